What follows belongs to an exercise in optimizing a design on an open flow for small area and a short achievable clock period; a production flow would make more cautious choices. RTL that was checked went through simulation tests only; none was proved equivalent to the original. Order is by start time. A run may have started before the one above it ended, and the first run may already hold edits. The series may have gaps, and a smaller design here may also do less where the tests do not look. Only the layout flow was run in run 4; the RTL was not checked for function there. Power figures rest on the tool's default switching activity, not on a simulated workload.

## flow/constraint.sdc

```tcl
create_clock -name core_clock -period 20.0 [get_ports {clk}]
set_input_delay 4.0000 -clock core_clock [delete_from_list [all_inputs] [get_ports {clk}]]
set_output_delay 4.0000 -clock core_clock [all_outputs]
set_load 0.01 [all_outputs]
```

## flow/design.v

```verilog
module filter_chain (
    input  wire        clk,
    input  wire        rst,
    input  wire        cfg_lane,         
    input  wire [2:0]  cfg_cic_order,    
    input  wire [12:0] cfg_cic_decim,    
    input  wire [5:0]  cfg_cic_shift,    
    input  wire [4:0]  cfg_fir_decim,    
    input  wire [5:0]  cfg_fir_taps,     
    input  wire [5:0]  cfg_fir_shift,    
    input  wire        cfg_dcb_en,
    input  wire [4:0]  cfg_dcb_k,        
    input  wire        coef_we,
    input  wire [4:0]  coef_addr,
    input  wire [23:0] coef_data,
    input  wire        start,
    output reg         running,
    input  wire        in_valid,
    input  wire        in_bit,
    input  wire [13:0] in_sample,
    output reg         out_valid,
    output reg  [23:0] out_data,
    output reg         out_ovf,
    output reg         out_settle,
    output reg         out_frozen
);
    localparam signed [64:0] SAT24_MAX = 65'sd8388607;
    localparam signed [64:0] SAT24_MIN = -65'sd8388608;
    reg  signed [63:0] integ [0:3];
    reg  signed [63:0] comb_dly [0:3];
    reg         [12:0] cic_cnt;
    reg                cic_fire;
    wire signed [63:0] cic_x = cfg_lane ? {{50{in_sample[13]}}, in_sample}
                                        : (in_bit ? 64'sd1 : -64'sd1);
    wire signed [63:0] integ_nxt0 = integ[0] + cic_x;
    wire signed [63:0] integ_nxt1 = integ[1] + integ_nxt0;
    wire signed [63:0] integ_nxt2 = integ[2] + integ_nxt1;
    wire signed [63:0] integ_nxt3 = integ[3] + integ_nxt2;
    wire accept = running && in_valid;
    reg  signed [63:0] comb_in0;
    always @(*) begin
        case (cfg_cic_order)
            3'd1:    comb_in0 = integ[0];
            3'd2:    comb_in0 = integ[1];
            3'd3:    comb_in0 = integ[2];
            default: comb_in0 = integ[3];
        endcase
    end
    wire signed [63:0] comb_out0 = comb_in0  - comb_dly[0];
    wire signed [63:0] comb_out1 = comb_out0 - comb_dly[1];
    wire signed [63:0] comb_out2 = comb_out1 - comb_dly[2];
    wire signed [63:0] comb_out3 = comb_out2 - comb_dly[3];
    reg  signed [63:0] cic_acc;
    always @(*) begin
        case (cfg_cic_order)
            3'd1:    cic_acc = comb_out0;
            3'd2:    cic_acc = comb_out1;
            3'd3:    cic_acc = comb_out2;
            default: cic_acc = comb_out3;
        endcase
    end
    wire signed [64:0] cic_round = (cfg_cic_shift == 6'd0) ? {cic_acc[63], cic_acc}
                                 : ({cic_acc[63], cic_acc} + (65'sd1 <<< (cfg_cic_shift - 6'd1)));
    wire signed [64:0] cic_shifted = cic_round >>> cfg_cic_shift;
    wire cic_hi = cic_shifted > SAT24_MAX;
    wire cic_lo = cic_shifted < SAT24_MIN;
    wire [23:0] cic_y = cic_hi ? 24'h7fffff : cic_lo ? 24'h800000 : cic_shifted[23:0];
    integer ci;
    reg         cic_out_valid;
    reg  [23:0] cic_out;
    reg         cic_out_ovf;
    always @(posedge clk) begin
        if (rst) begin
            running       <= 1'b0;
            cic_cnt       <= 13'd0;
            cic_fire      <= 1'b0;
            cic_out_valid <= 1'b0;
            cic_out       <= 24'd0;
            cic_out_ovf   <= 1'b0;
            for (ci = 0; ci < 4; ci = ci + 1) begin
                integ[ci]    <= 64'sd0;
                comb_dly[ci] <= 64'sd0;
            end
        end else begin
            if (start && !running)
                running <= 1'b1;
            cic_fire <= 1'b0;
            if (accept) begin
                integ[0] <= integ_nxt0;
                integ[1] <= integ_nxt1;
                integ[2] <= integ_nxt2;
                integ[3] <= integ_nxt3;
                if (cic_cnt == cfg_cic_decim - 13'd1) begin
                    cic_cnt  <= 13'd0;
                    cic_fire <= 1'b1;
                end else begin
                    cic_cnt <= cic_cnt + 13'd1;
                end
            end
            cic_out_valid <= cic_fire;
            if (cic_fire) begin
                comb_dly[0] <= comb_in0;
                comb_dly[1] <= comb_out0;
                comb_dly[2] <= comb_out1;
                comb_dly[3] <= comb_out2;
                cic_out     <= cic_y;
                cic_out_ovf <= cic_hi | cic_lo;
            end
        end
    end
    reg  [23:0] coef [0:31];
    reg  [23:0] dl [0:31];
    reg  [31:0] dl_ovf;
    reg  [4:0]  fir_cnt;
    reg  [6:0]  cic_seen;       
    reg         mac_busy;
    reg  [4:0]  mac_j;
    reg  signed [47:0] acc;
    reg         mac_ovf;
    reg         mac_settle;
    reg         fir_done;
    reg  signed [47:0] res_acc;   
    reg         res_ovf;
    reg         res_settle;
    always @(posedge clk) begin
        if (coef_we && !running)
            coef[coef_addr] <= coef_data;
    end
    wire signed [47:0] prod = $signed(coef[mac_j]) * $signed(dl[mac_j]);
    wire signed [48:0] acc_sum = {acc[47], acc} + {prod[47], prod};
    wire acc_hi = (acc_sum[48:47] == 2'b01);
    wire acc_lo = (acc_sum[48:47] == 2'b10);
    wire signed [47:0] acc_nxt = acc_hi ? {1'b0, {47{1'b1}}}
                               : acc_lo ? {1'b1, {47{1'b0}}} : acc_sum[47:0];
    wire [6:0] settle_span = {4'd0, cfg_cic_order} + {1'b0, cfg_fir_taps}
                           + (cfg_dcb_en ? {2'd0, cfg_fir_decim} : 7'd0);
    wire [6:0] cic_seen_nxt = (cic_seen == 7'd127) ? cic_seen : cic_seen + 7'd1;
    integer di;
    always @(posedge clk) begin
        if (rst) begin
            for (di = 0; di < 32; di = di + 1)
                dl[di] <= 24'd0;
            dl_ovf     <= 32'd0;
            fir_cnt    <= 5'd0;
            cic_seen   <= 7'd0;
            mac_busy   <= 1'b0;
            mac_j      <= 5'd0;
            acc        <= 48'sd0;
            mac_ovf    <= 1'b0;
            mac_settle <= 1'b0;
            fir_done   <= 1'b0;
            res_acc    <= 48'sd0;
            res_ovf    <= 1'b0;
            res_settle <= 1'b0;
        end else begin
            fir_done <= 1'b0;
            if (cic_out_valid) begin
                dl[0]  <= cic_out;
                for (di = 1; di < 32; di = di + 1)
                    dl[di] <= dl[di-1];
                dl_ovf   <= {dl_ovf[30:0], cic_out_ovf};
                cic_seen <= cic_seen_nxt;
                if (fir_cnt == cfg_fir_decim - 5'd1)
                    fir_cnt <= 5'd0;
                else
                    fir_cnt <= fir_cnt + 5'd1;
            end
            if (mac_busy) begin
                acc     <= acc_nxt;
                mac_ovf <= mac_ovf | acc_hi | acc_lo | dl_ovf[mac_j];
                if ({1'b0, mac_j} == cfg_fir_taps - 6'd1) begin
                    mac_busy   <= 1'b0;
                    fir_done   <= 1'b1;
                    res_acc    <= acc_nxt;
                    res_ovf    <= mac_ovf | acc_hi | acc_lo | dl_ovf[mac_j];
                    res_settle <= mac_settle;
                end else begin
                    mac_j <= mac_j + 5'd1;
                end
            end
            if (cic_out_valid && fir_cnt == cfg_fir_decim - 5'd1) begin
                mac_busy   <= 1'b1;
                mac_j      <= 5'd0;
                acc        <= 48'sd0;
                mac_ovf    <= 1'b0;
                mac_settle <= cic_seen_nxt < settle_span;
            end
        end
    end
    wire signed [48:0] fir_round = (cfg_fir_shift == 6'd0) ? {res_acc[47], res_acc}
                                 : ({res_acc[47], res_acc} + (49'sd1 <<< (cfg_fir_shift - 6'd1)));
    wire signed [48:0] fir_shifted = fir_round >>> cfg_fir_shift;
    wire fir_hi = fir_shifted > 49'sd8388607;
    wire fir_lo = fir_shifted < -49'sd8388608;
    wire [23:0] fir_y_nxt = fir_hi ? 24'h7fffff : fir_lo ? 24'h800000 : fir_shifted[23:0];
    reg         fir_valid;
    reg  [23:0] fir_y;
    reg         fir_ovf;
    reg         fir_settle;
    always @(posedge clk) begin
        if (rst) begin
            fir_valid  <= 1'b0;
            fir_y      <= 24'd0;
            fir_ovf    <= 1'b0;
            fir_settle <= 1'b0;
        end else begin
            fir_valid <= fir_done;
            if (fir_done) begin
                fir_y      <= fir_y_nxt;
                fir_ovf    <= res_ovf | fir_hi | fir_lo;
                fir_settle <= res_settle;
            end
        end
    end
    reg  signed [47:0] dcb_m;
    wire signed [48:0] m_round = {dcb_m[47], dcb_m} + 49'sd8388608;
    wire signed [24:0] m_int = m_round[48:24];
    wire signed [25:0] dcb_diff = {{2{fir_y[23]}}, fir_y} - {m_int[24], m_int};
    wire dcb_hi = dcb_diff > 26'sd8388607;
    wire dcb_lo = dcb_diff < -26'sd8388608;
    wire [23:0] dcb_y = dcb_hi ? 24'h7fffff : dcb_lo ? 24'h800000 : dcb_diff[23:0];
    wire signed [48:0] x_fix = {fir_y[23], fir_y, 24'd0};
    wire signed [48:0] m_err = x_fix - {dcb_m[47], dcb_m};
    wire signed [48:0] m_step = m_err >>> cfg_dcb_k;
    wire signed [48:0] m_nxt = {dcb_m[47], dcb_m} + m_step;
    always @(posedge clk) begin
        if (rst) begin
            dcb_m      <= 48'sd0;
            out_valid  <= 1'b0;
            out_data   <= 24'd0;
            out_ovf    <= 1'b0;
            out_settle <= 1'b0;
            out_frozen <= 1'b0;
        end else begin
            out_valid <= fir_valid;
            if (fir_valid) begin
                out_settle <= fir_settle;
                if (cfg_dcb_en) begin
                    out_data   <= dcb_y;
                    out_ovf    <= fir_ovf | dcb_hi | dcb_lo;
                    out_frozen <= fir_ovf;
                    if (!fir_ovf)
                        dcb_m <= m_nxt[47:0];
                end else begin
                    out_data   <= fir_y;
                    out_ovf    <= fir_ovf;
                    out_frozen <= 1'b0;
                end
            end
        end
    end
endmodule
```

## flow/run.sh

```bash
#!/bin/bash
# synth_recipe.tcl (not shown) runs the flow's synth.tcl, then flattens the netlist and writes it again
# the make line also repeats each setting of config.mk as NAME=value (left out here)
make -C /OpenROAD-flow-scripts/flow DESIGN_CONFIG=/design/flow/config.mk WORK_HOME=/design/flow/orfs CLKGATE_MAP_FILE= SYNTH_SCRIPT=/design/flow/synth_recipe.tcl finish
```

## flow/config.mk

```make
export PLATFORM = sky130hd
export DESIGN_NAME = filter_chain
export DESIGN_NICKNAME = filter_chain
export VERILOG_FILES = /design/flow/design.v
export SDC_FILE = /design/flow/constraint.sdc
export NUM_CORES = 4
export LEC_CHECK = 0
export CAP_MARGIN = 20
export CORE_MARGIN = 2
export CORE_UTILIZATION = 40
export SLEW_MARGIN = 20
```

==> results.cfg, run 1 <==
[floorplanning]
y_dimension_of_the_die_um = 653
floorplan.rows = 238
dieWidth_um = 653
core_sq_um = 420000
ioPinCount = 124
total_die_area_sq_um = 426000
initial_core_util_pct = 40.1

[worst_setup_path]
path_class = in2reg
worst_ep_required_time_ns = 20.77
reg2reg_slack_ns = 4.43
crit_path_max_fanout = 26
cp_common_cell = buf_4
r2r_start = integ[1][0]
endpoint_kind = flop
startpoint_type = input port
setup.worst_path.start = cfg_cic_order[1]
cp.arrival_ns = 19.75
crit_slowest_cell = or4b_4
cpPeakStageDelay_ns = 0.57

[routing]
route.detailed.drc = 0
route.final.wire_length_mm = 535
detail_route.first_pass.iterations = 12
via_per_inst = 5.73
detail-route-antenna-nets = 0
route.vias.total = 138426
detail_route.wl_per_cell_um = 22.2
drt_first_iter_violations = 12869

[synthesis]
ys_dominant_reg_cell = dfxtp_1
library_cells_used_by_synthesis = 117
ffs_latches_synth = 2348
synth_enable_flop_cells = 768
post_synth_instance_area_sq_um = 168000
synthCells = 18705
post-synth-top-area-fraction_pct = 18.8
mappedNetlistNets = 20376
ys_seq_area_share_pct = 32.5
ys_top_cells_by_area = dfxtp_1, edfxtp_1, fa_1
ys_warn_count = 4
netlist.top_cell.by_area = dfxtp_1
synth-async-reset-ratio_pct = 0
synth_area_per_cell_sq_um = 9.00

[sta]
finalSetupViolCount = 0
finalWorstPathRequiredPeriod_ns = 18.98
slew_violations = 0
setup_repair_after_global_routing_missed_its_margin = false
fmax_ghz = 0.0527
finalClockSkew_ns = 0.0660
final.period_utilization_pct = 94.9
worstMarginPinSlew_ns = 1.30
relSlewSlack_pct = 12.3
final_hold_viol_count = 0
totalNegativeSetupSlack_ns = 0

[clock_tree]
cts_hold_buf = 0
post_cts_repair_resize_count = 0
post-cts-setup-buffer-count = 0
cts-buffers-inserted = 276
cts.root.buffer_cell = clkbuf_16
cts_sink_count = 2348
clk_lat_worst_skew_ns = 0.95
clockBufferDepth = 4
tritoncts = built
h-tree-depth = 5
cts.clk_slew.worst_paths_ns = 0.06

[outcome]
outcome = timing/DRC/antenna clean

[grt]
globalRouteMet3Util_pct = 3.46
sum_of_overflow_across_all_layers_after_global_routing = 0
grt_pass1_wl_mm = 823
grt_met2_usage_pct = 38.6
globalRoute.busiestLayer = met2
grt_start_max_net_pins = 168
grt_antenna_before_repair = 32
global_route.usage.total_pct = 24.5
grt_pass1_vias = 133246
globalRouteMet1Util_pct = 34.6

[placed_design]
gp_routability_congestion = 0.966
detailedPlacementHpwl_mm = 380
port-buffer-count = 123
place_area_sq_um = 176000

[pwr]
swShare_pct = 47.1
net_switching_power_w = 0.0124
power_per_cell_area_nw_per_um2 = 142
internal_power_summed_over_all_cells_w = 0.0139
cellLeakagePower_nw = 69.8
max-vdd-ir-drop_v = 0.000192
power.share.sequential_pct = 19.2
clock_power_share_pct = 19.3
comb_power_share_pct = 61.5

[finish]
most-common-layout-cells = nor2_1, nand2_1, dfxtp_1, a21oi_1, mux2i_1
fill_cells = 40762
share_of_layout_cells_above_drive_strength_1_pct = 7.96
final_area_sq_um = 185000
final_nets = 20068
leading_cell_type_in_the_layout_fill_and_taps_excluded = nor2_1
syn2layout_area_growth_pct = 9.75

[worst_hold_path]
hp-start = acc[23]
hold_class = reg2reg

[job]
cap_violations = 0
-- stage by stage --
stage               total power [W]  setup WS, ns  hold slack (ns)  instances  utilization [%]
floorplan                    0.0163          1.24            0.425      18705                -
global placement             0.0209        0.0361            0.446      23632             41.8
detailed placement           0.0208     -0.000373            0.449      23636             41.9
CTS                          0.0260         0.923            0.460      24127             44.0
global route                 0.0279       0.00626            0.481      24134             44.0
finish                       0.0263          1.02            0.463      24138             44.0
-- registers in the layout, indices dropped and copies added (netlist names), 7 cells and up, named ones only --
signal and count:
cic_cnt 13, out_data 24, cic_out 24, dcb_m 48, comb_dly 256, cic_seen 7, res_acc 48, coef 768
dl_ovf 32, dl 768, fir_y 24, integ 256, acc 48
-- cell type report --
cell class,instances,area (sq um),share of cell area (%)
multi-input combinational,14134,106000,57.3
sequential,2348,54700,29.6
clock buffer,367,7600,4.11
tap,5520,6910,3.74
inverter,1162,4360,2.36
timing repair buffer,475,3970,2.15
clock inverter,124,1380,0.748
antenna,8,20.0,0.0108
-- final timing paths --
check / to / depth (start not counted)
hold reg to reg: acc[23] / 2
hold / removal: acc[23] / 2
setup reg to reg: cic_out[11] / 59
setup / recovery: cic_out[11] / 60
-- kinds of logic (layout without fill, tap and decap cells) --
family	after synthesis	count (layout)	synth area share, %
simple gates	5830	5830	15.0
compound gates	4290	4290	16.6
flops	2348	2348	32.5
buf+inv	2223	2128	5.10
mux	1686	1686	12.2
fa+ha+maj	1578	1578	14.7
xor+xnor	750	750	3.91
other cells	0	8	0
-- metal layers --
metal	vias up	part of all wire [%]
li1	65601	-
met5	-	0.041
met4	34	3.3
met3	797	6.3
met2	4201	45
met1	67793	46
-- power groups by stage --
stage	sequential (W)	combinational [W]	clock, W
after floorplan	0.00512	0.0112	0
after global placement	0.00514	0.0158	0
after detailed placement	0.00514	0.0157	0
after CTS	0.00504	0.0158	0.00519
after global routing	0.00504	0.0175	0.00536
final	0.00504	0.0162	0.00507
-- worst max-delay path, delay by kind of cell --
| kind | cells | cell delay, ns |
|---|---|---|
| muxes | 1 | 0.36 |
| buffers and inverters | 10 | 2.39 |
| AOI/OAI and AO/OA | 31 | 8.04 |
| and+or+nand+nor | 11 | 2.50 |
| adders and majority gates | 5 | 1.72 |
| xor gates and xnor gates | 2 | 0.64 |
-- synthesized netlist by cell type (58+ instances only) --
library cell and count:
a211oi_1 180, a21o_1 409, a21oi_1 1401, a221oi_1 132, a22o_1 118, a22oi_1 173
a31oi_1 113, and2_1 201, and3_1 100, buf_1 190, clkbuf_1 820, dfxtp_1 1580
edfxtp_1 768, fa_1 676, ha_1 900, inv_1 1152, mux2_2 150, mux2i_1 1264
mux4_2 271, nand2_1 1937, nand2b_1 137, nand3_1 265, nand4_1 150, nor2_1 2386
nor2b_1 112, nor3_1 243, o211ai_1 102, o21a_1 139, o21ai_0 680, o21bai_1 124
o22ai_1 107, o31ai_1 58, or2_2 65, or3_1 78, xnor2_1 498, xor2_1 250
==> inputs of run 2 (changes only) <==
==> flow/design.v (replaced) <==
module filter_chain (
    input  wire        clk,
    input  wire        rst,
    input  wire        cfg_lane,         
    input  wire [2:0]  cfg_cic_order,    
    input  wire [12:0] cfg_cic_decim,    
    input  wire [5:0]  cfg_cic_shift,    
    input  wire [4:0]  cfg_fir_decim,    
    input  wire [5:0]  cfg_fir_taps,     
    input  wire [5:0]  cfg_fir_shift,    
    input  wire        cfg_dcb_en,
    input  wire [4:0]  cfg_dcb_k,        
    input  wire        coef_we,
    input  wire [4:0]  coef_addr,
    input  wire [23:0] coef_data,
    input  wire        start,
    output reg         running,
    input  wire        in_valid,
    input  wire        in_bit,
    input  wire [13:0] in_sample,
    output reg         out_valid,
    output reg  [23:0] out_data,
    output reg         out_ovf,
    output reg         out_settle,
    output reg         out_frozen
);
    localparam W = 62;    
    reg  [2:0]  r_order;
    reg  [12:0] r_decim;
    reg  [5:0]  r_cshift;
    reg  [4:0]  r_fdecim;
    reg  [5:0]  r_taps;
    reg  [5:0]  r_fshift;
    reg         r_dcb_en;
    reg  [4:0]  r_dcb_k;
    always @(posedge clk) begin
        r_order  <= cfg_cic_order;
        r_decim  <= cfg_cic_decim;
        r_cshift <= cfg_cic_shift;
        r_fdecim <= cfg_fir_decim;
        r_taps   <= cfg_fir_taps;
        r_fshift <= cfg_fir_shift;
        r_dcb_en <= cfg_dcb_en;
        r_dcb_k  <= cfg_dcb_k;
    end
    reg  [12:0] d_decim_m1;     
    reg  [3:0]  d_fdecim_m1;    
    reg  [4:0]  d_taps_m1;      
    reg  [5:0]  d_taps;         
    reg  [2:0]  d_ipass;        
    reg  [3:0]  d_cact;         
    reg  [6:0]  d_span;         
    always @(posedge clk) begin
        d_decim_m1  <= r_decim - 13'd1;
        d_fdecim_m1 <= r_fdecim[3:0] - 4'd1;
        d_taps_m1   <= r_taps[4:0] - 5'd1;
        d_taps      <= r_taps;
        d_ipass[0]  <= r_order < 3'd4;
        d_ipass[1]  <= r_order < 3'd3;
        d_ipass[2]  <= r_order < 3'd2;
        d_cact[0]   <= 1'b1;
        d_cact[1]   <= r_order > 3'd1;
        d_cact[2]   <= r_order > 3'd2;
        d_cact[3]   <= r_order > 3'd3;
        d_span      <= {4'd0, r_order} + {1'b0, r_taps} + (r_dcb_en ? {2'd0, r_fdecim} : 7'd0);
    end
    reg clr;    
    always @(posedge clk) begin
        if (rst) begin
            running <= 1'b0;
            clr     <= 1'b0;
        end else begin
            clr <= start && !running;
            if (start && !running)
                running <= 1'b1;
        end
    end
    reg        v0;
    reg [13:0] x0;
    always @(posedge clk) begin
        if (rst)
            v0 <= 1'b0;
        else
            v0 <= running && in_valid;
        x0 <= cfg_lane ? in_sample : (in_bit ? 14'd1 : 14'h3fff);
    end
    reg  [W-1:0] i0, i1, i2, i3;
    reg          v1, v2, v3;
    reg  [12:0]  dcnt;
    reg          f1, f2, f3, f4, f5, f6;
    wire         f0 = v0 && (dcnt == d_decim_m1);
    wire [W-1:0] x0e = {{(W-14){x0[13]}}, x0};
    always @(posedge clk) begin
        if (rst) begin
            v1 <= 1'b0; v2 <= 1'b0; v3 <= 1'b0;
            f1 <= 1'b0; f2 <= 1'b0; f3 <= 1'b0; f4 <= 1'b0; f5 <= 1'b0; f6 <= 1'b0;
        end else begin
            v1 <= v0; v2 <= v1; v3 <= v2;
            f1 <= f0; f2 <= f1; f3 <= f2; f4 <= f3; f5 <= f4; f6 <= f5;
        end
    end
    always @(posedge clk) begin
        if (clr) begin
            i0 <= {W{1'b0}};
            i1 <= {W{1'b0}};
            i2 <= {W{1'b0}};
            i3 <= {W{1'b0}};
            dcnt <= 13'd0;
        end else begin
            if (v0) begin
                i0   <= (d_ipass[0] ? {W{1'b0}} : i0) + x0e;
                dcnt <= f0 ? 13'd0 : dcnt + 13'd1;
            end
            if (v1) i1 <= (d_ipass[1] ? {W{1'b0}} : i1) + i0;
            if (v2) i2 <= (d_ipass[2] ? {W{1'b0}} : i2) + i1;
            if (v3) i3 <= i3 + i2;
        end
    end
    reg  [W-1:0] cd0, cd1, cd2, cd3;    
    reg  [W-1:0] p1, p3;                
    wire [W-1:0] s0 = d_cact[0] ? cd0 : {W{1'b0}};
    wire [W-1:0] s1 = d_cact[1] ? cd1 : {W{1'b0}};
    wire [W-1:0] s2 = d_cact[2] ? cd2 : {W{1'b0}};
    wire [W-1:0] s3 = d_cact[3] ? cd3 : {W{1'b0}};
    wire [W-1:0] y0 = i3 - s0;
    wire [W-1:0] y1 = i3 - s0 - s1;
    wire [W-1:0] y2 = p1 - s2;
    wire [W-1:0] y3 = p1 - s2 - s3;
    always @(posedge clk) begin
        p1 <= y1;
        p3 <= y3;
        if (clr) begin
            cd0 <= {W{1'b0}};
            cd1 <= {W{1'b0}};
            cd2 <= {W{1'b0}};
            cd3 <= {W{1'b0}};
        end else begin
            if (f4) begin
                cd0 <= i3;
                cd1 <= y0;
            end
            if (f5) begin
                cd2 <= p1;
                cd3 <= y2;
            end
        end
    end
    wire [W:0] cv2 = {p3, 1'b0};
    wire [W:0] ceq = ~(cv2 ^ {(W+1){cv2[W]}});
    reg  [W+1:0] csuf;    
    integer cs_i;
    always @(*) begin
        csuf[W+1] = 1'b1;
        for (cs_i = W; cs_i >= 0; cs_i = cs_i - 1)
            csuf[cs_i] = csuf[cs_i + 1] & ceq[cs_i];
    end
    wire [6:0] cfit_at = 7'd25 + {1'b0, r_cshift};
    wire       cfit = (cfit_at > W) ? 1'b1 : csuf[cfit_at];
    wire [W:0] cw = $signed(cv2) >>> r_cshift;
    reg        cr_fit, cr_sgn;
    reg [25:0] cr_w;
    reg        cw_v;           
    always @(posedge clk) begin
        if (f6) begin
            cr_fit <= cfit;
            cr_sgn <= p3[W-1];
            cr_w   <= cw[25:0];
        end
    end
    wire [26:0] cr_sum = {cr_w[25], cr_w} + 27'd1;
    wire [25:0] cr_r   = cr_sum[26:1];
    wire        cr_hi  = cr_fit ? (!cr_r[25] && cr_r[24:23] != 2'b00) : !cr_sgn;
    wire        cr_lo  = cr_fit ? ( cr_r[25] && cr_r[24:23] != 2'b11) :  cr_sgn;
    wire [24:0] cic_x  = {cr_hi | cr_lo,
                          cr_hi ? 24'h7fffff : cr_lo ? 24'h800000 : cr_r[23:0]};
    reg  [24:0] ring [0:32];
    reg  [5:0]  hd;            
    reg  [24:0] pb;            
    reg         pb_v;
    reg  [6:0]  seen;          
    reg  [3:0]  fcnt;
    wire        opp  = (hd == {1'b0, d_taps_m1});    
    wire        ins  = (pb_v || cw_v) && opp;
    wire [24:0] isrc = pb_v ? pb : cic_x;
    wire        mfire = ins && (fcnt == d_fdecim_m1);
    wire [5:0]  hd_n = (ins || clr || hd >= d_taps) ? 6'd0 : hd + 6'd1;
    wire [6:0]  seen_n = (ins && seen != 7'd127) ? seen + 7'd1 : seen;
    integer ri;
    always @(posedge clk) begin
        ring[0] <= ins ? isrc : ring[d_taps];
        for (ri = 1; ri < 33; ri = ri + 1)
            ring[ri] <= ring[ri-1];
        hd <= hd_n;
    end
    always @(posedge clk) begin
        if (rst) begin
            cw_v <= 1'b0;
            pb_v <= 1'b0;
        end else begin
            if (f6 && cw_v && !(ins && !pb_v)) begin
                pb   <= cic_x;
                pb_v <= 1'b1;
            end else if (ins && pb_v)
                pb_v <= 1'b0;
            if (f6)
                cw_v <= 1'b1;
            else if (ins && !pb_v)
                cw_v <= 1'b0;
        end
    end
    always @(posedge clk) begin
        if (clr) begin
            seen <= 7'd0;
            fcnt <= 4'd0;
        end else begin
            seen <= seen_n;
            if (ins)
                fcnt <= (fcnt == d_fdecim_m1) ? 4'd0 : fcnt + 4'd1;
        end
    end
    reg [23:0] coef [0:31];
    always @(posedge clk) begin
        if (coef_we && !running)
            coef[coef_addr] <= coef_data;
    end
    reg  [23:0] cq;            
    reg         mact;          
    reg         msettle;
    always @(posedge clk) begin
        cq <= (hd_n < seen_n) ? coef[hd_n[4:0]] : 24'd0;
        if (rst)
            mact <= 1'b0;
        else if (ins)
            mact <= mfire;
        else if (hd == {1'b0, d_taps_m1})
            mact <= 1'b0;
        if (ins && mfire)
            msettle <= seen_n < d_span;
    end
    wire        hd_first = (hd == 6'd0);
    wire        hd_last  = (hd == {1'b0, d_taps_m1});
    reg  signed [47:0] prod;
    reg         pa, pfirst, plast, povf, psettle;
    always @(posedge clk) begin
        prod <= $signed(ring[0][23:0]) * $signed(cq);
        if (rst)
            pa <= 1'b0;
        else
            pa <= mact;
        pfirst  <= hd_first;
        plast   <= hd_last;
        povf    <= ring[0][24] && (hd < seen);
        psettle <= msettle;
    end
    reg  signed [47:0] acc;
    reg         aovf, asettle, adone;
    wire signed [47:0] acc_in = pfirst ? 48'sd0 : acc;
    wire signed [48:0] acc_sum = {acc_in[47], acc_in} + {prod[47], prod};
    wire acc_hi = (acc_sum[48:47] == 2'b01);
    wire acc_lo = (acc_sum[48:47] == 2'b10);
    always @(posedge clk) begin
        if (pa) begin
            acc  <= acc_hi ? {1'b0, {47{1'b1}}} : acc_lo ? {1'b1, {47{1'b0}}} : acc_sum[47:0];
            aovf <= (pfirst ? 1'b0 : aovf) | povf | acc_hi | acc_lo;
        end
        if (pa && plast)
            asettle <= psettle;
        if (rst)
            adone <= 1'b0;
        else
            adone <= pa && plast;
    end
    wire [48:0] fv2 = {acc, 1'b0};
    wire [48:0] feq = ~(fv2 ^ {49{fv2[48]}});
    reg  [49:0] fsuf;
    integer fs_i;
    always @(*) begin
        fsuf[49] = 1'b1;
        for (fs_i = 48; fs_i >= 0; fs_i = fs_i - 1)
            fsuf[fs_i] = fsuf[fs_i + 1] & feq[fs_i];
    end
    wire [6:0]  ffit_at = 7'd25 + {1'b0, r_fshift};
    wire        ffit = (ffit_at > 7'd48) ? 1'b1 : fsuf[ffit_at];
    wire [48:0] fw = $signed(fv2) >>> r_fshift;
    reg         fr_v, fr_fit, fr_sgn, fr_ovf, fr_settle;
    reg  [25:0] fr_w;
    always @(posedge clk) begin
        if (rst)
            fr_v <= 1'b0;
        else
            fr_v <= adone;
        if (adone) begin
            fr_fit    <= ffit;
            fr_sgn    <= acc[47];
            fr_w      <= fw[25:0];
            fr_ovf    <= aovf;
            fr_settle <= asettle;
        end
    end
    wire [26:0] fr_sum = {fr_w[25], fr_w} + 27'd1;
    wire [25:0] fr_r   = fr_sum[26:1];
    wire        fr_hi  = fr_fit ? (!fr_r[25] && fr_r[24:23] != 2'b00) : !fr_sgn;
    wire        fr_lo  = fr_fit ? ( fr_r[25] && fr_r[24:23] != 2'b11) :  fr_sgn;
    reg         fv;
    reg  [23:0] fy;
    reg         fy_ovf, fy_settle;
    always @(posedge clk) begin
        if (rst)
            fv <= 1'b0;
        else
            fv <= fr_v;
        if (fr_v) begin
            fy        <= fr_hi ? 24'h7fffff : fr_lo ? 24'h800000 : fr_r[23:0];
            fy_ovf    <= fr_ovf | fr_hi | fr_lo;
            fy_settle <= fr_settle;
        end
    end
    reg  [47:0] dm;
    wire [25:0] dd = {{2{fy[23]}}, fy} + {{2{~dm[47]}}, ~dm[47:24]} + {25'd0, ~dm[23]};
    wire        dd_hi = !dd[25] && dd[24:23] != 2'b00;
    wire        dd_lo =  dd[25] && dd[24:23] != 2'b11;
    wire [47:0] dm_sh = $signed(dm) >>> r_dcb_k;
    wire [47:0] dx_sh = {{24{fy[23]}}, fy} << (5'd24 - r_dcb_k);
    reg  [20:0] dlow;    
    integer dl_i;
    always @(*) begin
        dlow[0] = 1'b1;
        for (dl_i = 1; dl_i < 21; dl_i = dl_i + 1)
            dlow[dl_i] = dlow[dl_i - 1] & !dm[dl_i - 1];
    end
    wire        dz = dlow[r_dcb_k];
    wire [47:0] dm_nxt = dm + ~dm_sh + dx_sh + {47'd0, dz};
    always @(posedge clk) begin
        if (clr)
            dm <= 48'd0;
        else if (fv && !fy_ovf)
            dm <= dm_nxt;
        if (rst)
            out_valid <= 1'b0;
        else
            out_valid <= fv;
        if (fv) begin
            out_settle <= fy_settle;
            if (r_dcb_en) begin
                out_data   <= dd_hi ? 24'h7fffff : dd_lo ? 24'h800000 : dd[23:0];
                out_ovf    <= fy_ovf | dd_hi | dd_lo;
                out_frozen <= fy_ovf;
            end else begin
                out_data   <= fy;
                out_ovf    <= fy_ovf;
                out_frozen <= 1'b0;
            end
        end
    end
endmodule
==> results.cfg, run 2 <==
[sta]
finalWorstPathRequiredPeriod_ns = 8.08
fmax_ghz = 0.124
totalNegativeSetupSlack_ns = 0
worstMarginPinSlew_ns = 1.21
relSlewSlack_pct = 19.1
finalClockSkew_ns = 0.0843
setup_ws_ns = 11.92
final_hold_viol_count = 0
setup_repair_after_global_routing_missed_its_margin = false
slew_violations = 0
finalSetupViolCount = 0
final.period_utilization_pct = 40.4

[placed_design]
place_area_sq_um = 163000
detailedPlacementHpwl_mm = 304
placement.setup.worst_slack_ns = 12.00
gp_routability_congestion = 0.897
port-buffer-count = 123

[finish]
largest_registers = ring x825, coef x768
syn2layout_area_growth_pct = 10.4
final_nets = 17140
largest_register_ff_count = 825
leading_cell_type_in_the_layout_fill_and_taps_excluded = dfxtp_1
share_of_layout_cells_above_drive_strength_1_pct = 7.36
max_flop_register = ring
final_area_sq_um = 173000
most-common-layout-cells = dfxtp_1, nand2_1, nor2_1, a21oi_1, edfxtp_1

[synthesis]
yosys-top-cells-count = dfxtp_1, nand2_1, nor2_1, a21oi_1, edfxtp_1
synth_most_common_cell = dfxtp_1
synth_area_per_cell_sq_um = 9.92
synthCells = 15826
library_cells_used_by_synthesis = 104
post_synth_instance_area_sq_um = 157000
ys_seq_area_share_pct = 40.4
synth-async-reset-ratio_pct = 0
ys_dominant_reg_cell = dfxtp_1
post-synth-top-area-fraction_pct = 21.6
mappedNetlistNets = 17373
netlist.top_cell.by_area = dfxtp_1
ys_top_cells_by_area = dfxtp_1, edfxtp_1, fa_1
synth_enable_flop_cells = 980
ffs_latches_synth = 2674
ys_warn_count = 2

[clock_tree]
h-tree-depth = 5
cts.root.buffer_cell = clkbuf_16
tritoncts = built
cts_sink_count = 2674
post-cts-setup-buffer-count = 0
clk_lat_worst_skew_ns = 0.92
cts.clk_slew.worst_paths_ns = 0.06
clockBufferDepth = 4
cts_hold_buf = 0
cts-buffers-inserted = 299
post_cts_repair_resize_count = 0

[routing]
detail_route.wl_per_cell_um = 20.6
drt_first_iter_violations = 8596
highest_layer = met5
route.detailed.drc = 0
routed_length_on_met1_mm = 199
detailroute.wirelength.met3_mm = 21.2
detail-route-antenna-nets = 0
route.vias.total = 116499
met2_length_mm = 200
route.final.wire_length_mm = 434
detail_route.first_pass.iterations = 6
via_per_inst = 5.53

[floorplanning]
dieWidth_um = 630
y_dimension_of_the_die_um = 630
total_die_area_sq_um = 397000
ioPinCount = 124
initial_core_util_pct = 40.1
floorplan.rows = 230
core_sq_um = 392000

[grt]
sum_of_overflow_across_all_layers_after_global_routing = 0
grt_pass1_vias = 114850
grt_start_max_net_pins = 139
grt_pass1_wl_mm = 676
grt_antenna_before_repair = 36
global_route.usage.total_pct = 21.3

[worst_setup_path]
endpoint = prod[46]
crit_path_max_fanout = 24
worst-r2r-cell-count = 21
startpoint_type = flop
r2r_start = cq[0]
worst_ep_required_time_ns = 20.72
endpoint_kind = flop
r2r-end = prod[46]
cp.arrival_ns = 8.80
reg2reg_slack_ns = 11.92
setup.worst_path.start = cq[0]
path_class = reg2reg

[worst_hold_path]
hold_class = reg2reg
hold_depth = 0

[outcome]
outcome = timing/DRC/antenna clean

[job]
cap_violations = 0
[run 2: changes by cell type in the layout (fill, tap and decap cells not counted), moves of 89 or more]
cell      previous run  this run
nor2_1            2316      1067
mux2i_1           1262       667
nand2_1           1934      1479
a21oi_1           1377      1027
nor2b_1            112       386
inv_1             1146       904
edfxtp_1           768       980
buf_4              339       202
mux4_2             271       139
ha_1               897       781
dfxtp_1           1572      1664
o21ai_1             24       113
[run 2: cell type report]
type / count / area (sq um)
diodes: 42 / 105
multi-input cells: 11369 / 87200
clock buffers: 396 / 8390
fillers: 37199 / 218000
well taps: 5220 / 6530
flip-flops and latches: 2674 / 63400
repair buffers: 331 / 2770
clock inverters: 135 / 1350
inverters: 918 / 3450
[run 2: worst max-delay path, cell delays in order, from the launching register on]
cell and delay, ns:
dfxtp_1 0.90, nand2_1 0.20, inv_1 0.17, fa_1 0.55, fa_1 0.56, fa_1 0.54, inv_1 0.05, fa_1 0.48
fa_1 0.53, fa_1 0.50, inv_1 0.05, fa_1 0.44, ha_1 0.48, nand3_1 0.18, nor4_1 0.35, nand3_1 0.24
a41oi_1 0.52, o41ai_1 0.24, or2_2 0.36, o21ai_0 0.24, o21ai_0 0.16, xnor2_1 0.14
[run 2: how the worst min path moves through the flow]
stage                             from  slack (ns)      endpoint
after global routing      ring[14][15]        0.28  ring[15][15]
after floorplan                msettle        0.32       psettle
after global placement         msettle        0.33       psettle
after CTS                 ring[14][15]        0.28  ring[15][15]
after detailed placement       msettle        0.33       psettle
final                     ring[14][15]        0.30  ring[15][15]
[run 2: layer usage]
metal | global-route usage, % | vias up
met5 | 0 | -
li1 | - | 56268
met2 | 35.0 | 3071
met1 | 29.4 | 56421
met3 | 2.20 | 733
met4 | 7.01 | 6
[run 2: logic make-up (layout without fill, tap and decap cells)]
group           Yosys count  in the layout  share of synthesized area (%)
xor+xnor                675            675                           3.78
simple gates           4347           4347                           13.0
compound gates         3941           3941                           16.5
other cells               0             42                              0
mux                     944            944                           7.24
fa+ha+maj              1462           1462                           14.8
flops                  2674           2674                           40.4
buf+inv                1783           1780                           4.30
[run 2: per-stage QoR]
stage	utilization [%]	instances	hold slack (ns)
after global placement	41.7	20509	0.330
after floorplan	-	15826	0.323
final	44.2	21085	0.296
after CTS	44.2	21040	0.282
after detailed placement	41.7	20509	0.333
after global routing	44.2	21082	0.284
Power of run 2 is not shown: default switching activity piles up to over one toggle a cycle in this logic, so the estimate is an artifact.
==> inputs of run 3 (changes only) <==
==> flow/design.v (replaced) <==
module filter_chain (
    input  wire        clk,
    input  wire        rst,
    input  wire        cfg_lane,         
    input  wire [2:0]  cfg_cic_order,    
    input  wire [12:0] cfg_cic_decim,    
    input  wire [5:0]  cfg_cic_shift,    
    input  wire [4:0]  cfg_fir_decim,    
    input  wire [5:0]  cfg_fir_taps,     
    input  wire [5:0]  cfg_fir_shift,    
    input  wire        cfg_dcb_en,
    input  wire [4:0]  cfg_dcb_k,        
    input  wire        coef_we,
    input  wire [4:0]  coef_addr,
    input  wire [23:0] coef_data,
    input  wire        start,
    output reg         running,
    input  wire        in_valid,
    input  wire        in_bit,
    input  wire [13:0] in_sample,
    output reg         out_valid,
    output reg  [23:0] out_data,
    output reg         out_ovf,
    output reg         out_settle,
    output reg         out_frozen
);
    localparam W = 62;    
    function [2*W-1:0] csa62;
        input [W-1:0] a, b, c;
        csa62 = {((a & b) | (a & c) | (b & c)) << 1, a ^ b ^ c};
    endfunction
    function [97:0] csa49;
        input [48:0] a, b, c;
        csa49 = {((a & b) | (a & c) | (b & c)) << 1, a ^ b ^ c};
    endfunction
    reg  [2:0]  r_order;
    reg  [12:0] r_decim;
    reg  [5:0]  r_cshift;
    reg  [4:0]  r_fdecim;
    reg  [5:0]  r_taps;
    reg  [5:0]  r_fshift;
    reg         r_dcb_en;
    reg  [4:0]  r_dcb_k;
    always @(posedge clk) begin
        r_order  <= cfg_cic_order;
        r_decim  <= cfg_cic_decim;
        r_cshift <= cfg_cic_shift;
        r_fdecim <= cfg_fir_decim;
        r_taps   <= cfg_fir_taps;
        r_fshift <= cfg_fir_shift;
        r_dcb_en <= cfg_dcb_en;
        r_dcb_k  <= cfg_dcb_k;
    end
    reg  [12:0] d_decim_m1;     
    reg  [3:0]  d_fdecim_m1;    
    reg  [5:0]  d_taps_m1;      
    reg  [5:0]  d_taps;         
    reg  [2:0]  d_ipass;        
    reg  [4:1]  d_n;            
    reg  [6:0]  d_span;         
    reg  [4:0]  d_mk;           
    reg  [4:0]  d_mkn;          
    reg  [4:0]  d_xk;           
    always @(posedge clk) begin
        d_decim_m1  <= r_decim - 13'd1;
        d_fdecim_m1 <= r_fdecim[3:0] - 4'd1;
        d_taps_m1   <= r_taps - 6'd1;
        d_taps      <= r_taps;
        d_ipass[0]  <= r_order < 3'd4;
        d_ipass[1]  <= r_order < 3'd3;
        d_ipass[2]  <= r_order < 3'd2;
        d_n[1]      <= r_order == 3'd1;
        d_n[2]      <= r_order == 3'd2;
        d_n[3]      <= r_order == 3'd3;
        d_n[4]      <= r_order == 3'd4;
        d_span      <= {4'd0, r_order} + {1'b0, r_taps} + (r_dcb_en ? {2'd0, r_fdecim} : 7'd0);
        d_mk        <= r_dcb_k - 5'd4;
        d_mkn       <= ~(cfg_dcb_k - 5'd4);
        d_xk        <= 5'd24 - r_dcb_k;
    end
    reg clr;    
    always @(posedge clk) begin
        if (rst) begin
            running <= 1'b0;
            clr     <= 1'b0;
        end else begin
            clr <= start && !running;
            if (start && !running)
                running <= 1'b1;
        end
    end
    reg        v0;
    reg [13:0] x0;
    always @(posedge clk) begin
        if (rst)
            v0 <= 1'b0;
        else
            v0 <= running && in_valid;
        x0 <= cfg_lane ? in_sample : (in_bit ? 14'd1 : 14'h3fff);
    end
    reg  [W-1:0] i0, i1, i2, i3;
    reg          v1, v2, v3;
    reg  [12:0]  dcnt;
    reg          f1, f2, f3, f4, f5, f6, f7, f8;
    wire         f0 = v0 && (dcnt == d_decim_m1);
    wire [W-1:0] x0e = {{(W-14){x0[13]}}, x0};
    always @(posedge clk) begin
        if (rst) begin
            v1 <= 1'b0; v2 <= 1'b0; v3 <= 1'b0;
            f1 <= 1'b0; f2 <= 1'b0; f3 <= 1'b0; f4 <= 1'b0;
            f5 <= 1'b0; f6 <= 1'b0; f7 <= 1'b0; f8 <= 1'b0;
        end else begin
            v1 <= v0; v2 <= v1; v3 <= v2;
            f1 <= f0; f2 <= f1; f3 <= f2; f4 <= f3;
            f5 <= f4; f6 <= f5; f7 <= f6; f8 <= f7;
        end
    end
    wire [W-1:0] i0_s = i0 + x0e;
    wire [W-1:0] i1_s, i2_s, i3_s;
    fc_add #(.W(W)) u_i1 (.a(i1), .b(i0), .ci(1'b0), .s(i1_s));
    fc_add #(.W(W)) u_i2 (.a(i2), .b(i1), .ci(1'b0), .s(i2_s));
    fc_add #(.W(W)) u_i3 (.a(i3), .b(i2), .ci(1'b0), .s(i3_s));
    always @(posedge clk) begin
        if (clr) begin
            i0 <= {W{1'b0}};
            i1 <= {W{1'b0}};
            i2 <= {W{1'b0}};
            i3 <= {W{1'b0}};
            dcnt <= 13'd0;
        end else begin
            if (d_ipass[0])
                i0 <= x0e;
            else if (v0)
                i0 <= i0_s;
            if (d_ipass[1])
                i1 <= i0;
            else if (v1)
                i1 <= i1_s;
            if (d_ipass[2])
                i2 <= i1;
            else if (v2)
                i2 <= i2_s;
            if (v3)
                i3 <= i3_s;
            if (v0)
                dcnt <= f0 ? 13'd0 : dcnt + 13'd1;
        end
    end
    reg  [W-1:0] cd0, cd1, cd2, cd3;
    reg  [W-1:0] q0, q1, q2, q3;
    wire [W-1:0] q0_s, q1_s, q2_s, q3_s;
    fc_add #(.W(W)) u_q0 (.a(i3), .b(~cd0), .ci(1'b1), .s(q0_s));
    fc_add #(.W(W)) u_q1 (.a(q0), .b(~cd1), .ci(1'b1), .s(q1_s));
    fc_add #(.W(W)) u_q2 (.a(q1), .b(~cd2), .ci(1'b1), .s(q2_s));
    fc_add #(.W(W)) u_q3 (.a(q2), .b(~cd3), .ci(1'b1), .s(q3_s));
    always @(posedge clk) begin
        q0 <= q0_s;
        q1 <= q1_s;
        q2 <= q2_s;
        q3 <= q3_s;
        if (clr) begin
            cd0 <= {W{1'b0}};
            cd1 <= {W{1'b0}};
            cd2 <= {W{1'b0}};
            cd3 <= {W{1'b0}};
        end else begin
            if (f4)
                cd0 <= i3;
            if (f5 && d_n[4:2] != 3'b000)
                cd1 <= q0;
            if (f6 && d_n[4:3] != 2'b00)
                cd2 <= q1;
            if (f7 && d_n[4])
                cd3 <= q2;
        end
    end
    wire [W:0] cv2 = {q3, 1'b0};
    wire [W:0] ceq = ~(cv2 ^ {(W+1){cv2[W]}});
    reg  [W+1:0] csuf;    
    integer cs_i;
    always @(*) begin
        csuf[W+1] = 1'b1;
        for (cs_i = W; cs_i >= 0; cs_i = cs_i - 1)
            csuf[cs_i] = csuf[cs_i + 1] & ceq[cs_i];
    end
    wire [6:0] cfit_at = 7'd25 + {1'b0, r_cshift};
    wire       cfit = (cfit_at > W) ? 1'b1 : csuf[cfit_at];
    wire [W:0] cw = $signed(cv2) >>> r_cshift;
    reg        cr_fit, cr_sgn;
    reg [25:0] cr_w;
    always @(posedge clk) begin
        if (f8) begin
            cr_fit <= cfit;
            cr_sgn <= q3[W-1];
            cr_w   <= cw[25:0];
        end
    end
    wire [26:0] cr_sum = {cr_w[25], cr_w} + 27'd1;
    wire [25:0] cr_r   = cr_sum[26:1];
    wire        cr_hi  = cr_fit ? (!cr_r[25] && cr_r[24:23] != 2'b00) : !cr_sgn;
    wire        cr_lo  = cr_fit ? ( cr_r[25] && cr_r[24:23] != 2'b11) :  cr_sgn;
    wire [24:0] cic_x  = {cr_hi | cr_lo,
                          cr_hi ? 24'h7fffff : cr_lo ? 24'h800000 : cr_r[23:0]};
    reg  [24:0] ring [0:32];
    reg  [5:0]  hd, hdp;       
    reg  [24:0] pb;            
    reg         pb_v;
    reg         cw_v;          
    reg  [6:0]  seen;          
    reg  [3:0]  fcnt;
    wire        opp   = (hd == d_taps_m1);    
    wire        ins   = (pb_v || cw_v) && opp;
    wire [24:0] isrc  = pb_v ? pb : cic_x;
    wire        mfire = ins && (fcnt == d_fdecim_m1);
    wire        hd_z  = ins || clr || (hd >= d_taps);
    wire [6:0]  seen_n = (ins && seen != 7'd127) ? seen + 7'd1 : seen;
    wire        pb_ld = f8 && cw_v && !(ins && !pb_v);
    integer ri;
    always @(posedge clk) begin
        ring[0] <= ins ? isrc : ring[d_taps];
        for (ri = 1; ri < 33; ri = ri + 1)
            ring[ri] <= ring[ri-1];
        hd  <= hd_z ? 6'd0 : hdp;
        hdp <= hd_z ? 6'd1 : hdp + 6'd1;
        if (pb_ld)
            pb <= cic_x;
    end
    always @(posedge clk) begin
        if (rst) begin
            cw_v <= 1'b0;
            pb_v <= 1'b0;
        end else begin
            if (pb_ld)
                pb_v <= 1'b1;
            else if (ins && pb_v)
                pb_v <= 1'b0;
            if (f8)
                cw_v <= 1'b1;
            else if (ins && !pb_v)
                cw_v <= 1'b0;
        end
    end
    always @(posedge clk) begin
        if (clr) begin
            seen <= 7'd0;
            fcnt <= 4'd0;
        end else begin
            seen <= seen_n;
            if (ins)
                fcnt <= (fcnt == d_fdecim_m1) ? 4'd0 : fcnt + 4'd1;
        end
    end
    reg [23:0] coef [0:31];
    reg        cb_we;
    reg [4:0]  cb_a;
    reg [23:0] cb_d;
    always @(posedge clk) begin
        cb_we <= coef_we && !running;
        cb_a  <= coef_addr;
        cb_d  <= coef_data;
        if (cb_we)
            coef[cb_a] <= cb_d;
    end
    reg  [11:0] cq_n, cq_1, cq_2;    
    reg         cqv;           
    reg         mact;          
    reg         msettle;
    wire        nxt_v = hd_z || (hdp < {1'b0, seen});
    wire [23:0] nxt_c = nxt_v ? (hd_z ? coef[0] : coef[hdp[4:0]]) : 24'd0;
    wire [24:0] bc    = {nxt_c, 1'b0};
    reg  [11:0] bd_n, bd_1, bd_2;
    integer bdi;
    always @(*) begin
        for (bdi = 0; bdi < 12; bdi = bdi + 1) begin
            bd_n[bdi] = bc[2*bdi+2];
            bd_1[bdi] = bc[2*bdi+1] ^ bc[2*bdi];
            bd_2[bdi] = (bc[2*bdi+2] && !bc[2*bdi+1] && !bc[2*bdi]) ||
                        (!bc[2*bdi+2] && bc[2*bdi+1] && bc[2*bdi]);
        end
    end
    always @(posedge clk) begin
        cq_n <= bd_n;
        cq_1 <= bd_1;
        cq_2 <= bd_2;
        cqv <= nxt_v;
        if (rst)
            mact <= 1'b0;
        else if (ins)
            mact <= mfire;
        else if (opp)
            mact <= 1'b0;
        if (ins && mfire)
            msettle <= seen_n < d_span;
    end
    wire [23:0] bx  = ring[0][23:0];
    wire [25:0] bx1 = {{2{bx[23]}}, bx};
    wire [25:0] bx2 = {bx[23], bx, 1'b0};
    reg  [48:0] brow [0:12];
    reg  [25:0] bsel;
    integer bi;
    always @(*) begin
        for (bi = 0; bi < 12; bi = bi + 1) begin
            bsel = (cq_1[bi] ? bx1 : cq_2[bi] ? bx2 : 26'd0) ^ {26{cq_n[bi]}};
            if (bi == 0)
                brow[bi] = {21'd0, !bsel[25], bsel[25], bsel[25], bsel[24:0]};
            else
                brow[bi] = ({20'd0, 1'b1, !bsel[25], bsel[24:0], 1'b0, cq_n[bi-1]} << (2*bi - 2));
        end
        brow[12] = {26'd0, cq_n[11], 22'd0};
    end
    wire [97:0] ml1a = csa49(brow[0],  brow[1],  brow[2]);
    wire [97:0] ml1b = csa49(brow[3],  brow[4],  brow[5]);
    wire [97:0] ml1c = csa49(brow[6],  brow[7],  brow[8]);
    wire [97:0] ml1d = csa49(brow[9],  brow[10], brow[11]);
    wire [97:0] ml2a = csa49(ml1a[48:0], ml1a[97:49], ml1b[48:0]);
    wire [97:0] ml2b = csa49(ml1b[97:49], ml1c[48:0], ml1c[97:49]);
    wire [97:0] ml2c = csa49(ml1d[48:0], ml1d[97:49], brow[12]);
    wire [97:0] ml3a = csa49(ml2a[48:0], ml2a[97:49], ml2b[48:0]);
    wire [97:0] ml3b = csa49(ml2b[97:49], ml2c[48:0], ml2c[97:49]);
    wire [97:0] ml4  = csa49(ml3a[48:0], ml3a[97:49], ml3b[48:0]);
    wire [97:0] ml6  = csa49(ml4[48:0], ml4[97:49], ml3b[97:49]);
    reg  [48:0] ps, pc;        
    reg         pa, plast, povf, psettle;
    always @(posedge clk) begin
        ps <= ml6[48:0];
        pc <= ml6[97:49];
        if (rst)
            pa <= 1'b0;
        else
            pa <= mact;
        plast   <= opp;
        povf    <= ring[0][24] && cqv;
        psettle <= msettle;
    end
    reg  signed [47:0] acc, res;
    reg         aovf, rovf, rsettle, adone;
    wire [97:0] acc_cs  = csa49({acc[47], acc}, ps, pc);
    wire [48:0] acc_sum = acc_cs[48:0] + acc_cs[97:49];
    wire acc_hi = (acc_sum[48:47] == 2'b01);
    wire acc_lo = (acc_sum[48:47] == 2'b10);
    wire [47:0] acc_sat = acc_hi ? {1'b0, {47{1'b1}}} : acc_lo ? {1'b1, {47{1'b0}}} : acc_sum[47:0];
    wire        aovf_n  = aovf | povf | acc_hi | acc_lo;
    always @(posedge clk) begin
        if (clr) begin
            acc  <= 48'd0;
            aovf <= 1'b0;
        end else if (pa) begin
            acc  <= plast ? 48'd0 : acc_sat;
            aovf <= plast ? 1'b0 : aovf_n;
        end
        if (pa && plast) begin
            res     <= acc_sat;
            rovf    <= aovf_n;
            rsettle <= psettle;
        end
        if (rst)
            adone <= 1'b0;
        else
            adone <= pa && plast;
    end
    wire [48:0] fv2 = {res, 1'b0};
    wire [48:0] feq = ~(fv2 ^ {49{fv2[48]}});
    reg  [49:0] fsuf;
    integer fs_i;
    always @(*) begin
        fsuf[49] = 1'b1;
        for (fs_i = 48; fs_i >= 0; fs_i = fs_i - 1)
            fsuf[fs_i] = fsuf[fs_i + 1] & feq[fs_i];
    end
    wire [6:0]  ffit_at = 7'd25 + {1'b0, r_fshift};
    wire        ffit = (ffit_at > 7'd48) ? 1'b1 : fsuf[ffit_at];
    wire [48:0] fw = $signed(fv2) >>> r_fshift;
    reg         fr_v, fr_fit, fr_sgn, fr_ovf, fr_settle;
    reg  [25:0] fr_w;
    always @(posedge clk) begin
        if (rst)
            fr_v <= 1'b0;
        else
            fr_v <= adone;
        if (adone) begin
            fr_fit    <= ffit;
            fr_sgn    <= res[47];
            fr_w      <= fw[25:0];
            fr_ovf    <= rovf;
            fr_settle <= rsettle;
        end
    end
    wire [26:0] fr_sum = {fr_w[25], fr_w} + 27'd1;
    wire [25:0] fr_r   = fr_sum[26:1];
    wire        fr_hi  = fr_fit ? (!fr_r[25] && fr_r[24:23] != 2'b00) : !fr_sgn;
    wire        fr_lo  = fr_fit ? ( fr_r[25] && fr_r[24:23] != 2'b11) :  fr_sgn;
    reg         fv;
    reg  [23:0] fy;
    reg  [47:0] fyx;           
    wire [23:0] fy_n = fr_hi ? 24'h7fffff : fr_lo ? 24'h800000 : fr_r[23:0];
    reg         fy_ovf, fy_settle;
    always @(posedge clk) begin
        if (rst)
            fv <= 1'b0;
        else
            fv <= fr_v;
        if (fr_v) begin
            fy        <= fy_n;
            fyx       <= {{24{fy_n[23]}}, fy_n} << d_xk;
            fy_ovf    <= fr_ovf | fr_hi | fr_lo;
            fy_settle <= fr_settle;
        end
    end
    reg  [47:0] dm;
    wire [25:0] dd = {{2{fy[23]}}, fy} + {{2{~dm[47]}}, ~dm[47:24]} + {25'd0, ~dm[23]};
    wire        dd_hi = !dd[25] && dd[24:23] != 2'b00;
    wire        dd_lo =  dd[25] && dd[24:23] != 2'b11;
    reg  [47:0] dm_sh;
    integer dsj, dsi;
    always @(*) begin
        dm_sh = {{4{dm[47]}}, dm[47:4]};
        for (dsj = 0; dsj < 5; dsj = dsj + 1)
            for (dsi = 0; dsi < 48; dsi = dsi + 1)
                if (dsi < 24 ? d_mk[dsj] : !d_mkn[dsj])
                    dm_sh[dsi] = (dsi + (1 << dsj) < 48) ? dm_sh[dsi + (1 << dsj)] : dm[47];
    end
    wire [47:0] dx_sh = fyx;
    reg  [20:0] dlow;    
    integer dl_i;
    always @(*) begin
        dlow[0] = 1'b1;
        for (dl_i = 1; dl_i < 21; dl_i = dl_i + 1)
            dlow[dl_i] = dlow[dl_i - 1] & !dm[dl_i - 1];
    end
    wire        dz = dlow[r_dcb_k];
    wire [47:0] dm_s = dm ^ ~dm_sh ^ dx_sh;
    wire [47:0] dm_c = {(dm & ~dm_sh) | (dm & dx_sh) | (~dm_sh & dx_sh), dz};
    wire [47:0] dm_nxt = dm_s + dm_c;
    always @(posedge clk) begin
        if (clr)
            dm <= 48'd0;
        else if (fv && !fy_ovf)
            dm <= dm_nxt;
        if (rst)
            out_valid <= 1'b0;
        else
            out_valid <= fv;
        if (fv) begin
            out_settle <= fy_settle;
            if (r_dcb_en) begin
                out_data   <= dd_hi ? 24'h7fffff : dd_lo ? 24'h800000 : dd[23:0];
                out_ovf    <= fy_ovf | dd_hi | dd_lo;
                out_frozen <= fy_ovf;
            end else begin
                out_data   <= fy;
                out_ovf    <= fy_ovf;
                out_frozen <= 1'b0;
            end
        end
    end
endmodule
module fc_add #(parameter W = 62) (
    input  wire [W-1:0] a,
    input  wire [W-1:0] b,
    input  wire         ci,
    output wire [W-1:0] s
);
    localparam TOP = (W > 32) ? 32 : (W > 16) ? 16 : (W > 8) ? 8 : (W > 4) ? 4 : 2;
    reg [W-1:0] g, p, gg, pp;
    integer l, i;
    always @(*) begin
        g = a & b;
        p = a ^ b;
        g[0] = g[0] | (p[0] & ci);
        gg = g;
        pp = p;
        for (l = 1; l < W; l = l * 2)
            for (i = 2*l - 1; i < W; i = i + 2*l) begin
                gg[i] = gg[i] | (pp[i] & gg[i-l]);
                pp[i] = pp[i] & pp[i-l];
            end
        for (l = TOP / 2; l >= 1; l = l / 2)
            for (i = 3*l - 1; i < W; i = i + 2*l) begin
                gg[i] = gg[i] | (pp[i] & gg[i-l]);
                pp[i] = pp[i] & pp[i-l];
            end
    end
    assign s = p ^ {gg[W-2:0], ci};
endmodule
==> flow/config.mk (replaced) <==
export PLATFORM = sky130hd
export DESIGN_NAME = filter_chain
export DESIGN_NICKNAME = filter_chain
export VERILOG_FILES = /design/flow/design.v
export SDC_FILE = /design/flow/constraint.sdc
export NUM_CORES = 4
export LEC_CHECK = 0
export CAP_MARGIN = 40
export CORE_MARGIN = 2
export CORE_UTILIZATION = 55
export SLEW_MARGIN = 50
==> results.cfg, run 3 <==
[outcome]
outcome = timing/DRC/antenna clean

[floorplanning]
y_dimension_of_the_die_um = 529
ioPinCount = 124
core_sq_um = 274000
total_die_area_sq_um = 279000
dieWidth_um = 529
floorplan.rows = 192
initial_core_util_pct = 55.3

[routing]
detail-route-antenna-nets = 0
via_per_inst = 5.93
drt_first_iter_violations = 8710
route.final.wire_length_mm = 412
route.detailed.drc = 0
detail_route.first_pass.iterations = 7
route.vias.total = 106882
detail_route.wl_per_cell_um = 22.9

[placed_design]
gp_routability_congestion = 0.918
place_area_sq_um = 157000
port-buffer-count = 123
detailedPlacementHpwl_mm = 286

[worst_setup_path]
worst-r2r-cell-count = 22
path_class = reg2reg
worst_ep_required_time_ns = 20.80
r2r-end = dm[38]
endpoint_kind = flop
r2r_start = d_xk[0]
endpoint = dm[38]
startpoint_type = flop
cp.arrival_ns = 7.73
setup.worst_path.start = d_xk[0]
crit_path_max_fanout = 37
reg2reg_slack_ns = 13.07

[finish]
syn2layout_area_growth_pct = 10.8
multiInputGateArea_sq_um = 74000
max_flop_register = ring
share_of_layout_cells_above_drive_strength_1_pct = 9.36
leading_cell_type_in_the_layout_fill_and_taps_excluded = dfxtp_1
largest_registers = ring x825, coef x768
largest_register_ff_count = 825
final_area_sq_um = 168000
final_nets = 15540
most-common-layout-cells = dfxtp_1, nand2_1, inv_1, a21oi_1, edfxtp_1
total_area_of_sequential_cells_sq_um = 70500
fill_cells = 22281

[sta]
relSlewSlack_pct = 49.1
finalSetupViolCount = 0
totalNegativeSetupSlack_ns = 0
finalClockSkew_ns = 0.0687
fmax_ghz = 0.144
final_hold_viol_count = 0
setup_repair_after_global_routing_missed_its_margin = false
final.period_utilization_pct = 34.7
slew_violations = 0
worstMarginPinSlew_ns = 0.760
finalWorstPathRequiredPeriod_ns = 6.93

[clock_tree]
cts.clk_slew.worst_paths_ns = 0.06
clk_lat_worst_skew_ns = 0.94
post_cts_repair_resize_count = 0
cts.root.buffer_cell = clkbuf_16
cts_sink_count = 3003
cts_hold_buf = 0
cts-buffers-inserted = 319
h-tree-depth = 5
post-cts-setup-buffer-count = 0
clockBufferDepth = 4
tritoncts = built

[synthesis]
ys_top_cells_by_area = dfxtp_1, edfxtp_1, fa_1
synth_enable_flop_cells = 1028
netlist.top_cell.by_area = dfxtp_1
ys_warn_count = 4
synth_area_per_cell_sq_um = 10.6
yosys-top-cells-count = dfxtp_1, nand2_1, inv_1, a21oi_1, edfxtp_1
synth_most_common_cell = dfxtp_1
post-synth-top-area-fraction_pct = 26.1
synth-async-reset-ratio_pct = 0
ys_dominant_reg_cell = dfxtp_1
ys_seq_area_share_pct = 46.5
library_cells_used_by_synthesis = 101
synthCells = 14234
mappedNetlistNets = 15608
post_synth_instance_area_sq_um = 151000
ffs_latches_synth = 3003

[grt]
grt_antenna_before_repair = 21
globalRouteMet1Util_pct = 37.9
globalRoute.busiestLayer = met2
globalRouteMet3Util_pct = 3.47
grt_start_max_net_pins = 98
grt_pass1_wl_mm = 633
grt_met2_usage_pct = 48.8
global_route.usage.total_pct = 29.1
grt_pass1_vias = 106735
sum_of_overflow_across_all_layers_after_global_routing = 0

[pwr]
cellLeakagePower_nw = 65.9
power_per_cell_area_nw_per_um2 = 155
total_power_w = 0.0259
max-vdd-ir-drop_v = 0.000440

[worst_hold_path]
hold_class = reg2reg

[job]
cap_violations = 0
run 3: cell families (layout without fill, tap and decap cells):
family          Yosys count  count (layout)  synth area share (%)
xor+xnor                788             788                  4.58
simple gates           3228            3228                  9.30
compound gates         3235            3235                  13.6
mux                     728             728                  7.65
fa+ha+maj              1310            1310                  13.5
other cells               0              16                     0
buf+inv                1942            2138                  4.84
flops                  3003            3003                  46.5
run 3: routing by layer:
layer / up-vias / part of all wire [%]
met5: - / 0.0056
met4: 4 / 4.9
met1: 52656 / 42
met3: 829 / 5.7
met2: 3361 / 48
li1: 50032 / -
run 3: final cells by class:
type	instances	area share [%]
clock buffer	424	5.30
inverter	1205	2.70
sequential	3003	42.0
timing repair buffer	348	1.92
antenna	16	0.0239
clock inverter	161	1.24
tap	3589	2.68
multi-input combinational	9289	44.1
run 3: worst min-delay path by stage:
stage,start,endpoint,slack (ns),cells past startpoint
floorplan,msettle,psettle,0.32,0
global placement,ring[12][24],ring[13][24],0.33,0
detailed placement,msettle,psettle,0.33,0
CTS,ring[15][18],ring[16][18],0.28,0
global route,ring[15][18],ring[16][18],0.28,0
finish,ring[15][18],ring[16][18],0.29,0
run 3: stage by stage:
step	worst slack, ns	util, %	instances	hold slack (ns)
floorplan	14.43	-	14234	0.323
global placement	13.03	57.1	17420	0.333
detailed placement	13.11	57.2	17430	0.331
CTS	13.09	61.3	18015	0.279
global route	12.71	61.3	18028	0.279
finish	13.07	61.3	18035	0.293
run 3: power by group:
group	switching, W	internal, W
registers	0.000584	0.00722
logic	0.00698	0.00501
clock network	0.00253	0.00361
run 3: worst max-delay path, cell delays in order (launching register included):
cell,delay (ns)
dfxtp_2,0.69
buf_4,0.53
inv_2,0.43
mux4_2,0.54
nor2_1,0.11
a21oi_1,0.05
mux2i_1,0.22
fa_1,0.46
inv_1,0.07
ha_1,0.17
inv_1,0.07
fa_1,0.43
nand2b_1,0.20
a21oi_1,0.43
o21bai_1,0.15
a311oi_1,0.51
o211ai_1,0.21
a21oi_1,0.31
nor2_1,0.20
o21a_1,0.23
o21ai_0,0.17
mux2_2,0.35
a31o_2,0.20
==> inputs of run 4 (changes only) <==
--- a/flow/design.v
+++ b/flow/design.v
@@ -33,24 +33,17 @@
         input [48:0] a, b, c;
         csa49 = {((a & b) | (a & c) | (b & c)) << 1, a ^ b ^ c};
     endfunction
-    reg  [2:0]  r_order;
-    reg  [12:0] r_decim;
     reg  [5:0]  r_cshift;
-    reg  [4:0]  r_fdecim;
-    reg  [5:0]  r_taps;
     reg  [5:0]  r_fshift;
     reg         r_dcb_en;
     reg  [4:0]  r_dcb_k;
     always @(posedge clk) begin
-        r_order  <= cfg_cic_order;
-        r_decim  <= cfg_cic_decim;
         r_cshift <= cfg_cic_shift;
-        r_fdecim <= cfg_fir_decim;
-        r_taps   <= cfg_fir_taps;
         r_fshift <= cfg_fir_shift;
         r_dcb_en <= cfg_dcb_en;
         r_dcb_k  <= cfg_dcb_k;
     end
+    wire [4:0]  r_dcb_k_m4 = r_dcb_k - 5'd4;
     reg  [12:0] d_decim_m1;     
     reg  [3:0]  d_fdecim_m1;    
     reg  [5:0]  d_taps_m1;      
@@ -58,24 +51,30 @@
     reg  [2:0]  d_ipass;        
     reg  [4:1]  d_n;            
     reg  [6:0]  d_span;         
-    reg  [4:0]  d_mk;           
-    reg  [4:0]  d_mkn;          
+    reg  [2:0]  d_ka [0:3];     
+    reg  [1:0]  d_kb [0:3];     
     reg  [4:0]  d_xk;           
     always @(posedge clk) begin
-        d_decim_m1  <= r_decim - 13'd1;
-        d_fdecim_m1 <= r_fdecim[3:0] - 4'd1;
-        d_taps_m1   <= r_taps - 6'd1;
-        d_taps      <= r_taps;
-        d_ipass[0]  <= r_order < 3'd4;
-        d_ipass[1]  <= r_order < 3'd3;
-        d_ipass[2]  <= r_order < 3'd2;
-        d_n[1]      <= r_order == 3'd1;
-        d_n[2]      <= r_order == 3'd2;
-        d_n[3]      <= r_order == 3'd3;
-        d_n[4]      <= r_order == 3'd4;
-        d_span      <= {4'd0, r_order} + {1'b0, r_taps} + (r_dcb_en ? {2'd0, r_fdecim} : 7'd0);
-        d_mk        <= r_dcb_k - 5'd4;
-        d_mkn       <= ~(cfg_dcb_k - 5'd4);
+        d_decim_m1  <= cfg_cic_decim - 13'd1;
+        d_fdecim_m1 <= cfg_fir_decim[3:0] - 4'd1;
+        d_taps_m1   <= cfg_fir_taps - 6'd1;
+        d_taps      <= cfg_fir_taps;
+        d_ipass[0]  <= cfg_cic_order < 3'd4;
+        d_ipass[1]  <= cfg_cic_order < 3'd3;
+        d_ipass[2]  <= cfg_cic_order < 3'd2;
+        d_n[1]      <= cfg_cic_order == 3'd1;
+        d_n[2]      <= cfg_cic_order == 3'd2;
+        d_n[3]      <= cfg_cic_order == 3'd3;
+        d_n[4]      <= cfg_cic_order == 3'd4;
+        d_span      <= {4'd0, cfg_cic_order} + {1'b0, cfg_fir_taps} + (r_dcb_en ? {2'd0, cfg_fir_decim} : 7'd0);
+        d_ka[0]     <= r_dcb_k_m4[4:2];
+        d_kb[0]     <= r_dcb_k_m4[1:0];
+        d_ka[1]     <= r_dcb_k_m4[4:2] ^ 3'b111;
+        d_kb[1]     <= r_dcb_k_m4[1:0] ^ 2'b11;
+        d_ka[2]     <= r_dcb_k_m4[4:2] ^ 3'b101;
+        d_kb[2]     <= r_dcb_k_m4[1:0] ^ 2'b01;
+        d_ka[3]     <= r_dcb_k_m4[4:2] ^ 3'b010;
+        d_kb[3]     <= r_dcb_k_m4[1:0] ^ 2'b10;
         d_xk        <= 5'd24 - r_dcb_k;
     end
     reg clr;    
@@ -410,14 +409,25 @@
     wire [25:0] dd = {{2{fy[23]}}, fy} + {{2{~dm[47]}}, ~dm[47:24]} + {25'd0, ~dm[23]};
     wire        dd_hi = !dd[25] && dd[24:23] != 2'b00;
     wire        dd_lo =  dd[25] && dd[24:23] != 2'b11;
-    reg  [47:0] dm_sh;
-    integer dsj, dsi;
+    localparam [11:0] KA_MASK = 12'b010_101_111_000;
+    localparam [7:0]  KB_MASK = 8'b10_01_11_00;
+    reg  [47:0] dm_t, dm_sh;
+    reg  [2:0]  dsa;
+    reg  [1:0]  dsb;
+    integer dsi, dsc, dsx;
     always @(*) begin
-        dm_sh = {{4{dm[47]}}, dm[47:4]};
-        for (dsj = 0; dsj < 5; dsj = dsj + 1)
-            for (dsi = 0; dsi < 48; dsi = dsi + 1)
-                if (dsi < 24 ? d_mk[dsj] : !d_mkn[dsj])
-                    dm_sh[dsi] = (dsi + (1 << dsj) < 48) ? dm_sh[dsi + (1 << dsj)] : dm[47];
+        for (dsi = 0; dsi < 48; dsi = dsi + 1) begin
+            dsc = dsi / 12;
+            dsa = d_ka[dsc] ^ KA_MASK[3*dsc +: 3];
+            dsx = dsi + 4 + 4 * dsa;
+            dm_t[dsi] = (dsx < 48) ? dm[dsx] : dm[47];
+        end
+        for (dsi = 0; dsi < 48; dsi = dsi + 1) begin
+            dsc = dsi / 12;
+            dsb = d_kb[dsc] ^ KB_MASK[2*dsc +: 2];
+            dsx = dsi + dsb;
+            dm_sh[dsi] = (dsx < 48) ? dm_t[dsx] : dm[47];
+        end
     end
     wire [47:0] dx_sh = fyx;
     reg  [20:0] dlow;    
==> flow/flow/run.sh (new file) <==
#!/bin/bash
set -euo pipefail
export SETUP_SLACK_MARGIN=14.3
bash standard.sh > standard.log 2>&1
==> flow/standard.sh (new file) <==
#!/bin/bash
# synth_recipe.tcl (not shown) runs the flow's synth.tcl, then flattens the netlist and writes it again
# the make line also repeats each setting of config.mk as NAME=value (left out here)
make -C /OpenROAD-flow-scripts/flow DESIGN_CONFIG=/design/flow/config.mk WORK_HOME=/design/flow/orfs CLKGATE_MAP_FILE= SYNTH_SCRIPT=/design/flow/synth_recipe.tcl "${@:-finish}"
--- a/flow/config.mk
+++ b/flow/config.mk
@@ -5,7 +5,7 @@
 export SDC_FILE = /design/flow/constraint.sdc
 export NUM_CORES = 4
 export LEC_CHECK = 0
-export CAP_MARGIN = 40
+export CAP_MARGIN = 20
 export CORE_MARGIN = 2
 export CORE_UTILIZATION = 55
-export SLEW_MARGIN = 50
+export SLEW_MARGIN = 20
removed: flow/run.sh
==> results.cfg, run 4 <==
[outcome]
outcome = timing/DRC/antenna clean

[sta]
worstMarginPinSlew_ns = 1.25
finalClockSkew_ns = 0.0863
final_hold_viol_count = 0
setup_repair_after_global_routing_missed_its_margin = true
relSlewSlack_pct = 16.5
final.period_utilization_pct = 28.1
totalNegativeSetupSlack_ns = 0
setup_ws_ns = 14.39
finalWorstPathRequiredPeriod_ns = 5.61
fmax_ghz = 0.178
finalSetupViolCount = 0
slew_violations = 0

[synthesis]
synthCells = 14171
netlist.top_cell.by_area = dfxtp_1
ys_seq_area_share_pct = 46.0
post-synth-top-area-fraction_pct = 25.7
mappedNetlistNets = 15548
ffs_latches_synth = 2977
synth-async-reset-ratio_pct = 0
ys_dominant_reg_cell = dfxtp_1
synth_enable_flop_cells = 1028
synth_area_per_cell_sq_um = 10.7
library_cells_used_by_synthesis = 105
post_synth_instance_area_sq_um = 152000
ys_top_cells_by_area = dfxtp_1, edfxtp_1, fa_1
synth_most_common_cell = dfxtp_1
yosys-top-cells-count = dfxtp_1, nand2_1, a21oi_1, inv_1, edfxtp_1
ys_warn_count = 12

[clock_tree]
cts_sink_count = 2977
cts_hold_buf = 0
h-tree-depth = 5
clockBufferDepth = 4
cts-buffers-inserted = 316
tritoncts = built
cts.root.buffer_cell = clkbuf_16
clk_lat_worst_skew_ns = 0.94
cts.clk_slew.worst_paths_ns = 0.06

[routing]
via_per_inst = 5.89
route.final.wire_length_mm = 409
drt_first_iter_violations = 8810
detail_route.wl_per_cell_um = 22.6
route.detailed.drc = 0
detail-route-antenna-nets = 0
detail_route.first_pass.iterations = 6
route.vias.total = 106399

[floorplanning]
y_dimension_of_the_die_um = 530
ioPinCount = 124
core_sq_um = 276000
total_die_area_sq_um = 281000
floorplan.rows = 193
dieWidth_um = 530
initial_core_util_pct = 55.1

[worst_setup_path]
crit_slowest_cell = dfxtp_1
endpoint_kind = primary output
cp.arrival_ns = 1.61
critical_path.cell_chain = dlygate4sd2_1
worstPathBufferInverterCount = 1
critPathTopFamily = flip-flops
cpPeakStageDelay_ns = 0.39
startpoint_type = flop
worst_ep_required_time_ns = 16.00
crit_path_max_fanout = 5
path_class = reg2out

[pwr]
power_per_cell_area_nw_per_um2 = 161
total_power_w = 0.0271
max-vdd-ir-drop_v = 0.000293
cellLeakagePower_nw = 66.3

[job]
cap_violations = 0

[grt]
grt_antenna_before_repair = 14
global_route.usage.total_pct = 28.8
grt_pass1_wl_mm = 631
grt_start_max_net_pins = 136
grt_pass1_vias = 105969
sum_of_overflow_across_all_layers_after_global_routing = 0

[finish]
max_flop_register = ring
share_of_layout_cells_above_drive_strength_1_pct = 9.66
leading_cell_type_in_the_layout_fill_and_taps_excluded = dfxtp_1
largest_registers = ring x825, coef x768
most-common-layout-cells = dfxtp_1, nand2_1, a21oi_1, inv_1, edfxtp_1
final_area_sq_um = 168000
largest_register_ff_count = 825
final_nets = 15453
syn2layout_area_growth_pct = 10.6

[placed_design]
detailedPlacementHpwl_mm = 282
port-buffer-count = 123
gp_routability_congestion = 0.909
placement.setup.worst_slack_ns = 13.10
place_area_sq_um = 157000

[worst_hold_path]
hold_class = reg2reg
==> run 4: changes by cell type in the layout (fill, tap and decap cells not counted), sizes merged, moves of 30 or more <==
cell	before	now
a21oi	1105	1066
nand2b	55	95
mux4	340	379
clkdlybuf4s50	122	92
inv	1219	1081
nand2	1382	1262
a21o	218	307
nor3	108	141
==> run 4: path summary, 6_finish.rpt <==
| path | from | end | slack (ns) | cells after the start |
|---|---|---|---|---|
| min | ring[22][5] | ring[23][5] | 0.29 | 0 |
| min reg2reg | ring[22][5] | ring[23][5] | 0.29 | 0 |
| max reg2reg | d_ka[1][2] | dm[42] | 14.44 | 23 |
| max | running | running | 14.39 | 1 |
==> run 4: cell type report <==
class	count	area [sq um]
Antenna cell	9	22.5
Clock buffer	434	9160
Clock inverter	150	1880
Fill cell	22516	108000
Inverter	1074	4050
Multi-Input combinational cell	9356	75500
Sequential cell	2977	70000
Tap cell	3705	4640
Timing Repair Buffer	351	2990
==> run 4: stage by stage <==
step                util (%)  std cells  hold WS, ns
global route            61.0      18050        0.291
detailed placement      56.9      17452        0.336
floorplan                  -      14171        0.323
global placement        56.9      17451        0.333
CTS                     60.9      18039        0.279
finish                  61.0      18056        0.289
==> run 4: kinds of logic (layout without fill, tap and decap cells) <==
logic type                 after synthesis  in the layout  share of synthesized area, %
AOI/OAI and AO/OA                     3259           3259                          13.7
xor gates and xnor gates               789            789                          4.55
adders and majority gates             1310           1310                          13.5
buffers and inverters                 1838           2009                          4.60
DFF                                   2977           2977                          46.0
muxes                                  785            785                          8.33
other                                    0              9                             0
and+or+nand+nor                       3213           3213                          9.38
==> run 4: per-layer routing <==
metal / share of wire (%) / wire length [um] / GRT usage, % / vias to the layer above
met3: 6.1 / 25000 / 4.19 / 670
met5: 0.0066 / 27 / 0 / -
met1: 44 / 178000 / 39.1 / 52376
met4: 3.3 / 13300 / 9.47 / 4
li1: - / - / - / 50049
met2: 47 / 192000 / 47.5 / 3300
==> run 4: what timing repair did <==
action / 4_1_cts / 5_1_grt
setup buffers: 3 / 8
endpoints found under the hold margin: 0 / 0
endpoints found under the setup margin: 65 / 19
pin swaps: 1 / 0
gates resized for setup: 48 / 20
==> run 4: power breakdown <==
group / leakage, nW / internal [W] / switching (W)
sequential: 25.4 / 0.00722 / 0.000648
combinational: 35.5 / 0.00543 / 0.00762
clock: 5.43 / 0.00364 / 0.00251
total: 66.3 / 0.0163 / 0.0108
==> inputs of run 5 (changes only) <==
--- a/flow/design.v
+++ b/flow/design.v
@@ -33,59 +33,73 @@
         input [48:0] a, b, c;
         csa49 = {((a & b) | (a & c) | (b & c)) << 1, a ^ b ^ c};
     endfunction
+    reg  [2:0]  r_order;
+    reg  [12:0] r_decim;
     reg  [5:0]  r_cshift;
+    reg  [4:0]  r_fdecim;
+    reg  [5:0]  r_taps;
     reg  [5:0]  r_fshift;
     reg         r_dcb_en;
     reg  [4:0]  r_dcb_k;
     always @(posedge clk) begin
+        r_order  <= cfg_cic_order;
+        r_decim  <= cfg_cic_decim;
         r_cshift <= cfg_cic_shift;
+        r_fdecim <= cfg_fir_decim;
+        r_taps   <= cfg_fir_taps;
         r_fshift <= cfg_fir_shift;
         r_dcb_en <= cfg_dcb_en;
         r_dcb_k  <= cfg_dcb_k;
     end
     wire [4:0]  r_dcb_k_m4 = r_dcb_k - 5'd4;
+    wire [4:0]  r_dcb_x    = 5'd20 - r_dcb_k;
     reg  [12:0] d_decim_m1;     
     reg  [3:0]  d_fdecim_m1;    
     reg  [5:0]  d_taps_m1;      
     reg  [5:0]  d_taps;         
-    reg  [2:0]  d_ipass;        
+    reg  [3:0]  d_ipass;        
+    reg         d_d1;           
     reg  [4:1]  d_n;            
     reg  [6:0]  d_span;         
-    reg  [2:0]  d_ka [0:3];     
-    reg  [1:0]  d_kb [0:3];     
-    reg  [4:0]  d_xk;           
-    always @(posedge clk) begin
-        d_decim_m1  <= cfg_cic_decim - 13'd1;
-        d_fdecim_m1 <= cfg_fir_decim[3:0] - 4'd1;
-        d_taps_m1   <= cfg_fir_taps - 6'd1;
-        d_taps      <= cfg_fir_taps;
-        d_ipass[0]  <= cfg_cic_order < 3'd4;
-        d_ipass[1]  <= cfg_cic_order < 3'd3;
-        d_ipass[2]  <= cfg_cic_order < 3'd2;
-        d_n[1]      <= cfg_cic_order == 3'd1;
-        d_n[2]      <= cfg_cic_order == 3'd2;
-        d_n[3]      <= cfg_cic_order == 3'd3;
-        d_n[4]      <= cfg_cic_order == 3'd4;
-        d_span      <= {4'd0, cfg_cic_order} + {1'b0, cfg_fir_taps} + (r_dcb_en ? {2'd0, cfg_fir_decim} : 7'd0);
-        d_ka[0]     <= r_dcb_k_m4[4:2];
-        d_kb[0]     <= r_dcb_k_m4[1:0];
-        d_ka[1]     <= r_dcb_k_m4[4:2] ^ 3'b111;
-        d_kb[1]     <= r_dcb_k_m4[1:0] ^ 2'b11;
-        d_ka[2]     <= r_dcb_k_m4[4:2] ^ 3'b101;
-        d_kb[2]     <= r_dcb_k_m4[1:0] ^ 2'b01;
-        d_ka[3]     <= r_dcb_k_m4[4:2] ^ 3'b010;
-        d_kb[3]     <= r_dcb_k_m4[1:0] ^ 2'b10;
-        d_xk        <= 5'd24 - r_dcb_k;
+    reg  [4:0]  d_ka0, d_ka1n;  
+    reg  [3:0]  d_kb0, d_kb1n;  
+    reg  [4:0]  d_xa;           
+    reg  [3:0]  d_xb;           
+    always @(posedge clk) begin
+        d_decim_m1  <= r_decim - 13'd1;
+        d_fdecim_m1 <= r_fdecim[3:0] - 4'd1;
+        d_taps_m1   <= r_taps - 6'd1;
+        d_taps      <= r_taps;
+        d_ipass[0]  <= r_order < 3'd4 || r_decim == 13'd1;
+        d_ipass[1]  <= r_order < 3'd3 || r_decim == 13'd1;
+        d_ipass[2]  <= r_order < 3'd2 || r_decim == 13'd1;
+        d_ipass[3]  <= r_decim == 13'd1;
+        d_d1        <= r_decim == 13'd1;
+        d_n[1]      <= r_order == 3'd1;
+        d_n[2]      <= r_order == 3'd2;
+        d_n[3]      <= r_order == 3'd3;
+        d_n[4]      <= r_order == 3'd4;
+        d_span      <= {4'd0, r_order} + {1'b0, r_taps} + (r_dcb_en ? {2'd0, r_fdecim} : 7'd0);
+        d_ka0       <= 5'd1 << r_dcb_k_m4[4:2];
+        d_ka1n      <= ~(5'd1 << r_dcb_k_m4[4:2]);
+        d_kb0       <= 4'd1 << r_dcb_k_m4[1:0];
+        d_kb1n      <= ~(4'd1 << r_dcb_k_m4[1:0]);
+        d_xa        <= 5'd1 << r_dcb_x[4:2];
+        d_xb        <= 4'd1 << r_dcb_x[1:0];
     end
     reg clr;    
+    reg idle;   
     always @(posedge clk) begin
         if (rst) begin
             running <= 1'b0;
+            idle    <= 1'b1;
             clr     <= 1'b0;
         end else begin
-            clr <= start && !running;
-            if (start && !running)
+            clr <= start && idle;
+            if (start && idle) begin
                 running <= 1'b1;
+                idle    <= 1'b0;
+            end
         end
     end
     reg        v0;
@@ -94,7 +108,7 @@
         if (rst)
             v0 <= 1'b0;
         else
-            v0 <= running && in_valid;
+            v0 <= !idle && in_valid;
         x0 <= cfg_lane ? in_sample : (in_bit ? 14'd1 : 14'h3fff);
     end
     reg  [W-1:0] i0, i1, i2, i3;
@@ -139,41 +153,46 @@
                 i2 <= i1;
             else if (v2)
                 i2 <= i2_s;
-            if (v3)
+            if (d_ipass[3])
+                i3 <= i2;
+            else if (v3)
                 i3 <= i3_s;
             if (v0)
                 dcnt <= f0 ? 13'd0 : dcnt + 13'd1;
         end
     end
     reg  [W-1:0] cd0, cd1, cd2, cd3;
-    reg  [W-1:0] q0, q1, q2, q3;
-    wire [W-1:0] q0_s, q1_s, q2_s, q3_s;
-    fc_add #(.W(W)) u_q0 (.a(i3), .b(~cd0), .ci(1'b1), .s(q0_s));
-    fc_add #(.W(W)) u_q1 (.a(q0), .b(~cd1), .ci(1'b1), .s(q1_s));
-    fc_add #(.W(W)) u_q2 (.a(q1), .b(~cd2), .ci(1'b1), .s(q2_s));
-    fc_add #(.W(W)) u_q3 (.a(q2), .b(~cd3), .ci(1'b1), .s(q3_s));
-    always @(posedge clk) begin
-        q0 <= q0_s;
-        q1 <= q1_s;
-        q2 <= q2_s;
-        q3 <= q3_s;
+    reg  [W-1:0] qa, qb;
+    reg          sa_a, sa_bn, sb_a, sb_bn;    
+    wire [W-1:0] ua_a = sa_a  ? qa  : i3;
+    wire [W-1:0] ua_b = sa_bn ? cd0 : cd1;
+    wire [W-1:0] ub_a = sb_a  ? qb  : qa;
+    wire [W-1:0] ub_b = sb_bn ? cd2 : cd3;
+    always @(posedge clk) begin
+        sa_a  <= f4 && !d_d1;
+        sa_bn <= !(f4 && !d_d1);
+        sb_a  <= f6 && !d_d1;
+        sb_bn <= !(f6 && !d_d1);
+        qa <= ua_a - ua_b;
+        qb <= ub_a - ub_b;
         if (clr) begin
             cd0 <= {W{1'b0}};
             cd1 <= {W{1'b0}};
             cd2 <= {W{1'b0}};
             cd3 <= {W{1'b0}};
-        end else begin
+        end else if (!d_d1) begin
             if (f4)
                 cd0 <= i3;
             if (f5 && d_n[4:2] != 3'b000)
-                cd1 <= q0;
+                cd1 <= qa;
             if (f6 && d_n[4:3] != 2'b00)
-                cd2 <= q1;
+                cd2 <= qa;
             if (f7 && d_n[4])
-                cd3 <= q2;
+                cd3 <= qb;
         end
     end
-    wire [W:0] cv2 = {q3, 1'b0};
+    wire         cf = d_d1 ? f6 : f8;
+    wire [W:0] cv2 = {qb, 1'b0};
     wire [W:0] ceq = ~(cv2 ^ {(W+1){cv2[W]}});
     reg  [W+1:0] csuf;    
     integer cs_i;
@@ -188,9 +207,9 @@
     reg        cr_fit, cr_sgn;
     reg [25:0] cr_w;
     always @(posedge clk) begin
-        if (f8) begin
+        if (cf) begin
             cr_fit <= cfit;
-            cr_sgn <= q3[W-1];
+            cr_sgn <= qb[W-1];
             cr_w   <= cw[25:0];
         end
     end
@@ -213,7 +232,7 @@
     wire        mfire = ins && (fcnt == d_fdecim_m1);
     wire        hd_z  = ins || clr || (hd >= d_taps);
     wire [6:0]  seen_n = (ins && seen != 7'd127) ? seen + 7'd1 : seen;
-    wire        pb_ld = f8 && cw_v && !(ins && !pb_v);
+    wire        pb_ld = cf && cw_v && !(ins && !pb_v);
     integer ri;
     always @(posedge clk) begin
         ring[0] <= ins ? isrc : ring[d_taps];
@@ -233,7 +252,7 @@
                 pb_v <= 1'b1;
             else if (ins && pb_v)
                 pb_v <= 1'b0;
-            if (f8)
+            if (cf)
                 cw_v <= 1'b1;
             else if (ins && !pb_v)
                 cw_v <= 1'b0;
@@ -254,7 +273,7 @@
     reg [4:0]  cb_a;
     reg [23:0] cb_d;
     always @(posedge clk) begin
-        cb_we <= coef_we && !running;
+        cb_we <= coef_we && idle;
         cb_a  <= coef_addr;
         cb_d  <= coef_data;
         if (cb_we)
@@ -390,7 +409,6 @@
     wire        fr_lo  = fr_fit ? ( fr_r[25] && fr_r[24:23] != 2'b11) :  fr_sgn;
     reg         fv;
     reg  [23:0] fy;
-    reg  [47:0] fyx;           
     wire [23:0] fy_n = fr_hi ? 24'h7fffff : fr_lo ? 24'h800000 : fr_r[23:0];
     reg         fy_ovf, fy_settle;
     always @(posedge clk) begin
@@ -400,7 +418,6 @@
             fv <= fr_v;
         if (fr_v) begin
             fy        <= fy_n;
-            fyx       <= {{24{fy_n[23]}}, fy_n} << d_xk;
             fy_ovf    <= fr_ovf | fr_hi | fr_lo;
             fy_settle <= fr_settle;
         end
@@ -409,27 +426,39 @@
     wire [25:0] dd = {{2{fy[23]}}, fy} + {{2{~dm[47]}}, ~dm[47:24]} + {25'd0, ~dm[23]};
     wire        dd_hi = !dd[25] && dd[24:23] != 2'b00;
     wire        dd_lo =  dd[25] && dd[24:23] != 2'b11;
-    localparam [11:0] KA_MASK = 12'b010_101_111_000;
-    localparam [7:0]  KB_MASK = 8'b10_01_11_00;
     reg  [47:0] dm_t, dm_sh;
-    reg  [2:0]  dsa;
-    reg  [1:0]  dsb;
-    integer dsi, dsc, dsx;
+    reg  [4:0]  dsa;
+    reg  [3:0]  dsb;
+    integer dsi, dsj;
     always @(*) begin
         for (dsi = 0; dsi < 48; dsi = dsi + 1) begin
-            dsc = dsi / 12;
-            dsa = d_ka[dsc] ^ KA_MASK[3*dsc +: 3];
-            dsx = dsi + 4 + 4 * dsa;
-            dm_t[dsi] = (dsx < 48) ? dm[dsx] : dm[47];
+            dsa = (dsi < 24) ? d_ka0 : ~d_ka1n;
+            dm_t[dsi] = 1'b0;
+            for (dsj = 0; dsj < 5; dsj = dsj + 1)
+                dm_t[dsi] = dm_t[dsi] | (dsa[dsj] & ((dsi + 4 + 4*dsj < 48) ? dm[dsi + 4 + 4*dsj] : dm[47]));
         end
         for (dsi = 0; dsi < 48; dsi = dsi + 1) begin
-            dsc = dsi / 12;
-            dsb = d_kb[dsc] ^ KB_MASK[2*dsc +: 2];
-            dsx = dsi + dsb;
-            dm_sh[dsi] = (dsx < 48) ? dm_t[dsx] : dm[47];
+            dsb = (dsi < 24) ? d_kb0 : ~d_kb1n;
+            dm_sh[dsi] = 1'b0;
+            for (dsj = 0; dsj < 4; dsj = dsj + 1)
+                dm_sh[dsi] = dm_sh[dsi] | (dsb[dsj] & ((dsi + dsj < 48) ? dm_t[dsi + dsj] : dm[47]));
+        end
+    end
+    wire [47:0] dx_e = {{24{fy[23]}}, fy};
+    reg  [47:0] dx_t, dx_sh;
+    integer dxi, dxj;
+    always @(*) begin
+        for (dxi = 0; dxi < 48; dxi = dxi + 1) begin
+            dx_t[dxi] = 1'b0;
+            for (dxj = 0; dxj < 5; dxj = dxj + 1)
+                dx_t[dxi] = dx_t[dxi] | (d_xa[dxj] & ((dxi - 4 - 4*dxj >= 0) ? dx_e[dxi - 4 - 4*dxj] : 1'b0));
+        end
+        for (dxi = 0; dxi < 48; dxi = dxi + 1) begin
+            dx_sh[dxi] = 1'b0;
+            for (dxj = 0; dxj < 4; dxj = dxj + 1)
+                dx_sh[dxi] = dx_sh[dxi] | (d_xb[dxj] & ((dxi - dxj >= 0) ? dx_t[dxi - dxj] : 1'b0));
         end
     end
-    wire [47:0] dx_sh = fyx;
     reg  [20:0] dlow;    
     integer dl_i;
     always @(*) begin
==> flow/flow/run.sh (replaced) <==
#!/bin/bash
# Layout: the standard flow (standard.sh) with two changes to how the
# layout is made; the clock, its period and the constraints are the design's.
# - timing repair aims at a setup slack margin larger than the clock period
#   leaves, so the repair sizes up and buffers the longest paths;
# - the port buffers are buf_4 cells.
# Each tool's output goes to a log file in this folder.
set -euo pipefail
export SETUP_SLACK_MARGIN=14.9
export BUFFER_PORTS_ARGS="-buffer_cell sky130_fd_sc_hd__buf_4"
bash standard.sh > standard.log 2>&1
==> results.cfg, run 5 <==
[sta]
setup_repair_after_global_routing_missed_its_margin = true
finalClockSkew_ns = 0.0891
final_hold_viol_count = 0
worstMarginPinSlew_ns = 1.21
final.period_utilization_pct = 27.3
relSlewSlack_pct = 19.3
finalWorstPathRequiredPeriod_ns = 5.45
hold-worst-slack_ns = 0.325
totalNegativeSetupSlack_ns = 0
fmax_ghz = 0.183
slew_violations = 0
finalSetupViolCount = 0

[floorplanning]
y_dimension_of_the_die_um = 517
core_sq_um = 262000
ioPinCount = 124
dieWidth_um = 517
initial_core_util_pct = 55.2
floorplan.rows = 188
total_die_area_sq_um = 267000

[finish]
utilization_pct = 61.0
max_flop_register = ring
leading_cell_type_in_the_layout_fill_and_taps_excluded = dfxtp_1
final_area_sq_um = 160000
final_nets = 14613
largest_register_ff_count = 825
syn2layout_area_growth_pct = 10.5
share_of_layout_cells_above_drive_strength_1_pct = 11.6
largest_registers = ring x825, coef x768
most-common-layout-cells = dfxtp_1, nand2_1, a21oi_1, edfxtp_1, nor2_1

[clock_tree]
clockBufferDepth = 4
clk_lat_worst_skew_ns = 0.94
cts_sink_count = 2851
cts.root.buffer_cell = clkbuf_16
cts.clk_slew.worst_paths_ns = 0.06
h-tree-depth = 5
cts_hold_buf = 0
tritoncts = built
cts-buffers-inserted = 303

[routing]
routed_length_on_met1_mm = 176
detail-route-antenna-nets = 0
detail_route.first_pass.iterations = 9
route.vias.total = 104861
route.detailed.drc = 0
detailroute.wirelength.met3_mm = 26.1
route.final.wire_length_mm = 396
highest_layer = met5
detail_route.wl_per_cell_um = 23.0
via_per_inst = 6.08
met2_length_mm = 182
drt_first_iter_violations = 9577

[outcome]
outcome = timing/DRC/antenna clean

[synthesis]
mappedNetlistNets = 14752
library_cells_used_by_synthesis = 101
synthCells = 13612
synth_area_per_cell_sq_um = 10.6
netlist.top_cell.by_area = dfxtp_1
ffs_latches_synth = 2851
synth_enable_flop_cells = 980
synth-async-reset-ratio_pct = 0
ys_dominant_reg_cell = dfxtp_1
synth_most_common_cell = dfxtp_1
ys_seq_area_share_pct = 46.2
ys_warn_count = 4
yosys-top-cells-count = dfxtp_1, nand2_1, a21oi_1, edfxtp_1, nor2_1
post-synth-top-area-fraction_pct = 25.9
post_synth_instance_area_sq_um = 145000
ys_top_cells_by_area = dfxtp_1, edfxtp_1, fa_1

[grt]
grt_antenna_before_repair = 12
sum_of_overflow_across_all_layers_after_global_routing = 0
grt_pass1_vias = 103234
grt_start_max_net_pins = 150
global_route.usage.total_pct = 29.1
grt_pass1_wl_mm = 609

[worst_setup_path]
path_class = reg2out
worst_ep_required_time_ns = 16.00
critPathTopFamily = flip-flops
critical_path.cell_chain = buf_6
worstPathBufferInverterCount = 1
crit_slowest_cell = edfxtp_1
crit_path_max_fanout = 1
startpoint_type = flop
endpoint_kind = primary output
cpPeakStageDelay_ns = 0.41
cp.arrival_ns = 1.45

[pwr]
max-vdd-ir-drop_v = 0.000297
power_per_cell_area_nw_per_um2 = 160
cellLeakagePower_nw = 63.5

[job]
cap_violations = 0

[placed_design]
detailedPlacementHpwl_mm = 265
port-buffer-count = 123
gp_routability_congestion = 0.907
place_area_sq_um = 149000

[worst_hold_path]
hold_class = reg2reg
[run 5: stage by stage]
stage / total power [W] / instances / worst slack, ns
3_3_place_gp: 0.0200 / 16637 / 14.49
6_report: 0.0255 / 17240 / 14.55
5_1_grt: 0.0280 / 17239 / 14.49
2_1_floorplan: 0.0164 / 13612 / 15.27
4_1_cts: 0.0259 / 17195 / 14.47
3_5_place_dp: 0.0202 / 16642 / 14.47
[run 5: cell type report]
class | count | area, sq um
repair buffers | 356 | 3010
flip-flops and latches | 2851 | 67000
inverters | 638 | 2400
clock inverters | 107 | 1080
fillers | 21627 | 102000
clock buffers | 444 | 8850
diodes | 6 | 15.0
multi-input cells | 9323 | 73000
well taps | 3515 | 4400
[run 5: worst paths after layout]
check,startpoint,end,slack [ns],cells after the start
max,out_data[22],out_data[22],14.55,1
max reg2reg,dm[35],dm[47],14.88,19
min,ring[11][13],ring[12][13],0.33,0
min reg2reg,ring[11][13],ring[12][13],0.33,0
[run 5: cells by family (layout without fill, tap and decap cells)]
logic type / after synthesis / in the layout / synth area share (%)
fa+ha+maj: 1064 / 1064 / 11.4
xor+xnor: 768 / 768 / 4.65
other cells: 0 / 6 / 0
compound gates: 3472 / 3475 / 15.7
buf+inv: 1442 / 1545 / 3.78
flops: 2851 / 2851 / 46.2
simple gates: 3188 / 3189 / 9.63
mux: 827 / 827 / 8.65
[run 5: power breakdown]
group	internal, W	switching (W)	leakage (nW)
Combinational	0.00525	0.00697	34.2
Clock	0.00328	0.00234	4.90
Sequential	0.00694	0.000754	24.4
Total	0.0155	0.0101	63.5
[run 5: repair_timing]
item | CTS | global route
resized for setup | 49 | 97
endpoints found under the setup margin | 88 | 145
pin swaps | 2 | 30
gates cloned | 1 | 3
setup buffers | 1 | 31
[run 5: metal layers]
| metal | vias to the layer above | track usage [%] |
|---|---|---|
| li1 | 48951 | - |
| met1 | 51647 | 41.1 |
| met2 | 3544 | 46.7 |
| met3 | 713 | 4.09 |
| met4 | 6 | 8.85 |
| met5 | - | 0 |
==> inputs of run 6 (changes only) <==
==> flow/run.sh (new file) <==
#!/bin/bash
# synth_recipe.tcl (not shown) runs the flow's synth.tcl, then flattens the netlist and writes it again
# the make line also repeats each setting of config.mk as NAME=value (left out here)
make -C /OpenROAD-flow-scripts/flow DESIGN_CONFIG=/design/flow/config.mk WORK_HOME=/design/flow/orfs CLKGATE_MAP_FILE= SYNTH_SCRIPT=/design/flow/synth_recipe.tcl finish
removed: flow/flow/run.sh
removed: flow/standard.sh
==> results.cfg, run 6 <==
[clock_tree]
h-tree-depth = 5
clk_lat_worst_skew_ns = 0.91
tritoncts = built
post-cts-setup-buffer-count = 0
cts.clk_slew.worst_paths_ns = 0.06
cts_hold_buf = 0
cts.root.buffer_cell = clkbuf_16
cts-buffers-inserted = 308
cts_sink_count = 2851
post_cts_repair_resize_count = 0
clockBufferDepth = 4

[finish]
syn2layout_area_growth_pct = 10.3
final_area_sq_um = 160000
largest_register_ff_count = 825
final_nets = 14583
most-common-layout-cells = dfxtp_1, nand2_1, a21oi_1, edfxtp_1, nor2_1
leading_cell_type_in_the_layout_fill_and_taps_excluded = dfxtp_1
multiInputGateArea_sq_um = 72600
fill_cells = 21688
total_area_of_sequential_cells_sq_um = 67000
share_of_layout_cells_above_drive_strength_1_pct = 10.1
max_flop_register = ring
largest_registers = ring x825, coef x768

[outcome]
outcome = timing/DRC/antenna clean

[routing]
detail_route.wl_per_cell_um = 22.9
via_per_inst = 6.08
route.detailed.drc = 0
route.final.wire_length_mm = 393
detail-route-antenna-nets = 0
detail_route.first_pass.iterations = 11
route.vias.total = 104604
drt_first_iter_violations = 9710

[synthesis]
post_synth_instance_area_sq_um = 145000
ys_top_cells_by_area = dfxtp_1, edfxtp_1, fa_1
synth_enable_flop_cells = 980
synth_most_common_cell = dfxtp_1
netlist.top_cell.by_area = dfxtp_1
yosys-top-cells-count = dfxtp_1, nand2_1, a21oi_1, edfxtp_1, nor2_1
mappedNetlistNets = 14752
synthCells = 13612
ys_seq_area_share_pct = 46.2
ys_dominant_reg_cell = dfxtp_1
ffs_latches_synth = 2851
synth_area_per_cell_sq_um = 10.6
synth-async-reset-ratio_pct = 0
library_cells_used_by_synthesis = 101
post-synth-top-area-fraction_pct = 25.9
ys_warn_count = 4

[worst_setup_path]
endpoint = running
r2r_start = d_xa[0]
critical_path.cell_chain = clkdlybuf4s50_1
critPathTopFamily = buffers and inverters
setup.worst_path.start = running
r2r-end = dm[47]
worstPathBufferInverterCount = 1
cp.arrival_ns = 1.81
crit_slowest_cell = clkdlybuf4s50_1
worst-r2r-cell-count = 18
startpoint_type = flop
path_class = reg2out
cpPeakStageDelay_ns = 0.56
worst_ep_required_time_ns = 16.00
endpoint_kind = primary output
crit_path_max_fanout = 2
path_depth = 1
reg2reg_slack_ns = 14.35

[sta]
setup_repair_after_global_routing_missed_its_margin = false
final.period_utilization_pct = 29.0
finalClockSkew_ns = 0.0688
slew_violations = 0
totalNegativeSetupSlack_ns = 0
finalWorstPathRequiredPeriod_ns = 5.81
relSlewSlack_pct = 24.2
finalSetupViolCount = 0
final_hold_viol_count = 0
fmax_ghz = 0.172
worstMarginPinSlew_ns = 1.14

[floorplanning]
dieWidth_um = 517
floorplan.rows = 188
ioPinCount = 124
core_sq_um = 262000
y_dimension_of_the_die_um = 517
initial_core_util_pct = 55.2
total_die_area_sq_um = 267000

[placed_design]
detailedPlacementHpwl_mm = 264
gp_routability_congestion = 0.936
place_area_sq_um = 149000
port-buffer-count = 123

[worst_hold_path]
hold_class = reg2reg

[pwr]
max-vdd-ir-drop_v = 0.000421
power_per_cell_area_nw_per_um2 = 164
cellLeakagePower_nw = 63.3

[job]
cap_violations = 0

[grt]
grt_pass1_wl_mm = 607
grt_start_max_net_pins = 93
grt_pass1_vias = 103425
sum_of_overflow_across_all_layers_after_global_routing = 0
global_route.usage.total_pct = 29.0
grt_antenna_before_repair = 7
-- run 6: cell count changes in the layout (fill, tap and decap cells not counted), moves of 7 or more --
cell             previous run  this run
a221oi_2                   13         1
clkdlybuf4s50_1             0       122
buf_4                     308       190
clkbuf_1                   74        67
buf_6                      33         0
bufinv_16                  15        22
dfxtp_1                  1800      1825
a221oi_1                   84        98
dfxtp_2                    52        32
-- run 6: cells by family after synthesis --
family / after synthesis / synth area share [%]
multiplexers: 827 / 8.65
AO/OA/AOI/OAI: 3472 / 15.7
flip-flops: 2851 / 46.2
AND/OR/NAND/NOR: 3188 / 9.63
XOR/XNOR: 768 / 4.65
buffers and inverters: 1442 / 3.78
adder cells (fa/ha/maj): 1064 / 11.4
-- run 6: cell type report --
cell class	instances	area share, %
clock buffer	443	5.62
timing repair buffer	325	1.80
sequential	2851	42.0
tap	3515	2.76
inverter	638	1.50
antenna	4	0.00627
multi-input combinational	9319	45.5
clock inverter	115	0.871
-- run 6: through the flow --
step | utilization (%) | worst slack (ns) | hold slack, ns | std cells | total power, W
detailed placement | 56.9 | 14.37 | 0.331 | 16639 | 0.0206
finish | 60.9 | 14.19 | 0.320 | 17210 | 0.0261
global placement | 56.8 | 14.45 | 0.332 | 16636 | 0.0202
floorplan | - | 15.27 | 0.323 | 13612 | 0.0164
CTS | 60.8 | 14.11 | 0.321 | 17197 | 0.0264
global route | 60.9 | 13.95 | 0.323 | 17209 | 0.0284
-- run 6: how the worst min path moves through the flow --
| stage | from | endpoint | slack [ns] | depth (start not counted) |
|---|---|---|---|---|
| after detailed placement | ring[1][11] | ring[2][11] | 0.33 | 0 |
| after global routing | ring[3][18] | ring[4][18] | 0.32 | 0 |
| after floorplan | msettle | psettle | 0.32 | 0 |
| after global placement | ring[1][18] | ring[2][18] | 0.33 | 0 |
| after CTS | ring[10][18] | ring[11][18] | 0.32 | 0 |
| final | ring[10][18] | ring[11][18] | 0.32 | 0 |
-- run 6: power breakdown --
group | switching, W | internal (W) | total, W
registers | 0.000729 | 0.00694 | 0.00767
logic | 0.00718 | 0.00543 | 0.0126
clock network | 0.00240 | 0.00342 | 0.00582
-- run 6: metal layers --
layer | share of wire (%) | track usage (%)
met5 | 0.0033 | 0
met4 | 3.0 | 8.99
met3 | 6.6 | 3.91
met2 | 46 | 46.9
met1 | 44 | 40.4
==> inputs of run 7 (changes only) <==
--- a/flow/design.v
+++ b/flow/design.v
@@ -479,7 +479,7 @@
             out_valid <= 1'b0;
         else
             out_valid <= fv;
-        if (fv) begin
+        begin
             out_settle <= fy_settle;
             if (r_dcb_en) begin
                 out_data   <= dd_hi ? 24'h7fffff : dd_lo ? 24'h800000 : dd[23:0];
==> flow/flow/run.sh (new file) <==
#!/bin/bash
# Layout: the standard flow (standard.sh) with two changes to how the
# layout is made; the clock, its period and the constraints are the design's.
# - timing repair aims at a setup slack margin larger than the clock period
#   leaves, so the repair sizes up and buffers the longest paths;
# - the port buffers are buf_4 cells.
# Each tool's output goes to a log file in this folder.
set -euo pipefail
export SETUP_SLACK_MARGIN=14.9
export BUFFER_PORTS_ARGS="-buffer_cell sky130_fd_sc_hd__buf_4"
bash standard.sh > standard.log 2>&1
==> flow/standard.sh (new file) <==
#!/bin/bash
# synth_recipe.tcl (not shown) runs the flow's synth.tcl, then flattens the netlist and writes it again
# the make line also repeats each setting of config.mk as NAME=value (left out here)
make -C /OpenROAD-flow-scripts/flow DESIGN_CONFIG=/design/flow/config.mk WORK_HOME=/design/flow/orfs CLKGATE_MAP_FILE= SYNTH_SCRIPT=/design/flow/synth_recipe.tcl "${@:-finish}"
removed: flow/run.sh
==> results.cfg, run 7 <==
[sta]
worstMarginPinSlew_ns = 1.21
final.period_utilization_pct = 26.9
totalNegativeSetupSlack_ns = 0
finalClockSkew_ns = 0.0773
setup_repair_after_global_routing_missed_its_margin = true
final_hold_viol_count = 0
slew_violations = 0
finalSetupViolCount = 0
relSlewSlack_pct = 19.6
finalWorstPathRequiredPeriod_ns = 5.38
fmax_ghz = 0.186

[routing]
route.detailed.drc = 0
route.vias.total = 105642
detail_route.first_pass.iterations = 10
route.final.wire_length_mm = 399
detail-route-antenna-nets = 0
via_per_inst = 6.10
drt_first_iter_violations = 9135
detail_route.wl_per_cell_um = 23.1

[clock_tree]
clockBufferDepth = 4
cts-buffers-inserted = 308
cts.clk_slew.worst_paths_ns = 0.06
tritoncts = built
clk_lat_worst_skew_ns = 0.93
cts.root.buffer_cell = clkbuf_16
h-tree-depth = 5
cts_hold_buf = 0
cts_sink_count = 2851

[worst_setup_path]
r2r_start = fy[4]
r2r-end = dm[47]
crit_slowest_cell = dfxtp_4
startpoint_type = flop
cpPeakStageDelay_ns = 0.40
critPathTopFamily = flip-flops
worstPathBufferInverterCount = 1
worst-r2r-cell-count = 16
path_class = reg2out
reg2reg_slack_ns = 15.00
cp.arrival_ns = 1.38
worst_ep_required_time_ns = 16.00
critical_path.cell_chain = buf_6
crit_path_max_fanout = 1
endpoint_kind = primary output

[synthesis]
ys_warn_count = 4
synth_enable_flop_cells = 953
synth_area_per_cell_sq_um = 10.6
ffs_latches_synth = 2851
post_synth_instance_area_sq_um = 145000
ys_dominant_reg_cell = dfxtp_1
ys_top_cells_by_area = dfxtp_1, edfxtp_1, fa_1
library_cells_used_by_synthesis = 101
ys_seq_area_share_pct = 46.0
yosys-top-cells-count = dfxtp_1, nand2_1, a21oi_1, edfxtp_1, nor2_1
synth-async-reset-ratio_pct = 0
post-synth-top-area-fraction_pct = 26.2
mappedNetlistNets = 14829
synthCells = 13689
synth_most_common_cell = dfxtp_1
netlist.top_cell.by_area = dfxtp_1

[placed_design]
detailedPlacementHpwl_mm = 270
gp_routability_congestion = 0.909
port-buffer-count = 123

[grt]
global_route.usage.total_pct = 29.4
grt_pass1_wl_mm = 617
grt_antenna_before_repair = 9
grt_pass1_vias = 104620
grt_start_max_net_pins = 182
sum_of_overflow_across_all_layers_after_global_routing = 0

[worst_hold_path]
hold_depth = 0
hp-start = ring[15][6]
hold_class = reg2reg
endpoint_worst_hold = ring[16][6]

[finish]
syn2layout_area_growth_pct = 10.5
largest_registers = ring x825, coef x768
utilization_pct = 61.1
largest_register_ff_count = 825
most-common-layout-cells = dfxtp_1, nand2_1, a21oi_1, edfxtp_1, nor2_1
leading_cell_type_in_the_layout_fill_and_taps_excluded = dfxtp_1
fill_cells = 21442
max_flop_register = ring
final_nets = 14658
multiInputGateArea_sq_um = 73300
total_area_of_sequential_cells_sq_um = 66800
share_of_layout_cells_above_drive_strength_1_pct = 11.6

[floorplanning]
total_die_area_sq_um = 268000
core_sq_um = 262000
ioPinCount = 124
initial_core_util_pct = 55.3
dieWidth_um = 517
floorplan.rows = 188
y_dimension_of_the_die_um = 517

[outcome]
outcome = timing/DRC/antenna clean

[pwr]
cellLeakagePower_nw = 63.9
power_per_cell_area_nw_per_um2 = 166
max-vdd-ir-drop_v = 0.000443

[job]
cap_violations = 0
==> run 7: logic make-up (layout without fill, tap and decap cells) <==
kind of cell    count (synthesis)  in the layout  synth area share [%]
simple gates                 3199           3199                  9.64
fa+ha+maj                    1073           1073                  11.4
other cells                     0             23                     0
xor+xnor                      772            772                  4.68
buf+inv                      1468           1547                  3.83
compound gates               3514           3514                  16.0
mux                           812            812                  8.53
flops                        2851           2851                  46.0
==> run 7: cell type report <==
cell class                 instances  area share [%]
timing repair buffer             352            1.82
antenna                           23          0.0359
tap                             3515            2.74
clock buffer                     417            5.46
sequential                      2851            41.7
inverter                         635            1.49
multi-input combinational       9370            45.8
clock inverter                   143            1.02
==> run 7: worst max-delay path by stage <==
stage	end	slack [ns]	from	depth (start not counted)
6_report	out_settle	14.62	out_settle	1
2_1_floorplan	x0[10]	15.36	in_bit	3
3_5_place_dp	dm[47]	14.36	d_xa[1]	18
4_1_cts	out_settle	14.57	out_settle	1
5_1_grt	running	14.59	running	1
3_3_place_gp	dm[47]	14.33	d_xa[1]	18
==> run 7: where the power goes <==
group	switching [W]	internal, W	leakage, nW
Combinational	0.00740	0.00563	34.4
Sequential	0.000743	0.00696	24.4
Clock	0.00240	0.00341	5.05
Total	0.0105	0.0160	63.9
==> run 7: timing repair <==
item | 4_1_cts | 5_1_grt
pin swaps | 2 | 9
setup buffers | 1 | 18
resized for setup | 83 | 60
endpoints found under the setup margin | 69 | 140
==> run 7: stage by stage <==
| stage | std cells | instance area, sq um | power, W | setup slack [ns] | hold slack [ns] |
|---|---|---|---|---|---|
| floorplan | 13689 | 145000 | 0.0167 | 15.36 | 0.323 |
| finish | 17306 | 160000 | 0.0265 | 14.62 | 0.312 |
| CTS | 17256 | 160000 | 0.0270 | 14.57 | 0.308 |
| detailed placement | 16695 | 149000 | 0.0211 | 14.36 | 0.332 |
| global placement | 16691 | 149000 | 0.0209 | 14.33 | 0.331 |
| global route | 17302 | 160000 | 0.0290 | 14.59 | 0.320 |
==> run 7: metal layers <==
layer	wire [um]	GRT usage, %	share of wire (%)
met1	177000	41.4	44
met2	184000	47.0	46
met3	24100	3.56	6.0
met4	13900	10.3	3.5
met5	13	0	0.0033

[afterwards: timing with drivers on the ports]
Ports are ideal in the flow. The routed layouts listed here were re-timed in OpenROAD.
Step 1 assumes that a clkbuf_16 drives the clock port and a buf_2 every other input.
Step 2 times the ports against the registers' clock, not the clock port: input delays grow and output delays shrink by t, the midpoint of the rising clock arrivals with the driver on.
Slacks: ideal ports / drivers / drivers and shift; pairs: ideal ports / drivers.
| run | t, ns | setup WS [ns] | worst setup path after step 2 | worst data-port slew with drivers (ns) |
|---|---|---|---|---|
| run 1 | 1.039 | 1.023 / 1.126 / 0.087 | input to register | 0.27 |
| run 2 | 0.988 | 11.924 / 11.924 / 11.924 | register to register | 0.17 |
| run 3 | 1.006 | 13.069 / 13.069 / 13.069 | register to register | 0.36 |
| run 4 | 0.992 | 14.389 / 14.289 / 13.614 | input to register | 0.32 |
| run 5 | 0.983 | 14.548 / 14.457 / 14.875 | register to register | 0.21 |
| run 6 | 0.974 | 14.191 / 14.098 / 14.347 | register to register | 0.17 |
| run 7 | 0.987 | 14.615 / 14.521 / 15.004 | register to register | 0.07 |
After both steps setup and hold are still met in every run listed. The setup slack of run 1, which loses most, moves by +0.103 ns with the drivers and by -0.936 ns with both steps.
